Background: an optimization exercise with open tools, aiming at small area, a short achievable clock period and few clock cycles per item. Do not read the settings as production practice.
Only simulation tests tie the RTL to the original design; equivalence was not proved.
Runs are listed by start time; runs that overlapped did not see each other's results, and the first one shown may already differ from the original design.
Some runs may be left out. An edit can pass the tests and still lose a function that they never use.
Power is estimated from default activity; no workload was simulated.

===== design/flow/run.sh =====
#!/bin/bash
# synth_recipe.tcl (not shown) runs the flow's synth.tcl, then flattens the netlist and writes it again
# the make line also repeats each setting of config.mk as NAME=value (left out here)
make -C /OpenROAD-flow-scripts/flow DESIGN_CONFIG=/design/flow/config.mk WORK_HOME=/design/flow/orfs CLKGATE_MAP_FILE= SYNTH_SCRIPT=/design/flow/synth_recipe.tcl finish

===== design/flow/config.mk =====
export PLATFORM = sky130hd
export DESIGN_NAME = chard_unit_coder
export DESIGN_NICKNAME = chard_unit_coder
export VERILOG_FILES = /design/flow/design.v
export SDC_FILE = /design/flow/constraint.sdc
export NUM_CORES = 4
export LEC_CHECK = 0
export CAP_MARGIN = 20
export CELL_PAD_IN_SITES_DETAIL_PLACEMENT = 2
export CELL_PAD_IN_SITES_GLOBAL_PLACEMENT = 4
export CORE_MARGIN = 2
export CORE_UTILIZATION = 25
export SLEW_MARGIN = 20

===== design/flow/constraint.sdc =====
create_clock -name core_clock -period 24.0 [get_ports {clk}]
set_input_delay 4.8000 -clock core_clock [delete_from_list [all_inputs] [get_ports {clk}]]
set_output_delay 4.8000 -clock core_clock [all_outputs]
set_load 0.01 [all_outputs]

===== design/flow/design.v =====
module chard_chain (
    input  wire        clk,
    input  wire        clear,       
    input  wire        step,        
    input  wire        d12,         
    input  wire [2:0]  q,           
    input  wire [1:0]  pmode,       
    input  wire        use_left,    
    input  wire [11:0] x,           
    input  wire [11:0] left,        
    input  wire [11:0] b,           
    input  wire [11:0] c,           
    input  wire [3:0]  k0,
    input  wire [3:0]  k1,
    input  wire [3:0]  k2,
    input  wire [3:0]  k3,
    output wire [11:0] recon,       
    output reg  [17:0] acc0,
    output reg  [17:0] acc1,
    output reg  [17:0] acc2,
    output reg  [17:0] acc3
);
    reg [11:0] prev;                
    wire [11:0] a = use_left ? left : prev;
    wire [11:0] mx = (a > b) ? a : b;
    wire [11:0] mn = (a > b) ? b : a;
    reg  [11:0] pred;
    always @(*) begin
        case (pmode)
            2'd0: pred = d12 ? 12'd2048 : 12'd512;
            2'd1: pred = a;
            2'd2: pred = b;
            default: begin
                if (c >= mx)      pred = mn;
                else if (c <= mn) pred = mx;
                else              pred = a + b - c;
            end
        endcase
    end
    wire signed [13:0] r    = $signed({2'b00, x}) - $signed({2'b00, pred});
    wire        [12:0] rmag = r[13] ? -r[12:0] : r[12:0];
    wire        [12:0] half = (q == 3'd0) ? 13'd0 : (13'd1 << (q - 3'd1));
    wire        [13:0] emag = ({1'b0, rmag} + {1'b0, half}) >> q;
    wire signed [14:0] e    = r[13] ? -$signed({1'b0, emag}) : $signed({1'b0, emag});
    wire signed [19:0] xr   = $signed({8'd0, pred}) + ($signed(e) <<< q);
    wire        [11:0] maxv = d12 ? 12'd4095 : 12'd1023;
    assign recon = xr[19] ? 12'd0 :
                   (xr > $signed({8'd0, maxv})) ? maxv : xr[11:0];
    wire [14:0] u = e[14] ? ((-e) * 2 - 1) : (e * 2);
    always @(posedge clk) begin
        if (clear) begin
            acc0 <= 18'd0;
            acc1 <= 18'd0;
            acc2 <= 18'd0;
            acc3 <= 18'd0;
        end else if (step) begin
            acc0 <= acc0 + (u >> k0);
            acc1 <= acc1 + (u >> k1);
            acc2 <= acc2 + (u >> k2);
            acc3 <= acc3 + (u >> k3);
        end
        if (step)
            prev <= recon;
    end
endmodule
module chard_unit_coder (
    input  wire         clk,
    input  wire         rst,
    input  wire         start,
    input  wire [1:0]   mode,         
    input  wire         d12,          
    input  wire         first_line,   
    input  wire         first_unit,   
    input  wire [3:0]   sp,           
    input  wire [15:0]  allow,        
    input  wire [11:0]  left,         
    input  wire [11:0]  above_left,   
    input  wire [383:0] above,        
    input  wire [383:0] samples,      
    output reg          done,
    output reg  [3:0]   hdr,
    output reg          lvl,
    output reg  [15:0]  size,
    output reg  [3:0]   sp_next,
    output reg  [383:0] recon
);
    localparam S_IDLE   = 3'd0,
               S_EVAL   = 3'd1,
               S_SCAN   = 3'd2,
               S_DECIDE = 3'd3,
               S_RECON  = 3'd4,
               S_DONE   = 3'd5;
    reg [2:0] state;
    reg [4:0] idx;
    reg [2:0] q_sel;
    wire exact = (mode == 2'd0);
    reg [2:0] q_max;
    reg [2:0] fb_bits1, fb_bits2;
    always @(*) begin
        case ({d12, mode})
            3'b001:  begin q_max = 3'd2; fb_bits1 = 3'd4; fb_bits2 = 3'd4; end
            3'b010:  begin q_max = 3'd3; fb_bits1 = 3'd3; fb_bits2 = 3'd3; end
            3'b011:  begin q_max = 3'd4; fb_bits1 = 3'd2; fb_bits2 = 3'd2; end
            3'b101:  begin q_max = 3'd4; fb_bits1 = 3'd6; fb_bits2 = 3'd4; end
            3'b110:  begin q_max = 3'd5; fb_bits1 = 3'd5; fb_bits2 = 3'd3; end
            3'b111:  begin q_max = 3'd6; fb_bits1 = 3'd4; fb_bits2 = 3'd2; end
            default: begin q_max = 3'd0; fb_bits1 = 3'd0; fb_bits2 = 3'd0; end
        endcase
    end
    reg [11:0] q_c;                  
    reg [63:0] k_c;                  
    integer ci, kj;
    reg signed [6:0] kt;
    reg signed [6:0] kmax;
    always @(*) begin
        kt   = 7'sd0;
        kmax = 7'sd0;
        for (ci = 0; ci < 4; ci = ci + 1) begin
            if (exact)
                q_c[3*ci +: 3] = 3'd0;
            else if ({1'b0, q_max} + ci >= 3)
                q_c[3*ci +: 3] = q_max + ci - 3;
            else
                q_c[3*ci +: 3] = 3'd0;
            kmax = (d12 ? 7'sd13 : 7'sd11) - $signed({4'd0, q_c[3*ci +: 3]});
            for (kj = 0; kj < 4; kj = kj + 1) begin
                if (exact)
                    k_c[4*(4*ci+kj) +: 4] = ci * 4 + kj;
                else begin
                    kt = $signed({3'd0, sp}) - $signed({4'd0, q_c[3*ci +: 3]}) + kj - 1;
                    if (kt < 0)         kt = 0;
                    if (kt > kmax)      kt = kmax;
                    k_c[4*(4*ci+kj) +: 4] = kt[3:0];
                end
            end
        end
    end
    wire [11:0] cur_x = samples[idx*12 +: 12];
    wire [11:0] cur_b = above[idx*12 +: 12];
    wire [11:0] cur_c = (idx == 5'd0) ? above_left : above[(idx-5'd1)*12 +: 12];
    wire        first = (idx == 5'd0);
    reg  [1:0]  pmode;
    always @(*) begin
        if (first_line)
            pmode = (first && first_unit) ? 2'd0 : 2'd1;
        else
            pmode = (first && first_unit) ? 2'd2 : 2'd3;
    end
    wire        clear = (state == S_IDLE) && start;
    wire        step  = (state == S_EVAL) || (state == S_RECON);
    wire [47:0]  rec_c;              
    wire [287:0] acc_c;              
    genvar g;
    generate
        for (g = 0; g < 4; g = g + 1) begin : chain
            chard_chain u_chain (
                .clk      (clk),
                .clear    (clear),
                .step     (step),
                .d12      (d12),
                .q        ((g == 0 && state == S_RECON) ? q_sel : q_c[3*g +: 3]),
                .pmode    (pmode),
                .use_left (first),
                .x        (cur_x),
                .left     (left),
                .b        (cur_b),
                .c        (cur_c),
                .k0       (k_c[4*(4*g+0) +: 4]),
                .k1       (k_c[4*(4*g+1) +: 4]),
                .k2       (k_c[4*(4*g+2) +: 4]),
                .k3       (k_c[4*(4*g+3) +: 4]),
                .recon    (rec_c[12*g +: 12]),
                .acc0     (acc_c[18*(4*g+0) +: 18]),
                .acc1     (acc_c[18*(4*g+1) +: 18]),
                .acc2     (acc_c[18*(4*g+2) +: 18]),
                .acc3     (acc_c[18*(4*g+3) +: 18])
            );
        end
    endgenerate
    reg  [3:0]  cand;
    wire [1:0]  c_ci = cand[3:2];
    wire [1:0]  c_kd = cand[1:0];
    wire [17:0] c_acc = acc_c[18*cand +: 18];
    wire [3:0]  c_k   = k_c[4*cand +: 4];
    wire [2:0]  c_q   = q_c[3*c_ci +: 3];
    wire [19:0] c_size = 20'd4 + {2'd0, c_acc} + {11'd0, c_k + 5'd1, 5'd0};
    reg  [19:0] best;                 
    reg  [3:0]  best_k;               
    reg  [3:0]  best_sp;              
    reg         found;                
    reg  [3:0]  f_hdr;
    reg  [15:0] f_size;
    reg  [3:0]  f_sp;
    reg  [2:0]  f_q;
    wire        c_valid = exact ? (cand != 4'd15) : !(c_ci == 2'd3 && c_kd == 2'd3);
    wire        c_first = exact ? (cand == 4'd0) : (c_kd == 2'd0);
    wire        c_take  = c_valid && (c_first || c_size < best);
    wire [19:0] nb_size = c_take ? c_size : best;
    wire [3:0]  nb_k    = c_take ? (exact ? cand : {2'd0, c_kd}) : best_k;
    wire [3:0]  nb_sp   = c_take ? ({1'b0, c_q} + c_k) : best_sp;
    wire [19:0] fb1_size = 20'd4 + {19'd0, d12} + {12'd0, fb_bits1, 5'd0};
    wire [19:0] fb2_size = 20'd4 + {19'd0, d12} + {12'd0, fb_bits2, 5'd0};
    wire [19:0] raw_size = d12 ? 20'd388 : 20'd324;
    wire        use_deep = d12 && (fb1_size > {4'd0, allow});
    wire [2:0]  dec_fb   = use_deep ? fb_bits2 : fb_bits1;
    reg [383:0] fb_recon;
    reg [3:0]   fb_s;
    integer si;
    always @(*) begin
        fb_s = (d12 ? 4'd12 : 4'd10) - {1'b0, dec_fb};
        for (si = 0; si < 32; si = si + 1)
            fb_recon[si*12 +: 12] = ((samples[si*12 +: 12] >> fb_s) << fb_s) | (12'd1 << (fb_s - 4'd1));
    end
    always @(posedge clk) begin
        if (rst) begin
            state <= S_IDLE;
            done  <= 1'b0;
            idx   <= 5'd0;
        end else begin
            done <= 1'b0;
            case (state)
                S_IDLE: begin
                    idx <= 5'd0;
                    if (start)
                        state <= S_EVAL;
                end
                S_EVAL: begin
                    idx <= idx + 5'd1;
                    cand  <= 4'd0;
                    found <= 1'b0;
                    if (idx == 5'd31)
                        state <= S_SCAN;
                end
                S_SCAN: begin
                    best    <= nb_size;
                    best_k  <= nb_k;
                    best_sp <= nb_sp;
                    cand    <= cand + 4'd1;
                    if (!exact && c_kd == 2'd3 && !found && nb_size <= {4'd0, allow}) begin
                        found  <= 1'b1;
                        f_hdr  <= {c_ci, nb_k[1:0]};
                        f_size <= nb_size[15:0];
                        f_sp   <= nb_sp;
                        f_q    <= c_q;
                    end
                    if (cand == 4'd15)
                        state <= S_DECIDE;
                end
                S_DECIDE: begin
                    idx   <= 5'd0;
                    lvl   <= 1'b0;
                    q_sel <= f_q;
                    if (exact) begin
                        sp_next <= sp;
                        recon   <= samples;
                        if (best - 20'd4 >= raw_size - 20'd4) begin
                            hdr  <= 4'hF;
                            size <= raw_size[15:0];
                        end else begin
                            hdr  <= best_k;
                            size <= best[15:0];
                        end
                        state <= S_DONE;
                        done  <= 1'b1;
                    end else if (found) begin
                        hdr     <= f_hdr;
                        size    <= f_size;
                        sp_next <= f_sp;
                        if (f_q == 3'd0) begin
                            recon <= samples;
                            state <= S_DONE;
                            done  <= 1'b1;
                        end else
                            state <= S_RECON;
                    end else begin
                        hdr     <= 4'hF;
                        sp_next <= sp;
                        lvl     <= use_deep;
                        size    <= use_deep ? fb2_size[15:0] : fb1_size[15:0];
                        recon   <= fb_recon;
                        state   <= S_DONE;
                        done    <= 1'b1;
                    end
                end
                S_RECON: begin
                    recon[idx*12 +: 12] <= rec_c[11:0];
                    idx <= idx + 5'd1;
                    if (idx == 5'd31) begin
                        state <= S_DONE;
                        done  <= 1'b1;
                    end
                end
                S_DONE: begin
                    state <= S_IDLE;
                end
                default: state <= S_IDLE;
            endcase
        end
    end
endmodule

==> results of run 1 <==
## metal layers
metal / vias up / global-route usage (%)
li1: 62950 / -
met1: 79660 / 51.98
met2: 7903 / 56.98
met3: 1856 / 10.92
met4: 96 / 20.97
met5: - / 0.1131
## worst paths after layout
kind,endpoint,slack (ns),cells after the start
max reg2reg,recon[50]$_DFFE_PP_,1.75,86
min,q_sel[1]$_DFFE_PP_,0.45,0
max,recon[50]$_DFFE_PP_,0.92,79
min reg2reg,q_sel[1]$_DFFE_PP_,0.45,0
## critical path, delay by kind of cell
family          cells  cell delay [ns]
mux                 4             1.76
compound gates     33             8.11
xor+xnor            3             0.68
simple gates       18             3.27
fa+ha+maj           6             1.99
buf+inv            15             2.96
## synthesized netlist by cell type (72+ instances only)
cell type,count,area [um^2]
nand2_1,2214,8310
a21oi_1,1963,9824
nor2_1,1248,4684
o21ai_0,1222,6116
clkbuf_1,965,3622
mux2i_1,838,8388
ha_1,761,9522
mux4_2,661,14890
inv_1,554,2079
edfxtp_1,520,15610
xnor2_1,477,4178
nand3_1,382,1912
dfxtp_1,297,5946
a21o_1,245,1839
buf_1,242,908.4
o211ai_1,233,1749
nor3_1,232,1161
a31oi_1,230,1439
a211oi_1,211,1584
o21bai_1,201,1509
o22ai_1,183,1145
xor2_1,161,1410
and3_1,127,794.5
o221ai_1,122,1069
a221oi_1,121,1060
and2_1,104,650.6
nor2b_1,99,619.3
nand4_1,90,563.0
nand2b_1,88,550.5
o22a_1,88,770.7
mux2_2,86,968.4
fa_1,81,1622
a22oi_1,77,578.1
o31ai_1,72,540.5
## cell families (layout without fill, tap and decap cells)
| group | count (synthesis) | in the layout |
|---|---|---|
| XOR/XNOR | 639 | 639 |
| other | 1 | 140 |
| multiplexers | 1586 | 1586 |
| AND/OR/NAND/NOR | 4850 | 4850 |
| buffers and inverters | 1807 | 3080 |
| flip-flops | 817 | 817 |
| AO/OA/AOI/OAI | 5573 | 5573 |
| adder cells (fa/ha/maj) | 850 | 850 |
## registers in the layout, indices dropped and copies added (netlist names), 5 cells and up
name	cells
chain.u_chain.acc0	72
f_size	16
chain.u_chain.acc2	72
best	20
size	16
idx	5
chain.u_chain.acc3	72
recon	384
chain.u_chain.acc1	72
chain.u_chain.prev	48
## layout make-up
type,count,share of cell area [%]
Tap cell,6655,5.352
Multi-Input combinational cell,13510,63.03
Timing Repair Buffer,2273,13.44
Clock inverter,66,0.4037
Antenna cell,132,0.2123
Sequential cell,817,13.87
Clock buffer,165,2.286
Inverter,576,1.407
## where the power goes
group | internal, W | switching, W
Combinational | 0.00781 | 0.0134
Sequential | 0.00172 | 0.000184
Clock | 0.00113 | 0.000878
## repair_timing
item,in CTS,in global routing
setup buffers,0,8
resized for setup,0,101
setup endpoints to repair,0,189
## stage by stage
step	instance area [um^2]	setup slack [ns]	utilization [%]	hold WS [ns]	setup TNS, ns
after floorplan	125200	1.282	-	0.4244	0
after global placement	150500	0.1357	30.21	0.4399	0
after detailed placement	150500	-0.2294	30.21	0.4391	-1.647
after CTS	154700	0.7478	31.05	0.4530	0
after global routing	155300	-0.03836	31.18	0.4632	-0.06566
final	155600	0.9211	31.24	0.4538	0
==> key figures, run 1 <==
Final layout
  – Area of the multi-input gates: approximately 0.098 mm^2
  – Fillers: approximately 57000
  – Share of cells above drive strength 1: between 10 and 15%
  – Layout Cells excl Fill: 24190
  – Reg area: about 0.022 mm^2
  – Commonest cells after routing, fill and taps aside: 2201 x nand2_1, 1919 x a21oi_1, 1221 x nor2_1, 1216 x clkdlybuf4s50_1, 1196 x o21ai_0
  – Total Nets Final: 18960
  – Commonest non-fill, non-tap cell in the layout: nand2_1
  – Area Overhead vs Synth: 24.31%

Timing
  – Fin Clk Skew: 0.1908 ns
  – Worst-Margin Slew: ~1.4 ns
  – Pins Over Slew Limit: 0
  – Setup violators final: 0
  – Tmin final: ~23 ns
  – RSZ-0062 raised after global routing: true
  – Final Hold Fails: 0
  – Max Clock Freq: approximately 0.043 GHz
  – Slew HR: 8.908%
  – Period utilisation layout: about 96%

Clocking
  – Clk root buf: clkbuf_16
  – Clk sinks: roughly 820
  – CTS tree: built
  – Reg clk slew, reported paths: around 0.07 ns
  – Htree depth: 3
  – CTS max path bufs: 4
  – Number of buffers created by CTS: 125
  – Clock latency (worst-skew pair): 0.99 ns
  – Cts hold-fix bufs: 0

Yosys
  – FF+latch count, synth: just over 800
  – Ys Warns: 2
  – Seq/Total Area, Yosys: about 17%
  – Main combinational cell family by area after synthesis: compound AO/OA/AOI/OAI gates
  – Post-synthesis simple-gate area fraction: between 10% and 20%
  – EDFF count, synth: 520
  – Asr flop ratio synth: 0%
  – XOR/XNOR Fraction of Synth Area: between 4 and 5%
  – Post-synthesis instance area: around 0.13 mm^2
  – Synth cell types: roughly 110
  – Multiplexer share of the synthesized area: 19.38%
  – Adder-cell share of the synthesized area: 8.968%
  – Post-Syn Area per Cell: between 7 and 8 um^2
  – Post-synthesis cell count: about 16000
  – Post-synthesis compound-gate area fraction: between 20 and 30%
  – Most used flip-flop cell after synthesis: edfxtp_1

Die
  – Die Width: slightly above 700 um
  – Die area: 0.5063 mm^2
  – Site row count: roughly 260
  – Die H: 711.5 um
  – Starting Density: roughly a quarter
  – I/O pins: ~1200
  – Core ar.: 0.4981 mm^2

Critical path
  – WP data arrival: 23.73 ns
  – Worst reg2reg path startpoint: idx[0]$_SDFFE_PP0P_
  – Critical Path Start: above[47]
  – Critical Path Sink Type: register
  – WP data required: 24.66 ns
  – Most frequent cell on the critical path: buf_4
  – CP Launch Type: primary input
  – CP peak stage delay: approximately 0.60 ns
  – Crit Path Max Fanout: 20
  – Slowest CP cell: mux2i_4
  – WS Path Type: primary input to register

Power
  – Pwr dens: 161.4 mW/mm^2
  – Power consumption: 0.02512 W
  – Leakage: 59.80 nW
  – VDD IR-drop max: 162.8 uV

Global routing
  – GR Util All Layers: 39.08%
  – Largest net degree at the start of global routing: 160
  – Global-route wire length before repair: around 1400000 um
  – Antenna violations before repair: about 240
  – Total grt overflow: 0
  – Vias in the first global route: around 150k

Min path
  – Worst min-delay path category: register to register
  – Worst Hold Launch: f_q[1]$_DFFE_PP_

Drt
  – Vias per cell: approximately 6.3
  – Drt drc: 0
  – DR iter-0 viols: ~18000
  – DRT Pass-1 Iters: 6
  – Met1 wire length: between 400000 and 500000 um
  – Total number of vias: ~150k
  – Final ANT Viol Nets: 0
  – Uppermost layer routed: met5
  – Routed wire length: ~1000000 um
  – DR WL/cell: 42.65 um
  – DR WL met2: roughly 430000 um
  – WL met3: between 90000 and 100000 um

Placement
  – I/O Buffers: between 1000 and 1500
  – DP Wirelength: 822300 um
  – Cells after DPL: roughly 24000
  – GPL Wtd Cong: a little over 1

Run status
  – Status: timing/DRC/antenna clean

Flow run
  – Max-cap violation count: 0
Testbench counts, summed over its fixed seeds: cycles 539,544, units 8,192.
==> run 2: changes to the inputs <==
==> design/flow/design.v (replaced) <==
module chard_chain (
    input  wire [11:0] a,           
    input  wire [11:0] b,           
    input  wire [11:0] c,           
    input  wire [11:0] x,           
    input  wire        fl,          
    input  wire [5:0]  h,           
    input  wire [5:0]  m,           
    input  wire        qnz,         
    input  wire [3:0]  qk,          
    input  wire        d12,         
    output wire [11:0] recon,       
    output wire [12:0] v            
);
    wire        [12:0] z   = {1'b0, x} + {7'd0, h};
    wire signed [13:0] zm  = $signed({2'b00, x}) - $signed({8'd0, h});
    wire signed [13:0] e3  = $signed({2'b00, x}) + $signed({2'b00, c}) - $signed({2'b00, b});
    wire               cb  = c >= b;
    wire               xb  = x < b;
    wire        [5:0]  bc  = b[5:0] - c[5:0];
    wire gt_ab = a > b;
    wire gt_ac = a > c;
    wire gt_ax = a > x;
    wire gt_ae = $signed({2'b00, a}) > e3;
    wire sel_m = !fl && (cb ? gt_ac : !gt_ac);
    wire sel_b = !fl && !sel_m && (cb ? gt_ab : !gt_ab);
    wire neg   = sel_m ? gt_ae : sel_b ? xb : gt_ax;    
    wire [5:0] plo = (sel_m ? (a[5:0] + bc) : sel_b ? b[5:0] : a[5:0]) & m;
    wire [5:0] zlo = z[5:0] & m;
    wire       bor = {1'b0, zlo} < ({1'b0, plo} + {6'd0, neg & qnz});
    wire [12:0] zhi  = z & ~{7'd0, m};
    wire [13:0] zmhi = zm & ~{8'd0, m};
    wire        z_ovf  = d12 ? z[12] : (z[12] | z[11] | z[10]);
    wire        zm_neg = zm[13];
    wire [11:0] maxv = d12 ? 12'd4095 : 12'd1023;
    assign recon = bor ? (zm_neg ? 12'd0 : (zmhi[11:0] | {6'd0, plo}))
                       : (z_ovf ? maxv : (zhi[11:0] | {6'd0, plo}));
    wire [11:0] pred = sel_m ? (a + b - c) : sel_b ? b : a;
    wire signed [13:0] t = $signed({1'b0, z}) - $signed({2'b00, pred}) - $signed({13'd0, neg & qnz});
    wire signed [14:0] w = {t & ~{8'd0, m}, 1'b0};
    wire signed [14:0] ws = w >>> qk;
    assign v = ws[12:0] ^ {13{t[13]}};
endmodule
module chard_unit_coder (
    input  wire         clk,
    input  wire         rst,
    input  wire         start,
    input  wire [1:0]   mode,         
    input  wire         d12,          
    input  wire         first_line,   
    input  wire         first_unit,   
    input  wire [3:0]   sp,           
    input  wire [15:0]  allow,        
    input  wire [11:0]  left,         
    input  wire [11:0]  above_left,   
    input  wire [383:0] above,        
    input  wire [383:0] samples,      
    output reg          done,
    output reg  [3:0]   hdr,
    output reg          lvl,
    output reg  [15:0]  size,
    output reg  [3:0]   sp_next,
    output wire [383:0] recon
);
    localparam N  = 2;              
    localparam B  = 32 / N;         
    localparam JW = 5;              
    localparam S_IDLE = 2'd0,       
               S_RUN  = 2'd1,       
               S_EXD  = 2'd2,       
               S_FBD  = 2'd3;       
    wire exact = (mode == 2'd0);
    reg [2:0] q_max, fb_bits1, fb_bits2;
    always @(*) begin
        case ({d12, mode})
            3'b001:  begin q_max = 3'd2; fb_bits1 = 3'd4; fb_bits2 = 3'd4; end
            3'b010:  begin q_max = 3'd3; fb_bits1 = 3'd3; fb_bits2 = 3'd3; end
            3'b011:  begin q_max = 3'd4; fb_bits1 = 3'd2; fb_bits2 = 3'd2; end
            3'b101:  begin q_max = 3'd4; fb_bits1 = 3'd6; fb_bits2 = 3'd4; end
            3'b110:  begin q_max = 3'd5; fb_bits1 = 3'd5; fb_bits2 = 3'd3; end
            3'b111:  begin q_max = 3'd6; fb_bits1 = 3'd4; fb_bits2 = 3'd2; end
            default: begin q_max = 3'd0; fb_bits1 = 3'd0; fb_bits2 = 3'd0; end
        endcase
    end
    function [2:0] qof(input [1:0] p, input [2:0] qm);
        reg [3:0] qi;
        begin
            qi  = {1'b0, qm} + {2'b00, p};
            qof = (qi >= 4'd3) ? qi[2:0] - 3'd3 : 3'd0;
        end
    endfunction
    function [15:0] ksof(input [2:0] q, input [3:0] spv, input d);
        integer kd, kt, km;
        begin
            km = (d ? 13 : 11) - q;
            for (kd = 0; kd < 4; kd = kd + 1) begin
                kt = spv - q - 1 + kd;
                if (kt < 0)  kt = 0;
                if (kt > km) kt = km;
                ksof[4*kd +: 4] = kt[3:0];
            end
        end
    endfunction
    wire [2:0]  qs [0:3];
    wire [15:0] ks [0:3];
    genvar pp;
    generate
        for (pp = 0; pp < 4; pp = pp + 1) begin : cand
            assign qs[pp] = exact ? 3'd0 : qof(pp, q_max);
            assign ks[pp] = exact ? 16'h3210 : ksof(qs[pp], sp, d12);
        end
    endgenerate
    wire [3:0] viable;
    assign viable[0] = ({7'd0, ks[0][3:0], 5'd0} + 16'd36 <= allow);
    assign viable[1] = ({7'd0, ks[1][3:0], 5'd0} + 16'd36 <= allow) && (qs[1] != qs[0]);
    assign viable[2] = ({7'd0, ks[2][3:0], 5'd0} + 16'd36 <= allow) && (qs[2] != qs[1]);
    assign viable[3] = ({7'd0, ks[3][3:0], 5'd0} + 16'd36 <= allow) && (qs[3] != qs[2]);
    function [2:0] nextof(input [1:0] p, input [3:0] vm);
        reg [3:0] nv;
        begin
            nv = vm & ((p == 2'd0) ? 4'b1110 : (p == 2'd1) ? 4'b1100 :
                       (p == 2'd2) ? 4'b1000 : 4'b0000);
            nextof = {|nv, nv[1] ? 2'd1 : nv[2] ? 2'd2 : 2'd3};
        end
    endfunction
    reg [1:0]    st;
    reg [1:0]    p;                 
    reg [JW-1:0] j;                 
    reg [1:0]    g;                 
    reg          ex_r, d12_r, fl_r;
    reg [12*N-1:0] xpf, bpf;        
    reg [11:0]   c0;                
    reg [11:0]   prev;              
    reg [17:0]   T;                 
    reg [59:0]   C;                 
    reg [383:0]  sr;                
    reg [9:0]    eb_size;           
    reg [3:0]    eb_k;
    reg [5:0]    lp_h, lp_m;
    reg          lp_qnz;
    reg [3:0]    lp_qk;
    reg [3:0]    dp_kb;             
    reg [3:0]    dp_qk;             
    reg [7:0]    dp_off;            
    reg [3:0]    dp_kv;             
    reg          dp_hn;             
    reg [1:0]    dp_pn;             
    wire chk = (j == B[JW-1:0]);
    wire [2:0] nx_first = nextof(2'd0, {viable[3:1], 1'b0});
    wire       any_viable = viable[0] | nx_first[2];
    wire [1:0] p_first = viable[0] ? 2'd0 : nx_first[1:0];
    reg  [1:0]  lq;
    wire [2:0]  lq_q  = qs[lq];
    wire [15:0] lq_ks = ks[lq];
    wire [1:0]  dq = chk ? dp_pn : p;
    wire [2:0]  dq_q  = qs[dq];
    wire [15:0] dq_ks = ks[dq];
    wire [2:0]  dq_nx = nextof(dq, viable);
    wire [3:0]  dq_o1 = dq_ks[7:4] - dq_ks[3:0];
    wire [3:0]  dq_o2 = dq_ks[11:8] - dq_ks[3:0];
    wire [3:0]  dq_o3 = dq_ks[15:12] - dq_ks[3:0];
    wire [11:0] half = d12 ? 12'd2048 : 12'd512;
    wire [11:0] b0   = above[11:0];
    wire [11:0] a_init = first_unit ? (first_line ? half : b0) : left;
    wire [11:0] c_init = first_unit ? b0 : above_left;
    wire [12*N-1:0] rec;
    wire [13*N-1:0] vv;
    genvar l;
    generate
        for (l = 0; l < N; l = l + 1) begin : lane
            wire [11:0] a_in = (l == 0) ? prev : rec[12*(l-1) +: 12];
            wire [11:0] c_in = (l == 0) ? c0 : bpf[12*(l-1) +: 12];
            chard_chain u_step (
                .a     (a_in),
                .b     (bpf[12*l +: 12]),
                .c     (c_in),
                .x     (xpf[12*l +: 12]),
                .fl    (fl_r),
                .h     (lp_h),
                .m     (lp_m),
                .qnz   (lp_qnz),
                .qk    (lp_qk),
                .d12   (d12_r),
                .recon (rec[12*l +: 12]),
                .v     (vv[13*l +: 13])
            );
        end
    endgenerate
    reg [17:0] vsum;
    reg [29:0] vcnt;                
    integer li, bi;
    always @(*) begin
        vsum = 18'd0;
        vcnt = 30'd0;
        for (li = 0; li < N; li = li + 1) begin
            vsum = vsum + {5'd0, vv[13*li +: 13]};
            for (bi = 0; bi < 10; bi = bi + 1)
                vcnt[3*bi +: 3] = vcnt[3*bi +: 3] + {2'd0, vv[13*li + bi]};
        end
    end
    wire [3:0]  kbase = ex_r ? {g, 2'b00} : dp_kb;
    wire [5:0]  C0 = C[5:0], C1 = C[11:6], C2 = C[17:12], C3 = C[23:18];
    wire [7:0]  L1 = {2'd0, C0};
    wire [7:0]  L2 = L1 + {1'd0, C1, 1'b0};
    wire [7:0]  L3 = L2 + {C2, 2'b00};
    wire [8:0]  L4 = {1'b0, L3} + {C3, 3'b000};
    wire [17:0] T1 = (T - {10'd0, L1}) >> 1;
    wire [17:0] T2 = (T - {10'd0, L2}) >> 2;
    wire [17:0] T3 = (T - {10'd0, L3}) >> 3;
    wire [17:0] T4 = (T - {9'd0, L4}) >> 4;
    wire [18:0] kb32 = {10'd0, kbase, 5'd0} + 19'd36;
    wire [18:0] sz0 = {1'b0, T}  + kb32;
    wire [18:0] sz1 = {1'b0, T1} + kb32 + 19'd32;
    wire [18:0] sz2 = {1'b0, T2} + kb32 + 19'd64;
    wire [18:0] sz3 = {1'b0, T3} + kb32 + 19'd96;
    wire [3:0]  dmax = d12_r ? 4'd10 : 4'd8;    
    reg  [7:0]  off;
    reg  [3:0]  kvalid;
    reg  [75:0] szk;                
    integer kd;
    always @(*) begin
        for (kd = 0; kd < 4; kd = kd + 1) begin
            if (ex_r) begin
                off[2*kd +: 2] = kd;
                kvalid[kd] = ({g, 2'b00} + kd) <= dmax;
            end else begin
                off[2*kd +: 2] = dp_off[2*kd +: 2];
                kvalid[kd] = dp_kv[kd];
            end
            case (off[2*kd +: 2])
                2'd0: szk[19*kd +: 19] = sz0;
                2'd1: szk[19*kd +: 19] = sz1;
                2'd2: szk[19*kd +: 19] = sz2;
                default: szk[19*kd +: 19] = sz3;
            endcase
            if (!kvalid[kd]) szk[19*kd +: 19] = 19'h7FFFF;
        end
    end
    wire [18:0] s0 = szk[18:0], s1 = szk[37:19], s2 = szk[56:38], s3 = szk[75:57];
    wire        w01 = s1 < s0;
    wire        w23 = s3 < s2;
    wire [18:0] m01 = w01 ? s1 : s0;
    wire [18:0] m23 = w23 ? s3 : s2;
    wire        wf  = m23 < m01;
    wire [18:0] best_sz = wf ? m23 : m01;
    wire [1:0]  best_kd = wf ? {1'b1, w23} : {1'b0, w01};
    wire        fits = best_sz <= {3'd0, allow};
    wire [9:0]  g_sat = (best_sz > 19'd1023) ? 10'd1023 : best_sz[9:0];
    wire        g_take = (st == S_RUN) || (g_sat < eb_size);
    wire [9:0]  e_size = g_take ? g_sat : eb_size;
    wire [3:0]  e_k    = g_take ? {g, best_kd} : eb_k;
    wire [9:0]  raw_size = d12_r ? 10'd388 : 10'd324;
    wire        e_raw  = (e_size >= raw_size);
    wire [15:0] fb1_size = 16'd4 + {15'd0, d12} + {8'd0, fb_bits1, 5'd0};
    wire [15:0] fb2_size = 16'd4 + {15'd0, d12} + {8'd0, fb_bits2, 5'd0};
    wire        use_deep = d12 && (fb1_size > allow);
    wire [2:0]  dec_fb   = use_deep ? fb_bits2 : fb_bits1;
    wire [3:0]  fb_s     = (d12 ? 4'd12 : 4'd10) - {1'b0, dec_fb};
    wire [11:0] fb_keep  = exact ? 12'hFFF : (12'hFFF << fb_s);
    wire [11:0] fb_half  = exact ? 12'h000 : (12'd1 << (fb_s - 4'd1));
    wire running = (st == S_RUN);
    wire fr_ok   = running && chk && !ex_r && fits;
    wire fr_fail = running && (j != {JW{1'b0}}) && !ex_r && !fits;
    wire fb_done = (fr_fail && !dp_hn) || (st == S_FBD);
    wire ex_done = (st == S_EXD) && (g == 2'd2);
    always @(*) begin
        done    = fr_ok || fb_done || ex_done;
        hdr     = 4'hF;
        lvl     = 1'b0;
        size    = use_deep ? fb2_size : fb1_size;
        sp_next = sp;
        if (fr_ok) begin
            hdr     = {p, best_kd};
            size    = best_sz[15:0];
            sp_next = dp_qk + {2'd0, dp_off[2*best_kd +: 2]};
        end else if (ex_r) begin
            hdr  = e_raw ? 4'hF : e_k;
            size = e_raw ? {6'd0, raw_size} : {6'd0, e_size};
        end else
            lvl  = use_deep;
    end
    genvar si;
    generate
        for (si = 0; si < 32; si = si + 1) begin : rsel
            assign recon[12*si +: 12] = fr_ok ? sr[12*si +: 12]
                                              : ((samples[12*si +: 12] & fb_keep) | fb_half);
        end
    endgenerate
    reg  [JW-1:0] jn;
    always @(*) begin
        if (st != S_RUN)
            jn = 0;
        else if (chk)
            jn = 1;
        else if (fr_fail)
            jn = 0;
        else if (j == B - 1)
            jn = 0;
        else
            jn = j + 1'b1;
    end
    always @(*) begin
        if (st != S_RUN)
            lq = p_first;
        else
            lq = dp_pn;
    end
    wire load_lp = (st == S_IDLE) || (running && !chk && (fr_fail || j == B - 1));
    wire load_dp = running && (j == 0 || chk);
    integer pi;
    always @(posedge clk) begin
        for (pi = 0; pi < N; pi = pi + 1) begin
            xpf[12*pi +: 12] <= samples[12*(N*jn[JW-2:0] + pi) +: 12];
            bpf[12*pi +: 12] <= above[12*(N*jn[JW-2:0] + pi) +: 12];
        end
        if (jn == 0) begin
            prev <= a_init;
            c0   <= c_init;
        end else begin
            prev <= rec[12*(N-1) +: 12];
            c0   <= bpf[12*(N-1) +: 12];
        end
        sr <= {rec, sr[383:12*N]};
        if (st == S_IDLE) begin
            ex_r  <= exact;
            d12_r <= d12;
            fl_r  <= first_line;
        end
        if (load_lp) begin
            lp_h   <= (lq_q == 3'd0) ? 6'd0 : (6'd1 << (lq_q - 3'd1));
            lp_m   <= ~(6'h3F << lq_q);
            lp_qnz <= (lq_q != 3'd0);
            lp_qk  <= {1'b0, lq_q} + lq_ks[3:0];
        end
        if (load_dp) begin
            dp_kb  <= dq_ks[3:0];
            dp_qk  <= {1'b0, dq_q} + dq_ks[3:0];
            dp_off <= {dq_o3[1:0], dq_o2[1:0], dq_o1[1:0], 2'b00};
            dp_kv  <= (dq == 2'd3) ? 4'b0111 : 4'b1111;
            dp_hn  <= dq_nx[2];
            dp_pn  <= dq_nx[1:0];
        end
        if (ex_r && (chk || st == S_EXD)) begin
            T <= T4[17:0];
            C <= {24'd0, C[59:24]};
        end else if (j == 0 || chk) begin
            T <= vsum;
            for (pi = 0; pi < 10; pi = pi + 1)
                C[6*pi +: 6] <= {3'd0, vcnt[3*pi +: 3]};
        end else begin
            T <= T + vsum;
            for (pi = 0; pi < 10; pi = pi + 1)
                C[6*pi +: 6] <= C[6*pi +: 6] + {3'd0, vcnt[3*pi +: 3]};
        end
        if (rst) begin
            st <= S_IDLE;
            j  <= 0;
            g  <= 2'd0;
            p  <= 2'd0;
        end else begin
            case (st)
                S_IDLE: begin
                    j <= 0;
                    g <= 2'd0;
                    if (start) begin
                        if (exact) begin
                            p  <= 2'd0;
                            st <= S_RUN;
                        end else if (any_viable) begin
                            p  <= p_first;
                            st <= S_RUN;
                        end else
                            st <= S_FBD;
                    end
                end
                S_RUN: begin
                    if (chk) begin
                        if (ex_r) begin
                            eb_size <= e_size;
                            eb_k    <= e_k;
                            g  <= 2'd1;
                            st <= S_EXD;
                        end else if (fits || !dp_hn)
                            st <= S_IDLE;
                        else begin
                            p <= dp_pn;
                            j <= 1;
                        end
                    end else if (fr_fail) begin
                        if (dp_hn) begin
                            p <= dp_pn;
                            j <= 0;
                        end else
                            st <= S_IDLE;
                    end else
                        j <= j + 1'b1;
                end
                S_EXD: begin
                    eb_size <= e_size;
                    eb_k    <= e_k;
                    g <= g + 2'd1;
                    if (g == 2'd2)
                        st <= S_IDLE;
                end
                default: st <= S_IDLE;
            endcase
        end
    end
endmodule
==> run 2 against run 1 <==
  * Largest cell class unchanged
  * Critical path depth fell by 18
  * Flip-flop and latch count fell by 221
  * Cell area fell by 50%
  * Global-route usage fell by 1.9 points
  * Still clean
  * Fmax increased by 0.81%
  * Worst setup slack improved by 0.19 ns
  * Critical endpoint is now hdr[3]
  * Synthesized cell count shrank 49%
  * Core utilization increased by 2.4 points
  * Clock skew is 0.13 ns lower
  * Routed wire length decreased by 55%
==> key figures, run 2 <==
Run status
  – Status: timing/DRC/antenna clean

Clocking
  – Number of buffers created by CTS: 86
  – CTS max path bufs: 3
  – Htree depth: 3
  – Clk root buf: clkbuf_16
  – Clock latency (worst-skew pair): 0.77 ns
  – Clk sinks: 596
  – Reg clk slew, reported paths: roughly 0.06 ns
  – Postcts setup bufs: 0
  – CTS tree: built
  – Cts hold-fix bufs: 0

Final layout
  – Number of flip-flops in the largest register: approximately 380
  – Total Nets Final: around 11000
  – Largest Register: sr
  – Largest regs: sr x384, C x60
  – Commonest non-fill, non-tap cell in the layout: nand2_1
  – Commonest cells after routing, fill and taps aside: 1596 x nand2_1, 1228 x clkdlybuf4s50_1, 1172 x a21oi_1, 708 x ha_1, 676 x o21ai_0
  – Fillers: between 20000 and 30000
  – Area of the multi-input gates: around 0.043 mm^2
  – Reg area: about 0.012 mm^2
  – Share of cells above drive strength 1: 5.616%
  – Area Overhead vs Synth: 34.15%

Yosys
  – Seq/Total Area, Yosys: 21.37%
  – Post-synth top cells: 1600 x nand2_1, 1179 x a21oi_1, 708 x ha_1
  – FF+latch count, synth: between 500 and 600
  – Asr flop ratio synth: 0%
  – Post-Syn Area per Cell: about 7.1 um^2
  – Synth area leader: dfxtp_1
  – Ys Warns: 1
  – Post-synthesis instance area: just under 0.06 mm^2
  – Post-synth top area share: a little under a fifth
  – EDFF count, synth: 51
  – Area contributors post-synth: dfxtp_1 19%, ha_1 15%, nand2_1 10%
  – Post-synthesis cell count: about 8000
  – Synth cell types: 93
  – Most used flip-flop cell after synthesis: dfxtp_1
  – Cell with the most instances after synthesis: nand2_1

Global routing
  – Vias in the first global route: about 72000
  – Total grt overflow: 0
  – Most Crowded Layer GR: met2
  – Met1 Track Usage GR: about half
  – GR Util All Layers: a little under two fifths
  – Global-route wire length before repair: about 600000 um
  – Met3 Resource Use GR: 10.30%
  – Largest net degree at the start of global routing: about 130
  – Antenna violations before repair: between 100 and 150
  – GR Util met2: 57.86%

Min path
  – Worst Hold Launch: sr[125]$_DFF_P_
  – Worst min-delay path category: register to register

Timing
  – Final Hold Fails: 0
  – Max Clock Freq: 0.04368 GHz
  – Setup TNS: 0 ns
  – Final WS setup: roughly 1.1 ns
  – Worst-Margin Slew: roughly 1.4 ns
  – Period utilisation layout: 95.39%
  – Slew HR: roughly 9.0%
  – Tmin final: roughly 23 ns
  – Fin Clk Skew: around 0.057 ns
  – Setup violators final: 0
  – Pins Over Slew Limit: 0
  – RSZ-0062 raised after global routing: false

Critical path
  – WP data arrival: 18.09 ns
  – Most frequent cell on the critical path: ha_1
  – Slowest CP cell: clkinv_1
  – Worst reg2reg path startpoint: xpf[1]$_DFF_P_
  – WP data required: approximately 19 ns
  – Critical Path Start: ex_r$_DFFE_PP_
  – WS Path Type: register to output port
  – CP peak stage delay: ~0.97 ns
  – Setup slack, reg-to-reg: between 1.5 and 2 ns
  – Critical Path Sink Type: output port
  – CP Launch Type: register
  – Crit Path Max Fanout: 26

Drt
  – Drt drc: 0
  – Vias per cell: ~5.7
  – Final ANT Viol Nets: 0
  – Total number of vias: roughly 70000
  – DRT Pass-1 Iters: 6
  – DR iter-0 viols: between 6000 and 7000
  – Routed wire length: about 460000 um
  – DR WL/cell: 36.83 um

Placement
  – DP Wirelength: approximately 380000 um
  – I/O Buffers: 1229
  – Setup Slack @ Placement: 1.568 ns
  – GPL Wtd Cong: between 0.9 and 1

Die
  – Starting Density: between 20% and 30%
  – Die area: 0.2368 mm^2
  – I/O pins: 1230
  – Core ar.: 0.2321 mm^2
  – Site row count: 177
  – Die H: about 490 um
  – Die Width: around 500 um

Flow run
  – Max-cap violation count: 0
## run 2: routing by layer
layer	vias up	routed length, um
met4	20	22600
li1	31030	-
met3	536	37960
met5	-	329
met2	2583	201500
met1	36480	197000
## run 2: path summary, 6_finish.rpt
kind	end	cells after the start
worst max-delay path	hdr[3]	61
worst min-delay path	sr[101]$_DFF_P_	0
worst max register to register	T[16]$_SDFF_PP0_	84
worst min register to register	sr[101]$_DFF_P_	0
## run 2: area by class of cell
type / instances / area share, %
multi-input cells: 6681 / 54.70
repair buffers: 1454 / 18.00
flip-flops and latches: 596 / 15.93
well taps: 3043 / 4.874
clock buffers: 117 / 3.189
inverters: 455 / 2.186
clock inverters: 45 / 0.8601
diodes: 82 / 0.2627
## run 2: repair_timing
action	CTS	global route
gates resized for setup	0	8
endpoints found under the setup margin	0	12
endpoints found under the hold margin	0	0
## run 2: logic make-up after synthesis
logic type      after synthesis  synth area share, %
buf+inv                     919                6.145
compound gates             2606                26.01
simple gates               2817                21.34
other cells                   1             0.006440
fa+ha+maj                   768                17.28
xor+xnor                    348                5.258
flops                       596                21.37
mux                         138                2.598
## run 2: stage by stage
step	hold slack, ns	util [%]	std cells	area (um^2)
2_1_floorplan	0.3306	-	8196	58240
3_3_place_gp	0.3333	32.16	12230	74640
3_5_place_dp	0.3376	32.17	12230	74670
4_1_cts	0.3389	33.54	12390	77840
5_1_grt	0.3476	33.63	12440	78050
6_report	0.3425	33.66	12470	78120
## run 2: worst max-delay path, delay by kind of cell, from the launching register on
kind | cells | cell delay, ns
muxes | 2 | 0.67
and+or+nand+nor | 23 | 5.73
adders and majority gates | 7 | 1.93
AOI/OAI and AO/OA | 19 | 4.83
buffers and inverters | 8 | 2.57
DFF | 1 | 0.82
xor gates and xnor gates | 2 | 0.76
Testbench counts for the RTL of run 2, summed over its fixed seeds: cycles 179,633, units 8,192.
Power of run 2 is left out: the tool's default activity adds up to more than one toggle a clock period on the data nets, which glitch-free logic cannot reach.
==> run 3: changes to the inputs <==
==> design/flow/design.v (replaced) <==
module chard_chain (
    input  wire [11:0] a,           
    input  wire [11:0] b,           
    input  wire [11:0] c,           
    input  wire [11:0] x,           
    input  wire [13:0] bcf,         
    input  wire [13:0] e3,          
    input  wire        fl,          
    input  wire [5:0]  h,           
    input  wire [5:0]  m,           
    input  wire        qnz,         
    input  wire [3:0]  qk,          
    input  wire        d12,         
    output wire [11:0] recon,       
    output wire [12:0] v            
);
    wire        [12:0] z   = {1'b0, x} + {7'd0, h};
    wire signed [13:0] zm  = $signed({2'b00, x}) - $signed({8'd0, h});
    wire               cb  = c >= b;
    wire               xb  = x < b;
    wire gt_ab = a > b;
    wire gt_ac = a > c;
    wire gt_ax = a > x;
    wire gt_ae = $signed({2'b00, a}) > $signed(e3);
    wire sel_m = !fl && (cb ? gt_ac : !gt_ac);
    wire sel_b = !fl && !sel_m && (cb ? gt_ab : !gt_ab);
    wire neg   = sel_m ? gt_ae : sel_b ? xb : gt_ax;    
    wire [13:0] pm  = {2'b00, a} + bcf;                  
    wire [11:0] pred = sel_m ? pm[11:0] : sel_b ? b : a;
    wire [5:0]  plo = pred[5:0] & m;
    wire [5:0] zlo = z[5:0] & m;
    wire       bor = {1'b0, zlo} < ({1'b0, plo} + {6'd0, neg & qnz});
    wire [12:0] zhi  = z & ~{7'd0, m};
    wire [13:0] zmhi = zm & ~{8'd0, m};
    wire        z_ovf  = d12 ? z[12] : (z[12] | z[11] | z[10]);
    wire        zm_neg = zm[13];
    wire [11:0] maxv = d12 ? 12'd4095 : 12'd1023;
    assign recon = bor ? (zm_neg ? 12'd0 : (zmhi[11:0] | {6'd0, plo}))
                       : (z_ovf ? maxv : (zhi[11:0] | {6'd0, plo}));
    wire signed [13:0] t = $signed({1'b0, z}) - $signed({2'b00, pred}) - $signed({13'd0, neg & qnz});
    wire signed [14:0] w = {t & ~{8'd0, m}, 1'b0};
    wire signed [14:0] ws = w >>> qk;
    assign v = ws[12:0] ^ {13{t[13]}};
endmodule
module chard_unit_coder (
    input  wire         clk,
    input  wire         rst,
    input  wire         start,
    input  wire [1:0]   mode,         
    input  wire         d12,          
    input  wire         first_line,   
    input  wire         first_unit,   
    input  wire [3:0]   sp,           
    input  wire [15:0]  allow,        
    input  wire [11:0]  left,         
    input  wire [11:0]  above_left,   
    input  wire [383:0] above,        
    input  wire [383:0] samples,      
    output reg          done,
    output reg  [3:0]   hdr,
    output reg          lvl,
    output reg  [15:0]  size,
    output reg  [3:0]   sp_next,
    output wire [383:0] recon
);
    localparam N  = 2;              
    localparam B  = 32 / N;         
    localparam JW = 5;              
    localparam S_IDLE = 2'd0,       
               S_RUN  = 2'd1,       
               S_EXD  = 2'd2,       
               S_FBD  = 2'd3;       
    wire exact = (mode == 2'd0);
    reg [2:0] q_max, fb_bits1, fb_bits2;
    always @(*) begin
        case ({d12, mode})
            3'b001:  begin q_max = 3'd2; fb_bits1 = 3'd4; fb_bits2 = 3'd4; end
            3'b010:  begin q_max = 3'd3; fb_bits1 = 3'd3; fb_bits2 = 3'd3; end
            3'b011:  begin q_max = 3'd4; fb_bits1 = 3'd2; fb_bits2 = 3'd2; end
            3'b101:  begin q_max = 3'd4; fb_bits1 = 3'd6; fb_bits2 = 3'd4; end
            3'b110:  begin q_max = 3'd5; fb_bits1 = 3'd5; fb_bits2 = 3'd3; end
            3'b111:  begin q_max = 3'd6; fb_bits1 = 3'd4; fb_bits2 = 3'd2; end
            default: begin q_max = 3'd0; fb_bits1 = 3'd0; fb_bits2 = 3'd0; end
        endcase
    end
    function [18:0] pinfo(input [1:0] p, input [2:0] qm, input [3:0] spv, input d);
        reg [3:0] qi;
        reg [2:0] q;
        integer kd, kt, km, k0, o;
        reg [3:0] um;
        reg [7:0] kdo;
        begin
            qi = {1'b0, qm} + {2'b00, p};
            q  = (qi >= 4'd3) ? qi[2:0] - 3'd3 : 3'd0;
            km = (d ? 13 : 11) - q;
            k0 = 0;
            um = 4'd0;
            kdo = 8'd0;
            for (kd = 3; kd >= 0; kd = kd - 1) begin
                kt = spv - q - 1 + kd;
                if (kt < 0)  kt = 0;
                if (kt > km) kt = km;
                if (kd == 0) k0 = kt;
            end
            for (kd = 3; kd >= 0; kd = kd - 1) begin
                kt = spv - q - 1 + kd;
                if (kt < 0)  kt = 0;
                if (kt > km) kt = km;
                o = kt - k0;
                if (!(p == 2'd3 && kd == 3)) begin
                    um[o[1:0]] = 1'b1;
                    kdo[2*o[1:0] +: 2] = kd;
                end
            end
            pinfo = {q, k0[3:0], um, kdo};
        end
    endfunction
    function [6:0] qk0of(input [1:0] p, input [2:0] qm, input [3:0] spv, input d);
        reg [3:0] qi;
        reg [2:0] q;
        reg [5:0] s;
        reg [3:0] km, k0;
        begin
            qi = {1'b0, qm} + {2'b00, p};
            q  = (qi >= 4'd3) ? qi[2:0] - 3'd3 : 3'd0;
            km = (d ? 4'd13 : 4'd11) - {1'b0, q};
            s  = {2'b00, spv} - {3'b000, q} - 6'd1;
            k0 = s[5] ? 4'd0 : (s[4:0] > {1'b0, km}) ? km : s[3:0];
            qk0of = {q, k0};
        end
    endfunction
    wire [3:0] viable;
    wire [27:0] qk0;                
    wire [83:0] lpv;                
    genvar pp;
    generate
        for (pp = 0; pp < 4; pp = pp + 1) begin : cand
            wire [2:0] cq  = exact ? 3'd0 : qk0[7*pp+4 +: 3];
            wire [3:0] ck0 = exact ? 4'd0 : qk0[7*pp +: 4];
            wire [4:0] k1  = {1'b0, qk0[7*pp +: 4]} + 5'd1;
            assign qk0[7*pp +: 7] = qk0of(pp, q_max, sp, d12);
            assign viable[pp] = ({6'd0, k1} < allow[15:5] ||
                                 ({6'd0, k1} == allow[15:5] && allow[4:2] != 3'd0)) &&
                                (pp == 0 || {1'b0, q_max} + pp >= 4);
            assign lpv[21*pp +: 21] = {(cq == 3'd0) ? 6'd0 : (6'd1 << (cq - 3'd1)),
                                       ~(6'h3F << cq), (cq != 3'd0),
                                       {1'b0, cq} + ck0, ck0};
        end
    endgenerate
    function [2:0] nextof(input [1:0] p, input [3:0] vm);
        reg [3:0] nv;
        begin
            nv = vm & ((p == 2'd0) ? 4'b1110 : (p == 2'd1) ? 4'b1100 :
                       (p == 2'd2) ? 4'b1000 : 4'b0000);
            nextof = {|nv, nv[1] ? 2'd1 : nv[2] ? 2'd2 : 2'd3};
        end
    endfunction
    reg [1:0]    st;
    reg [1:0]    p;                 
    reg [JW-1:0] j;                 
    reg [3:0]    kx;                
    reg          ex_r, d12_r, fl_r;
    reg [2:0]    qm_r;
    reg [3:0]    sp_r;
    reg [12*N-1:0] xpf, bpf;        
    reg [11:0]   c0;                
    reg [11:0]   prev;              
    reg [14*N-1:0] bcfr, e3r;       
    reg [17:0]   S0, S1, S2, S3;    
    reg [13*N-1:0] vr;              
    reg          fa;                
    reg [15:0]   allow_r;
    reg [41:0]   C;                 
    reg [383:0]  sr;                
    reg [12*N-1:0] srd;             
    reg [9:0]    eb_size;           
    reg [3:0]    eb_k;
    reg [5:0]    lp_h, lp_m;
    reg          lp_qnz;
    reg [3:0]    lp_qk;
    reg [3:0]    lp_kb;             
    reg [3:0]    dp_qk;             
    reg [3:0]    dp_um;             
    reg [7:0]    dp_kd;             
    reg [3:0]    vm_r;              
    wire chk = (j == B[JW-1:0] + 1'b1);    
    wire [2:0] nx = nextof(p, vm_r);
    wire       dp_hn = nx[2];       
    wire [1:0] dp_pn = nx[1:0];     
    wire [20:0] lq_v = (st != S_RUN) ? lpv[20:0] : lpv[21*dp_pn +: 21];
    wire [1:0]  dq = p;
    wire [18:0] dq_i  = pinfo(dq, qm_r, sp_r, d12_r);
    wire [11:0] half = d12 ? 12'd2048 : 12'd512;
    wire [11:0] b0   = above[11:0];
    wire [11:0] a_init = first_unit ? (first_line ? half : b0) : left;
    wire [11:0] c_init = first_unit ? b0 : above_left;
    wire [12*N-1:0] rec;
    wire [13*N-1:0] vv;
    genvar l;
    generate
        for (l = 0; l < N; l = l + 1) begin : lane
            wire [11:0] a_in = (l == 0) ? prev : rec[12*(l-1) +: 12];
            wire [11:0] c_in = (l == 0) ? c0 : bpf[12*(l-1) +: 12];
            wire [13:0] bcf_in = bcfr[14*l +: 14];
            wire [13:0] e3_in  = e3r[14*l +: 14];
            chard_chain u_step (
                .a     (a_in),
                .b     (bpf[12*l +: 12]),
                .c     (c_in),
                .x     (xpf[12*l +: 12]),
                .bcf   (bcf_in),
                .e3    (e3_in),
                .fl    (fl_r),
                .h     (lp_h),
                .m     (lp_m),
                .qnz   (lp_qnz),
                .qk    (lp_qk),
                .d12   (d12_r),
                .recon (rec[12*l +: 12]),
                .v     (vv[13*l +: 13])
            );
        end
    endgenerate
    reg [17:0] vs0, vs1, vs2, vs3;
    reg [20:0] vcnt;                
    integer li, bi;
    always @(*) begin
        vs0 = 18'd0; vs1 = 18'd0; vs2 = 18'd0; vs3 = 18'd0;
        vcnt = 21'd0;
        for (li = 0; li < N; li = li + 1) begin
            vs0 = vs0 + {5'd0, vr[13*li +: 13]};
            vs1 = vs1 + {6'd0, vr[13*li+1 +: 12]};
            vs2 = vs2 + {7'd0, vr[13*li+2 +: 11]};
            vs3 = vs3 + {8'd0, vr[13*li+3 +: 10]};
            for (bi = 3; bi < 10; bi = bi + 1)
                vcnt[3*(bi-3) +: 3] = vcnt[3*(bi-3) +: 3] + {2'd0, vr[13*li + bi]};
        end
    end
    wire [3:0]  um  = ex_r ? 4'b1111 : dp_um;
    wire        o0 = S0 > {2'd0, allow_r};
    wire        o1 = S1 > {2'd0, allow_r};
    wire        o2 = S2 > {2'd0, allow_r};
    wire        o3 = S3 > {2'd0, allow_r};
    wire        fits = (um[0] & !o0) | (um[1] & !o1) | (um[2] & !o2) | (um[3] & !o3);
    wire [17:0] s0 = S0;
    wire [17:0] s1 = um[1] ? S1 : 18'h3FFFF;
    wire [17:0] s2 = um[2] ? S2 : 18'h3FFFF;
    wire [17:0] s3 = um[3] ? S3 : 18'h3FFFF;
    wire        w01 = s1 < s0;
    wire        w23 = s3 < s2;
    wire [17:0] m01 = w01 ? s1 : s0;
    wire [17:0] m23 = w23 ? s3 : s2;
    wire        wf  = m23 < m01;
    wire [17:0] best_sz = wf ? m23 : m01;
    wire [1:0]  best_o  = wf ? {1'b1, w23} : {1'b0, w01};
    wire [9:0]  b_sat  = (best_sz > 18'd1023) ? 10'd1023 : best_sz[9:0];
    wire [9:0]  k_sat  = (S3 > 18'd1023) ? 10'd1023 : S3[9:0];
    wire        k_take = k_sat < eb_size;
    wire [9:0]  e_size = k_take ? k_sat : eb_size;
    wire [3:0]  e_k    = k_take ? kx : eb_k;
    wire [9:0]  raw_size = d12_r ? 10'd388 : 10'd324;
    wire        e_raw  = (e_size >= raw_size);
    wire [3:0]  dmax   = d12_r ? 4'd10 : 4'd8;   
    wire [3:0]  kd3    = (st == S_EXD) ? kx : 4'd3;
    wire [9:0]  d_op   = {1'b0, kd3, 5'd0} + 10'd100 - {4'd0, C[5:0]};
    wire        ex_dv  = ex_r && (chk || st == S_EXD);
    wire [15:0] fb1_size = 16'd4 + {15'd0, d12} + {8'd0, fb_bits1, 5'd0};
    wire [15:0] fb2_size = 16'd4 + {15'd0, d12} + {8'd0, fb_bits2, 5'd0};
    wire        use_deep_c = d12 && (fb1_size > allow);
    wire [2:0]  dec_fb   = use_deep_c ? fb_bits2 : fb_bits1;
    wire [3:0]  fb_s     = (d12 ? 4'd12 : 4'd10) - {1'b0, dec_fb};
    reg         use_deep;
    reg  [8:0]  fb_size;
    reg  [11:0] fb_keep, fb_half;
    wire running = (st == S_RUN);
    wire fr_ok   = running && chk && !ex_r && fits;
    wire fr_fail = running && !ex_r && ((j >= 2) ? !fits : (j == 0) && !vm_r[p]);
    wire fb_done = fr_fail && !dp_hn;
    wire ex_done = (st == S_EXD) && (kx == dmax);
    always @(*) begin
        done    = fr_ok || fb_done || ex_done;
        hdr     = 4'hF;
        lvl     = 1'b0;
        size    = {7'd0, fb_size};
        sp_next = sp;
        if (fr_ok) begin
            hdr     = {p, dp_kd[2*best_o +: 2]};
            size    = best_sz[15:0];
            sp_next = dp_qk + {2'd0, best_o};
        end else if (ex_r) begin
            hdr  = e_raw ? 4'hF : e_k;
            size = e_raw ? {6'd0, raw_size} : {6'd0, e_size};
        end else
            lvl  = use_deep;
    end
    wire [11:0] fb_km = fb_keep & {12{!fr_ok}};
    wire [11:0] fb_hm = fb_half & {12{!fr_ok}};
    genvar si;
    generate
        for (si = 0; si < 32; si = si + 1) begin : rsel
            assign recon[12*si +: 12] = (sr[12*si +: 12] & {12{fr_ok}})
                                      | (samples[12*si +: 12] & fb_km) | fb_hm;
        end
    endgenerate
    reg  [JW-1:0] jn;
    always @(*) begin
        if (st != S_RUN || fr_fail || j >= B - 1)
            jn = 0;
        else
            jn = j + 1'b1;
    end
    wire load_lp = (st == S_IDLE) || fr_fail;
    wire load_dp = running && (j == 0);
    wire first   = fa;
    wire [17:0] kb32 = {9'd0, lp_kb, 5'd0} + 18'd36;
    wire [B-1:0] jh = {{(B-1){1'b0}}, 1'b1} << jn[JW-2:0];
    reg  [12*N-1:0] xn, bn;
    integer bj;
    always @(*) begin
        xn = {12*N{1'b0}};
        bn = {12*N{1'b0}};
        for (bj = 0; bj < B; bj = bj + 1) begin
            xn = xn | (samples[12*N*bj +: 12*N] & {12*N{jh[bj]}});
            bn = bn | (above[12*N*bj +: 12*N] & {12*N{jh[bj]}});
        end
    end
    wire [12*N-1:0] cn = {bn[12*N-13:0], (jn == 0) ? c_init : bpf[12*(N-1) +: 12]};
    integer pi;
    reg [18:0] s3n;
    always @(posedge clk) begin
        for (pi = 0; pi < N; pi = pi + 1) begin
            xpf[12*pi +: 12] <= xn[12*pi +: 12];
            bpf[12*pi +: 12] <= bn[12*pi +: 12];
            bcfr[14*pi +: 14] <= {2'b00, bn[12*pi +: 12]} - {2'b00, cn[12*pi +: 12]};
            e3r[14*pi +: 14]  <= {2'b00, xn[12*pi +: 12]} - {2'b00, bn[12*pi +: 12]} + {2'b00, cn[12*pi +: 12]};
        end
        if (jn == 0) begin
            prev <= a_init;
            c0   <= c_init;
        end else begin
            prev <= rec[12*(N-1) +: 12];
            c0   <= bpf[12*(N-1) +: 12];
        end
        srd <= rec;
        sr <= {srd, sr[383:12*N]};
        vr <= vv;
        fa <= running && (j == 0);
        if (st == S_IDLE) begin
            ex_r  <= exact;
            d12_r <= d12;
            fl_r  <= first_line;
            qm_r  <= q_max;
            sp_r  <= sp;
            allow_r  <= allow;
            use_deep <= use_deep_c;
            fb_size  <= use_deep_c ? fb2_size[8:0] : fb1_size[8:0];
            fb_keep  <= exact ? 12'hFFF : (12'hFFF << fb_s);
            fb_half  <= exact ? 12'h000 : (12'd1 << (fb_s - 4'd1));
        end
        if (load_lp) begin
            {lp_h, lp_m, lp_qnz, lp_qk, lp_kb} <= lq_v;
        end
        if (load_dp) begin
            dp_qk  <= {1'b0, dq_i[18:16]} + dq_i[15:12];
            dp_um  <= dq_i[11:8];
            dp_kd  <= dq_i[7:0];
        end
        S0 <= (first ? kb32 : S0) + vs0;
        S1 <= (first ? kb32 + 18'd32 : S1) + vs1;
        S2 <= (first ? kb32 + 18'd64 : S2) + vs2;
        s3n = {1'b0, ex_dv ? S3 : first ? kb32 + 18'd96 : S3} + (ex_dv ? {9'd0, d_op} : {1'b0, vs3});
        S3 <= ex_dv ? s3n[18:1] : s3n[17:0];
        if (ex_dv)
            C <= {6'd0, C[41:6]};
        else if (first) begin
            for (pi = 0; pi < 7; pi = pi + 1)
                C[6*pi +: 6] <= {3'd0, vcnt[3*pi +: 3]};
        end else begin
            for (pi = 0; pi < 7; pi = pi + 1)
                C[6*pi +: 6] <= C[6*pi +: 6] + {3'd0, vcnt[3*pi +: 3]};
        end
        if (rst) begin
            st <= S_IDLE;
            j  <= 0;
            p  <= 2'd0;
        end else begin
            case (st)
                S_IDLE: begin
                    j <= 0;
                    p <= 2'd0;
                    vm_r <= viable;
                    if (start)
                        st <= S_RUN;
                end
                S_RUN: begin
                    if (chk && ex_r) begin
                        eb_size <= b_sat;
                        eb_k    <= {2'd0, best_o};
                        kx <= 4'd4;
                        st <= S_EXD;
                    end else if (fr_ok)
                        st <= S_IDLE;
                    else if (fr_fail) begin
                        if (dp_hn) begin
                            p <= dp_pn;
                            j <= 0;
                        end else
                            st <= S_IDLE;
                    end else
                        j <= j + 1'b1;
                end
                S_EXD: begin
                    eb_size <= e_size;
                    eb_k    <= e_k;
                    kx <= kx + 4'd1;
                    if (kx == dmax)
                        st <= S_IDLE;
                end
                default: st <= S_IDLE;
            endcase
        end
    end
endmodule
--- a/design/flow/config.mk
+++ b/design/flow/config.mk
@@ -5,9 +5,10 @@
 export SDC_FILE = /design/flow/constraint.sdc
 export NUM_CORES = 4
 export LEC_CHECK = 0
+export ABC_AREA = 1
 export CAP_MARGIN = 20
 export CELL_PAD_IN_SITES_DETAIL_PLACEMENT = 2
 export CELL_PAD_IN_SITES_GLOBAL_PLACEMENT = 4
 export CORE_MARGIN = 2
-export CORE_UTILIZATION = 25
+export CORE_UTILIZATION = 30
 export SLEW_MARGIN = 20
==> run 3 against run 2 <==
  * First-iteration DRC count is 9.0% higher
  * Synthesized cell count grew 2.1%
  * Flip-flop and latch count is 195 higher
  * Clock skew grew 0.031 ns
  * Non-clock buffer count is 136 lower
  * Critical path type unchanged
  * Highest routed layer unchanged
==> key figures, run 3 <==
Critical path
  – Reg2reg end: vr[20]$_DFF_P_
  – CP Depth: 26
  – R2R depth: 64
  – CP peak stage delay: ~0.74 ns
  – Worst reg2reg path startpoint: bpf[8]$_DFF_P_
  – Slowest CP cell: inv_1
  – WP data arrival: 7.90 ns
  – Critical Path End: sp_next[2]
  – Crit Path Max Fanout: 34
  – CP Launch Type: register
  – Worst path top cell family by delay: buffers and inverters
  – Setup slack, reg-to-reg: 12.14 ns
  – Critical Path Start: ex_r$_DFFE_PP_
  – WP data required: around 19 ns
  – CP Buf/Inv Count: 5
  – Critical Path Sink Type: output port
  – WS Path Type: register to output port

Final layout
  – Largest Register: sr
  – Total Nets Final: between 10000 and 15000
  – Area Overhead vs Synth: 32.81%
  – Finished Cell Area: between 0.07 and 0.08 mm^2
  – Share of cells above drive strength 1: 4.814%
  – Layout Cells excl Fill: ~12000
  – Fillers: about 23000
  – Commonest non-fill, non-tap cell in the layout: nand2_1
  – Number of flip-flops in the largest register: 384
  – Commonest cells after routing, fill and taps aside: 2282 x nand2_1, 1228 x clkdlybuf4s50_1, 1044 x inv_1, 682 x dfxtp_1, 681 x ha_1
  – Largest regs: sr x384, C x42, e3r x28

Power
  – Power consumption: between 0.01 and 0.015 W
  – Pwr dens: 162.0 mW/mm^2
  – Leakage: around 36 nW
  – VDD IR-drop max: around 120 uV

Placement
  – Placed Area: between 0.07 and 0.08 mm^2
  – Cells after DPL: about 12000
  – DP Wirelength: 385900 um
  – GPL Wtd Cong: 1.324
  – I/O Buffers: roughly 1200

Global routing
  – Global-route wire length before repair: a little over 600000 um
  – Antenna violations before repair: between 200 and 300
  – Most Crowded Layer GR: met2
  – Met3 Resource Use GR: between 10% and 20%
  – Met1 Track Usage GR: 46.73%
  – Vias in the first global route: 70780
  – Total grt overflow: 0
  – Largest net degree at the start of global routing: 149
  – GR Util met2: approximately two thirds
  – GR Util All Layers: approximately 45%

Timing
  – Setup TNS: 0 ns
  – Max Clock Freq: 0.07875 GHz
  – Worst hold slack: between 0.3 and 0.4 ns
  – Fin Clk Skew: between 0.08 and 0.09 ns
  – Period utilisation layout: 52.91%
  – Final Hold Fails: 0
  – Worst-Margin Slew: around 1.3 ns
  – Setup violators final: 0
  – Slew HR: between 10% and 20%
  – Pins Over Slew Limit: 0
  – RSZ-0062 raised after global routing: false
  – Tmin final: between 10 and 15 ns

Clocking
  – CTS tree: built
  – Clk sinks: 791
  – CTS max path bufs: 3
  – Clk root buf: clkbuf_16
  – Postcts setup bufs: 0
  – Number of buffers created by CTS: between 100 and 150
  – Htree depth: 3
  – Clock latency (worst-skew pair): 0.83 ns
  – Reg clk slew, reported paths: roughly 0.06 ns
  – CTS resizes: 0
  – Cts hold-fix bufs: 0

Die
  – Die H: 447.1 um
  – Die area: between 0.15 and 0.2 mm^2
  – Site row count: about 160
  – I/O pins: ~1200
  – Die Width: 447.1 um
  – Starting Density: 30.20%
  – Core ar.: ~0.19 mm^2

Yosys
  – Post-synthesis instance area: just under 0.06 mm^2
  – EDFF count, synth: approximately 110
  – Post-synthesis cell count: between 8000 and 9000
  – Post-synth top area share: 23.18%
  – Most used flip-flop cell after synthesis: dfxtp_1
  – Ys Warns: 1
  – Post-Syn Area per Cell: around 7.0 um^2
  – Asr flop ratio synth: 0%
  – FF+latch count, synth: about 790
  – Synth area leader: dfxtp_1
  – Post-synth top cells: 2288 x nand2_1, 1046 x inv_1, 682 x dfxtp_1
  – Area contributors post-synth: dfxtp_1 23%, nand2_1 15%, ha_1 14%
  – Seq/Total Area, Yosys: 28.74%
  – Cell with the most instances after synthesis: nand2_1
  – Synth cell types: between 70 and 80

Flow run
  – Max-cap violation count: 0

Min path
  – Hold path cells: 0
  – Worst min-delay path category: register to register

Drt
  – Vias per cell: about 5.6
  – Total number of vias: ~70000
  – DR iter-0 viols: approximately 6700
  – DRT Pass-1 Iters: 6
  – DR WL/cell: around 37 um
  – Final ANT Viol Nets: 0
  – Drt drc: 0
  – Routed wire length: 459200 um

Run status
  – Status: timing/DRC/antenna clean
-- run 3: changes by cell type after synthesis, sizes merged, moves of 89 or more --
cell,change
nand2,+712
clkbuf,-144
inv,+638
nor2,+176
o21ai,-255
a22o,+127
a21o,-125
nor4,-109
nor2b,-89
nand3,+538
mux2i,-105
xnor2,-192
dfxtp,+137
a21oi,-746
-- run 3: metal layers --
layer | part of all wire [%] | up-vias
li1 | - | 30020
met1 | 35 | 35360
met2 | 43 | 3507
met3 | 10 | 1171
met4 | 11 | 60
met5 | 0.23 | -
-- run 3: how the worst min path moves through the flow --
stage                    startpoint         endpoint  slack (ns)
finish               sr[99]$_DFF_P_   sr[75]$_DFF_P_        0.31
global route         sr[99]$_DFF_P_   sr[75]$_DFF_P_        0.34
CTS                  sr[99]$_DFF_P_   sr[75]$_DFF_P_        0.32
detailed placement   srd[4]$_DFF_P_  sr[364]$_DFF_P_        0.31
global placement    srd[15]$_DFF_P_  sr[375]$_DFF_P_        0.31
floorplan            srd[0]$_DFF_P_  sr[360]$_DFF_P_        0.31
-- run 3: cell type report --
class,instances,area [um^2],share of cell area (%)
clock buffer,148,3084,3.943
sequential,791,16930,21.64
multi-input combinational,6178,36690,46.91
clock inverter,47,569.3,0.7279
inverter,1095,4131,5.283
antenna,215,538.0,0.6879
timing repair buffer,1318,12990,16.61
tap,2624,3283,4.198
-- run 3: power breakdown --
group	leakage (nW)	internal [W]	switching [W]
combinational	27.9	0.00290	0.00557
sequential	6.82	0.00201	0.000483
clock	1.80	0.000976	0.000730
-- run 3: through the flow --
step	setup slack [ns]	util (%)
finish	11.30	40.11
global route	10.65	40.02
CTS	11.18	39.81
detailed placement	11.35	37.94
global placement	11.76	37.94
floorplan	13.74	-
-- run 3: kinds of logic after synthesis --
family	synth area share [%]
other	0.006368
adder cells (fa/ha/maj)	17.12
multiplexers	0.05100
AO/OA/AOI/OAI	13.88
AND/OR/NAND/NOR	27.53
XOR/XNOR	3.480
flip-flops	28.74
buffers and inverters	9.187
Testbench counts for the RTL of run 3, summed over its fixed seeds: cycles 202,003, units 8,192.
==> run 4: changes to the inputs <==
==> design/flow/flow/run.sh (new file) <==
#!/bin/bash
# The standard layout, with each port buffered by the platform's smallest
# buffer (sky130_fd_sc_hd__buf_1) instead of the delay buffer buffer_ports
# picks by default. Everything else is standard.sh unchanged.
set -euo pipefail
export BUFFER_PORTS_ARGS="-buffer_cell sky130_fd_sc_hd__buf_1"
bash standard.sh > standard_flow.log 2>&1
==> design/flow/standard.sh (new file) <==
#!/bin/bash
# synth_recipe.tcl (not shown) runs the flow's synth.tcl, then flattens the netlist and writes it again
# the make line also repeats each setting of config.mk as NAME=value (left out here)
make -C /OpenROAD-flow-scripts/flow DESIGN_CONFIG=/design/flow/config.mk WORK_HOME=/design/flow/orfs CLKGATE_MAP_FILE= SYNTH_SCRIPT=/design/flow/synth_recipe.tcl "${@:-finish}"
removed: design/flow/run.sh
==> run 4 against run 3 <==
  * Fmax grew 0.54%
  * Worst setup slack improved by 0.069 ns
  * Via count about the same
  * Clock-buffer cell count is 17 lower
  * First-iteration DRC count increased by 3.4%
  * Largest power group unchanged
  * Global-route usage grew 0.66 points
  * Routed wire length grew 1.7%
  * Highest routed layer unchanged
==> key figures, run 4 <==
Clocking
  – CTS resizes: 0
  – Reg clk slew, reported paths: approximately 0.07 ns
  – Postcts setup bufs: 0
  – Clock latency (worst-skew pair): around 0.81 ns
  – Clk root buf: clkbuf_16
  – CTS max path bufs: 3
  – Clk sinks: ~800
  – Number of buffers created by CTS: 102
  – Cts hold-fix bufs: 0
  – CTS tree: built
  – Htree depth: 3

Final layout
  – Share of cells above drive strength 1: ~4.9%
  – Fillers: 23750
  – Area Overhead vs Synth: 20.13%
  – Commonest cells after routing, fill and taps aside: 2283 x nand2_1, 1225 x buf_1, 1044 x inv_1, 682 x dfxtp_1, 681 x ha_1
  – Reg area: ~0.017 mm^2
  – Area of the multi-input gates: approximately 0.037 mm^2
  – Number of flip-flops in the largest register: ~380
  – Commonest non-fill, non-tap cell in the layout: nand2_1
  – Largest Register: sr
  – Largest regs: sr x384, C x42, e3r x28
  – Total Nets Final: about 11000
  – Core Util, Final: ~36%

Yosys
  – EDFF count, synth: roughly 110
  – Post-synthesis cell count: roughly 8400
  – Most used flip-flop cell after synthesis: dfxtp_1
  – Post-synthesis instance area: slightly below 0.06 mm^2
  – Post-synth top area share: 23.18%
  – Seq/Total Area, Yosys: ~29%
  – Asr flop ratio synth: 0%
  – Post-synth top cells: 2288 x nand2_1, 1046 x inv_1, 682 x dfxtp_1
  – FF+latch count, synth: just under 800
  – Synth area leader: dfxtp_1
  – Ys Warns: 1
  – Cell with the most instances after synthesis: nand2_1
  – Area contributors post-synth: dfxtp_1 23%, nand2_1 15%, ha_1 14%
  – Synth cell types: 77
  – Post-Syn Area per Cell: 7.043 um^2

Timing
  – Worst-Margin Slew: around 1.3 ns
  – Period utilisation layout: 52.63%
  – Pins Over Slew Limit: 0
  – RSZ-0062 raised after global routing: false
  – Slew HR: around 16%
  – Final Hold Fails: 0
  – Worst hold slack: 0.3248 ns
  – Tmin final: approximately 13 ns
  – Fin Clk Skew: 0.07707 ns
  – Setup violators final: 0
  – Max Clock Freq: 0.07917 GHz
  – Setup TNS: 0 ns

Global routing
  – Most Crowded Layer GR: met2
  – Total grt overflow: 0
  – GR Util met2: 67.54%
  – Global-route wire length before repair: about 610000 um
  – Met3 Resource Use GR: around 18%
  – Antenna violations before repair: about 250
  – GR Util All Layers: a little under half
  – Largest net degree at the start of global routing: 166
  – Met1 Track Usage GR: 47.43%
  – Vias in the first global route: a little over 70000

Drt
  – Total number of vias: 70080
  – DRT Pass-1 Iters: 5
  – Vias per cell: ~5.6
  – DR WL/cell: about 38 um
  – DR iter-0 viols: 6950
  – Routed wire length: ~470000 um
  – Final ANT Viol Nets: 0
  – Drt drc: 0

Critical path
  – WP data required: roughly 19 ns
  – Crit Path Max Fanout: 34
  – CP Launch Type: register
  – Critical Path Sink Type: output port
  – WS Path Type: register to output port
  – WP data arrival: just under 8 ns
  – R2R depth: 66

Flow run
  – Max-cap violation count: 0

Die
  – Core ar.: just under 0.2 mm^2
  – Site row count: approximately 160
  – Starting Density: 30.20%
  – Die H: about 450 um
  – Die area: roughly 0.20 mm^2
  – I/O pins: around 1200
  – Die Width: approximately 450 um

Power
  – VDD IR-drop max: approximately 120 uV
  – Pwr dens: 176.7 mW/mm^2
  – Leakage: ~33 nW

Run status
  – Status: timing/DRC/antenna clean

Placement
  – GPL Wtd Cong: 1.106
  – I/O Buffers: between 1000 and 1500
  – DP Wirelength: just under 400000 um

Min path
  – Hold path cells: 0
  – Worst min-delay path category: register to register
==> run 4: cell counts after synthesis <==
No cell type changed its count.
==> run 4: where the power goes <==
part	leakage, nW	switching (W)	total, W	internal, W
registers	6.82	0.000511	0.00252	0.00201
logic	24.6	0.00556	0.00821	0.00266
clock network	1.82	0.000736	0.00176	0.00102
==> run 4: per-layer routing <==
layer / share of wire (%) / wire length [um]
met2: 44 / 203500
met4: 11 / 49910
met1: 35 / 164300
met3: 10 / 48750
met5: 0.090 / 419
==> run 4: cell type report <==
cell class,instances,share of cell area (%)
diodes,242,0.8561
clock buffers,131,4.061
clock inverters,60,1.240
inverters,1095,5.837
multi-input cells,6178,51.86
flip-flops and latches,791,23.93
well taps,2624,4.641
repair buffers,1324,7.579
==> run 4: through the flow <==
step / cells / total power [W] / worst slack [ns] / cell area (um^2)
6_report: 12450 / 0.01250 / 11.37 / 70740
5_1_grt: 12370 / 0.01353 / 10.69 / 70560
4_1_cts: 12200 / 0.01240 / 11.35 / 70090
3_5_place_dp: 12010 / 0.01056 / 11.67 / 66340
3_3_place_gp: 12010 / 0.01017 / 11.99 / 66340
2_1_floorplan: 8361 / 0.007645 / 13.74 / 58890
==> run 4: critical path, stage by stage, from the launching register on <==
cell and delay [ns]:
edfxtp_1 0.79, nor2_1 0.18, inv_1 0.46, nand2_1 0.16, ha_1 0.34, a21oi_1 0.14
nor2_1 0.06, nor3_1 0.12, o221ai_1 0.19, nand2_1 0.10, nand3_1 0.24, inv_1 0.75
o21ai_0 0.26, ha_1 0.37, a21oi_1 0.15, o21a_1 0.12, o221ai_1 0.16, a221oi_1 0.31
nand2_1 0.37, o21ai_0 0.52, ha_1 0.26, inv_1 0.06, fa_1 0.37, xor2_1 0.15
o21ai_0 0.20, buf_1 0.20
==> run 4: worst paths after layout <==
kind                         from         endpoint  slack [ns]
setup / recovery   ex_r$_DFFE_PP_       sp_next[2]       11.37
hold reg to reg   sr[305]$_DFF_P_  sr[281]$_DFF_P_        0.32
setup reg to reg  prev[6]$_DFF_P_   vr[17]$_DFF_P_       12.24
hold / removal    sr[305]$_DFF_P_  sr[281]$_DFF_P_        0.32
==> run 4: cells by family after synthesis <==
family / Yosys count / share of synthesized area [%]
and+or+nand+nor: 3836 / 27.53
buffers and inverters: 1392 / 9.187
AOI/OAI and AO/OA: 1345 / 13.88
DFF: 791 / 28.74
adders and majority gates: 759 / 17.12
xor gates and xnor gates: 234 / 3.480
muxes: 3 / 0.05100
other: 1 / 0.006368
==> run 5: changes to the inputs <==
--- a/design/flow/design.v
+++ b/design/flow/design.v
@@ -115,6 +115,18 @@
             pinfo = {q, k0[3:0], um, kdo};
         end
     endfunction
+    function [3:0] qkof(input [1:0] p, input [2:0] qm, input [3:0] spv, input d);
+        reg [3:0] qi;
+        reg [2:0] q;
+        reg [5:0] s;
+        begin
+            qi = {1'b0, qm} + {2'b00, p};
+            q  = (qi >= 4'd3) ? qi[2:0] - 3'd3 : 3'd0;
+            s  = {2'b00, spv} - 6'd1;
+            qkof = (s[5] || s[4:0] < {2'b00, q}) ? {1'b0, q} :
+                   (s[4:0] > (d ? 5'd13 : 5'd11)) ? (d ? 4'd13 : 4'd11) : s[3:0];
+        end
+    endfunction
     function [6:0] qk0of(input [1:0] p, input [2:0] qm, input [3:0] spv, input d);
         reg [3:0] qi;
         reg [2:0] q;
@@ -123,9 +135,10 @@
         begin
             qi = {1'b0, qm} + {2'b00, p};
             q  = (qi >= 4'd3) ? qi[2:0] - 3'd3 : 3'd0;
-            km = (d ? 4'd13 : 4'd11) - {1'b0, q};
-            s  = {2'b00, spv} - {3'b000, q} - 6'd1;
-            k0 = s[5] ? 4'd0 : (s[4:0] > {1'b0, km}) ? km : s[3:0];
+            s  = {2'b00, spv} - 6'd1;
+            km = (s[5] || s[4:0] < {2'b00, q}) ? {1'b0, q} :
+                 (s[4:0] > (d ? 5'd13 : 5'd11)) ? (d ? 4'd13 : 4'd11) : s[3:0];
+            k0 = km - {1'b0, q};
             qk0of = {q, k0};
         end
     endfunction
@@ -144,7 +157,7 @@
                                 (pp == 0 || {1'b0, q_max} + pp >= 4);
             assign lpv[21*pp +: 21] = {(cq == 3'd0) ? 6'd0 : (6'd1 << (cq - 3'd1)),
                                        ~(6'h3F << cq), (cq != 3'd0),
-                                       {1'b0, cq} + ck0, ck0};
+                                       exact ? 4'd0 : qkof(pp, q_max, sp, d12), ck0};
         end
     endgenerate
     function [2:0] nextof(input [1:0] p, input [3:0] vm);
@@ -165,7 +178,7 @@
     reg [12*N-1:0] xpf, bpf;        
     reg [11:0]   c0;                
     reg [11:0]   prev;              
-    reg [14*N-1:0] bcfr, e3r;       
+    reg [13:0]   bcfr, e3r;         
     reg [17:0]   S0, S1, S2, S3;    
     reg [13*N-1:0] vr;              
     reg          fa;                
@@ -201,8 +214,9 @@
         for (l = 0; l < N; l = l + 1) begin : lane
             wire [11:0] a_in = (l == 0) ? prev : rec[12*(l-1) +: 12];
             wire [11:0] c_in = (l == 0) ? c0 : bpf[12*(l-1) +: 12];
-            wire [13:0] bcf_in = bcfr[14*l +: 14];
-            wire [13:0] e3_in  = e3r[14*l +: 14];
+            wire [13:0] bcf_c  = {2'b00, bpf[12*l +: 12]} - {2'b00, c_in};
+            wire [13:0] bcf_in = (l == 0) ? bcfr : bcf_c;
+            wire [13:0] e3_in  = (l == 0) ? e3r : {2'b00, xpf[12*l +: 12]} - bcf_c;
             chard_chain u_step (
                 .a     (a_in),
                 .b     (bpf[12*l +: 12]),
@@ -282,7 +296,7 @@
         hdr     = 4'hF;
         lvl     = 1'b0;
         size    = {7'd0, fb_size};
-        sp_next = sp;
+        sp_next = sp_r;
         if (fr_ok) begin
             hdr     = {p, dp_kd[2*best_o +: 2]};
             size    = best_sz[15:0];
@@ -331,8 +345,6 @@
         for (pi = 0; pi < N; pi = pi + 1) begin
             xpf[12*pi +: 12] <= xn[12*pi +: 12];
             bpf[12*pi +: 12] <= bn[12*pi +: 12];
-            bcfr[14*pi +: 14] <= {2'b00, bn[12*pi +: 12]} - {2'b00, cn[12*pi +: 12]};
-            e3r[14*pi +: 14]  <= {2'b00, xn[12*pi +: 12]} - {2'b00, bn[12*pi +: 12]} + {2'b00, cn[12*pi +: 12]};
         end
         if (jn == 0) begin
             prev <= a_init;
@@ -342,6 +354,8 @@
             c0   <= bpf[12*(N-1) +: 12];
         end
         srd <= rec;
+        bcfr <= {2'b00, bn[11:0]} - {2'b00, cn[11:0]};
+        e3r  <= {2'b00, xn[11:0]} - {2'b00, bn[11:0]} + {2'b00, cn[11:0]};
         sr <= {srd, sr[383:12*N]};
         vr <= vv;
         fa <= running && (j == 0);
==> design/flow/flow/run.sh (replaced) <==
#!/bin/bash
# The standard layout (standard.sh), with two changes in how it is made:
# - every port gets a buffer as usual, but the buffer is sky130_fd_sc_hd__buf_1,
#   the platform's smallest, instead of the delay buffer buffer_ports picks;
# - repair_timing aims for 13 ns of setup slack instead of 0, so it keeps
#   working on the critical paths although they already meet the 24 ns clock.
# The clock period, the SDC, the synthesis and all other steps are unchanged.
# standard.sh's whole output goes to standard_flow.log; ORFS keeps each step's
# log under orfs/logs.
set -euo pipefail
export BUFFER_PORTS_ARGS="-buffer_cell sky130_fd_sc_hd__buf_1"
bash standard.sh SETUP_SLACK_MARGIN=13 finish > standard_flow.log 2>&1
==> run 5 against run 4 <==
  * Sequential share of layout area down 0.13 points
  * Hold slack worse by 0.016 ns
  * Synthesized cell count down 1.7%
  * Core utilization up 0.88 points
  * Global-route usage down 0.25 points
  * Critical path depth down 21
  * Combinational power up 15%
==> key figures, run 5 <==
Critical path
  – Worst reg2reg path startpoint: prev[3]$_DFF_P_
  – WS Path Type: primary input to output port
  – CP Launch Type: primary input
  – Critical Path Sink Type: output port
  – R2R depth: between 50 and 60
  – Critical Path Start: samples[374]
  – WP data arrival: around 6.2 ns
  – WP data required: about 19 ns
  – Crit Path Max Fanout: 2

Clocking
  – Reg clk slew, reported paths: 0.06 ns
  – Clk root buf: clkbuf_16
  – CTS tree: built
  – Clk sinks: approximately 770
  – Clock latency (worst-skew pair): 0.82 ns
  – CTS max path bufs: 3
  – Htree depth: 3
  – Cts hold-fix bufs: 0
  – Number of buffers created by CTS: 102

Global routing
  – Antenna violations before repair: 229
  – Total grt overflow: 0
  – GR Util All Layers: 44.95%
  – Global-route wire length before repair: roughly 590000 um
  – Vias in the first global route: 68950
  – Largest net degree at the start of global routing: around 100

Timing
  – Fin Clk Skew: 0.06503 ns
  – Max Clock Freq: between 0.09 and 0.1 GHz
  – Setup violators final: 0
  – Period utilisation layout: 45.91%
  – Slew HR: between 10% and 20%
  – Worst hold slack: approximately 0.3 ns
  – Pins Over Slew Limit: 0
  – Worst-Margin Slew: approximately 1.3 ns
  – Tmin final: roughly 11 ns
  – Setup TNS: 0 ns
  – RSZ-0062 raised after global routing: true
  – Final Hold Fails: 0

Final layout
  – Share of cells above drive strength 1: under 10%
  – Commonest non-fill, non-tap cell in the layout: nand2_1
  – Area Overhead vs Synth: 22.80%
  – Largest Register: sr
  – Core Util, Final: a little under two fifths
  – Number of flip-flops in the largest register: approximately 380
  – Total Nets Final: around 11000
  – Largest regs: sr x384, C x42, vr x26
  – Commonest cells after routing, fill and taps aside: 2655 x nand2_1, 1225 x buf_1, 890 x inv_1, 650 x dfxtp_1, 615 x nand3_1

Min path
  – Worst min-delay path category: register to register
  – Hold path cells: 0
  – Worst Hold Launch: sr[233]$_DFF_P_

Drt
  – Drt drc: 0
  – Total number of vias: slightly below 70000
  – Final ANT Viol Nets: 0
  – DR iter-0 viols: slightly below 7000
  – Vias per cell: 5.623
  – DRT Pass-1 Iters: 7
  – Routed wire length: around 450000 um
  – DR WL/cell: between 30 and 40 um

Yosys
  – Post-synthesis cell count: 8221
  – Seq/Total Area, Yosys: 29.21%
  – Most used flip-flop cell after synthesis: dfxtp_1
  – Post-synth top area share: between 20% and 30%
  – Asr flop ratio synth: 0%
  – Area contributors post-synth: dfxtp_1 23%, nand2_1 18%, ha_1 14%
  – FF+latch count, synth: about 770
  – Ys Warns: 1
  – Post-Syn Area per Cell: between 6 and 7 um^2
  – Synth area leader: dfxtp_1
  – Post-synthesis instance area: about 0.056 mm^2
  – EDFF count, synth: around 110
  – Post-synth top cells: 2675 x nand2_1, 922 x inv_1, 656 x dfxtp_1
  – Synth cell types: between 60 and 70
  – Cell with the most instances after synthesis: nand2_1

Run status
  – Status: timing/DRC/antenna clean

Die
  – Core ar.: between 0.15 and 0.2 mm^2
  – Site row count: about 160
  – Starting Density: slightly above 30%
  – Die area: 0.1907 mm^2
  – I/O pins: ~1200
  – Die Width: roughly 440 um
  – Die H: about 440 um

Power
  – VDD IR-drop max: about 140 uV
  – Pwr dens: a little under 200 mW/mm^2
  – Leakage: roughly 32 nW

Placement
  – DP Wirelength: around 380000 um
  – I/O Buffers: between 1000 and 1500
  – GPL Wtd Cong: roughly 1.1

Flow run
  – Max-cap violation count: 0
## run 5: cell types whose count changed after synthesis, sizes merged, moves of 27 or more
| cell | previous run | this run |
|---|---|---|
| inv | 1085 | 936 |
| ha | 681 | 623 |
| a21oi | 434 | 371 |
| nand3 | 679 | 631 |
| buf | 99 | 69 |
| a22o | 137 | 8 |
| o21ai | 462 | 408 |
| nand2 | 2312 | 2689 |
| nand4 | 110 | 200 |
| nor2 | 589 | 558 |
| clkbuf | 198 | 225 |
## run 5: cell families after synthesis
| logic type | synth area share, % |
|---|---|
| and+or+nand+nor | 31.31 |
| buffers and inverters | 8.449 |
| DFF | 29.21 |
| muxes | 0.1782 |
| xor gates and xnor gates | 3.446 |
| AOI/OAI and AO/OA | 10.97 |
| adders and majority gates | 16.44 |
## run 5: worst max-delay path: stages
cell	delay [ns]
buf_1	0.56
nand2_1	0.22
nand3_1	0.26
buf_1	0.38
## run 5: metal layers
metal  GRT usage, %  wire, um
met5              0      1187
met2          64.84    186600
met1          50.34    167600
met4          40.08     45480
met3          19.00     49570
## run 5: path summary, 6_finish.rpt
| check | end | slack (ns) |
|---|---|---|
| setup / recovery | recon[374] | 12.98 |
| hold / removal | sr[209]$_DFF_P_ | 0.31 |
| setup reg to reg | vr[14]$_DFF_P_ | 13.63 |
| hold reg to reg | sr[209]$_DFF_P_ | 0.31 |
## run 5: layout make-up
type	count	area [um^2]
inverter	946	3633
sequential	765	16420
clock inverter	38	509.2
timing repair inverter	1	7.507
timing repair buffer	1388	6072
tap	2480	3103
antenna	227	568.0
multi-input combinational	6220	35720
fill	22620	116700
clock buffer	153	2948
## run 5: through the flow
step,std cells,worst slack (ns),power (W),area [um^2]
finish,12220,12.98,0.01349,68970
global placement,11730,12.02,0.01072,63570
floorplan,8221,13.73,0.007966,56170
detailed placement,11730,11.90,0.01109,63570
CTS,11950,13.03,0.01304,67590
global route,12110,12.81,0.01456,68690
## run 5: what timing repair did
| item | CTS | global route |
|---|---|---|
| setup buffers | 27 | 33 |
| pin swaps | 12 | 28 |
| resized for setup | 70 | 137 |
| gates cloned | 6 | 7 |
| endpoints found under the setup margin | 267 | 75 |
## run 5: where the power goes
group	switching, W	internal, W
Sequential	0.000486	0.00197
Clock	0.000704	0.000921
Combinational	0.00619	0.00322
Testbench counts for the RTL of run 5, summed over its fixed seeds: cycles 202,003, units 8,192.
==> run 6: changes to the inputs <==
--- a/design/flow/design.v
+++ b/design/flow/design.v
@@ -144,7 +144,7 @@
     endfunction
     wire [3:0] viable;
     wire [27:0] qk0;                
-    wire [83:0] lpv;                
+    wire [43:0] lpv;                
     genvar pp;
     generate
         for (pp = 0; pp < 4; pp = pp + 1) begin : cand
@@ -155,9 +155,7 @@
             assign viable[pp] = ({6'd0, k1} < allow[15:5] ||
                                  ({6'd0, k1} == allow[15:5] && allow[4:2] != 3'd0)) &&
                                 (pp == 0 || {1'b0, q_max} + pp >= 4);
-            assign lpv[21*pp +: 21] = {(cq == 3'd0) ? 6'd0 : (6'd1 << (cq - 3'd1)),
-                                       ~(6'h3F << cq), (cq != 3'd0),
-                                       exact ? 4'd0 : qkof(pp, q_max, sp, d12), ck0};
+            assign lpv[11*pp +: 11] = {cq, exact ? 4'd0 : qkof(pp, q_max, sp, d12), ck0};
         end
     endgenerate
     function [2:0] nextof(input [1:0] p, input [3:0] vm);
@@ -188,8 +186,10 @@
     reg [12*N-1:0] srd;             
     reg [9:0]    eb_size;           
     reg [3:0]    eb_k;
-    reg [5:0]    lp_h, lp_m;
-    reg          lp_qnz;
+    reg [2:0]    lp_q;
+    wire [5:0]   lp_h   = (lp_q == 3'd0) ? 6'd0 : (6'd1 << (lp_q - 3'd1));
+    wire [5:0]   lp_m   = ~(6'h3F << lp_q);
+    wire         lp_qnz = (lp_q != 3'd0);
     reg [3:0]    lp_qk;
     reg [3:0]    lp_kb;             
     reg [3:0]    dp_qk;             
@@ -200,7 +200,7 @@
     wire [2:0] nx = nextof(p, vm_r);
     wire       dp_hn = nx[2];       
     wire [1:0] dp_pn = nx[1:0];     
-    wire [20:0] lq_v = (st != S_RUN) ? lpv[20:0] : lpv[21*dp_pn +: 21];
+    wire [10:0] lq_v = (st != S_RUN) ? lpv[10:0] : lpv[11*dp_pn +: 11];
     wire [1:0]  dq = p;
     wire [18:0] dq_i  = pinfo(dq, qm_r, sp_r, d12_r);
     wire [11:0] half = d12 ? 12'd2048 : 12'd512;
@@ -260,13 +260,13 @@
     wire [17:0] s1 = um[1] ? S1 : 18'h3FFFF;
     wire [17:0] s2 = um[2] ? S2 : 18'h3FFFF;
     wire [17:0] s3 = um[3] ? S3 : 18'h3FFFF;
-    wire        w01 = s1 < s0;
-    wire        w23 = s3 < s2;
-    wire [17:0] m01 = w01 ? s1 : s0;
-    wire [17:0] m23 = w23 ? s3 : s2;
-    wire        wf  = m23 < m01;
-    wire [17:0] best_sz = wf ? m23 : m01;
-    wire [1:0]  best_o  = wf ? {1'b1, w23} : {1'b0, w01};
+    wire        c01 = s1 < s0, c02 = s2 < s0, c03 = s3 < s0;
+    wire        c12 = s2 < s1, c13 = s3 < s1, c23 = s3 < s2;
+    wire [3:0]  win = {c03 & c13 & c23, c02 & c12 & !c23,
+                       c01 & !c12 & !c13, !c01 & !c02 & !c03};
+    wire [17:0] best_sz = ({18{win[0]}} & s0) | ({18{win[1]}} & s1) |
+                          ({18{win[2]}} & s2) | ({18{win[3]}} & s3);
+    wire [1:0]  best_o  = {win[2] | win[3], win[1] | win[3]};
     wire [9:0]  b_sat  = (best_sz > 18'd1023) ? 10'd1023 : best_sz[9:0];
     wire [9:0]  k_sat  = (S3 > 18'd1023) ? 10'd1023 : S3[9:0];
     wire        k_take = k_sat < eb_size;
@@ -284,8 +284,11 @@
     wire [2:0]  dec_fb   = use_deep_c ? fb_bits2 : fb_bits1;
     wire [3:0]  fb_s     = (d12 ? 4'd12 : 4'd10) - {1'b0, dec_fb};
     reg         use_deep;
-    reg  [8:0]  fb_size;
-    reg  [11:0] fb_keep, fb_half;
+    reg  [3:0]  fb_s_r;             
+    wire [3:0]  fb_b     = (d12_r ? 4'd12 : 4'd10) - fb_s_r;     
+    wire [8:0]  fb_size  = 9'd4 + {8'd0, d12_r} + {fb_b, 5'd0};
+    wire [11:0] fb_keep  = ex_r ? 12'hFFF : (12'hFFF << fb_s_r);
+    wire [11:0] fb_half  = ex_r ? 12'h000 : (12'd1 << (fb_s_r - 4'd1));
     wire running = (st == S_RUN);
     wire fr_ok   = running && chk && !ex_r && fits;
     wire fr_fail = running && !ex_r && ((j >= 2) ? !fits : (j == 0) && !vm_r[p]);
@@ -300,7 +303,8 @@
         if (fr_ok) begin
             hdr     = {p, dp_kd[2*best_o +: 2]};
             size    = best_sz[15:0];
-            sp_next = dp_qk + {2'd0, best_o};
+            sp_next = ({4{win[0]}} & dp_qk) | ({4{win[1]}} & (dp_qk + 4'd1)) |
+                      ({4{win[2]}} & (dp_qk + 4'd2)) | ({4{win[3]}} & (dp_qk + 4'd3));
         end else if (ex_r) begin
             hdr  = e_raw ? 4'hF : e_k;
             size = e_raw ? {6'd0, raw_size} : {6'd0, e_size};
@@ -367,12 +371,10 @@
             sp_r  <= sp;
             allow_r  <= allow;
             use_deep <= use_deep_c;
-            fb_size  <= use_deep_c ? fb2_size[8:0] : fb1_size[8:0];
-            fb_keep  <= exact ? 12'hFFF : (12'hFFF << fb_s);
-            fb_half  <= exact ? 12'h000 : (12'd1 << (fb_s - 4'd1));
+            fb_s_r   <= fb_s;
         end
         if (load_lp) begin
-            {lp_h, lp_m, lp_qnz, lp_qk, lp_kb} <= lq_v;
+            {lp_q, lp_qk, lp_kb} <= lq_v;
         end
         if (load_dp) begin
             dp_qk  <= {1'b0, dq_i[18:16]} + dq_i[15:12];
==> run 6 against run 5 <==
  * Critical path type unchanged
  * Cell area down 0.68%
  * Routed wire length rose by 3.2%
  * Largest cell class unchanged
  * Worst setup slack got worse by 0.11 ns
==> key figures, run 6 <==
Final layout
  – Total Nets Final: approximately 11000
  – Finished Cell Area: 0.06850 mm^2
  – Commonest cells after routing, fill and taps aside: 2428 x nand2_1, 1228 x buf_1, 1037 x inv_1, 679 x ha_1, 649 x dfxtp_1
  – Layout Cells excl Fill: about 12000
  – Share of cells above drive strength 1: around 5.0%
  – Fillers: about 23000
  – Number of flip-flops in the largest register: 384
  – Core Util, Final: between 30 and 40%
  – Largest regs: sr x384, C x42, vr x26
  – Commonest non-fill, non-tap cell in the layout: nand2_1
  – Area Overhead vs Synth: 20.95%
  – Largest Register: sr

Die
  – Die H: roughly 440 um
  – Die area: 0.1923 mm^2
  – Core ar.: between 0.15 and 0.2 mm^2
  – I/O pins: between 1000 and 1500
  – Die Width: between 400 and 500 um
  – Starting Density: between 30 and 40%
  – Site row count: 159

Power
  – Leakage: 32.30 nW
  – Switching share of power: ~55%
  – VDD IR-drop max: 125.7 uV
  – Pint: 0.005416 W
  – Switching power: 0.006682 W
  – Pwr dens: ~180 mW/mm^2
  – Sequential power share: between 10% and 20%
  – Logic pwr share: roughly 67%
  – Share of total power in the clock network: 12.9%

Clocking
  – Clk sinks: ~730
  – Number of buffers created by CTS: 96
  – Clk root buf: clkbuf_16
  – Reg clk slew, reported paths: approximately 0.060 ns
  – Cts hold-fix bufs: 0
  – CTS tree: built
  – CTS max path bufs: 3
  – Clock latency (worst-skew pair): approximately 0.80 ns
  – Htree depth: 3

Timing
  – Max Clock Freq: 0.08987 GHz
  – Period utilisation layout: between 40% and 50%
  – Fin Clk Skew: 0.06635 ns
  – Final Hold Fails: 0
  – Worst hold slack: about 0.33 ns
  – Pins Over Slew Limit: 0
  – Worst-Margin Slew: ~1.2 ns
  – Tmin final: 11.13 ns
  – Slew HR: between 20% and 30%
  – RSZ-0062 raised after global routing: true
  – Setup TNS: 0 ns
  – Setup violators final: 0

Yosys
  – Seq/Total Area, Yosys: a little over a quarter
  – EDFF count, synth: between 70 and 80
  – Cell with the most instances after synthesis: nand2_1
  – Post-synthesis cell count: between 8000 and 9000
  – Area contributors post-synth: dfxtp_1 23%, nand2_1 16%, ha_1 15%
  – Post-Syn Area per Cell: just under 7 um^2
  – Ys Warns: 1
  – Post-synth top cells: 2429 x nand2_1, 1056 x inv_1, 681 x ha_1
  – Post-synth top area share: a little under a quarter
  – Asr flop ratio synth: 0%
  – Synth cell types: 76
  – FF+latch count, synth: about 730
  – Synth area leader: dfxtp_1
  – Post-synthesis instance area: about 0.057 mm^2
  – Most used flip-flop cell after synthesis: dfxtp_1

Min path
  – Hold path cells: 0
  – Worst min-delay path category: register to register

Drt
  – Final ANT Viol Nets: 0
  – Routed wire length: approximately 460000 um
  – DR WL/cell: roughly 38 um
  – Total number of vias: about 70000
  – DRT Pass-1 Iters: 7
  – Vias per cell: between 5 and 6
  – Drt drc: 0
  – DR iter-0 viols: between 6000 and 7000

Global routing
  – Vias in the first global route: between 70000 and 80000
  – Largest net degree at the start of global routing: 96
  – GR Util All Layers: 46.30%
  – Global-route wire length before repair: around 600000 um
  – Antenna violations before repair: approximately 180
  – Total grt overflow: 0

Placement
  – DP Wirelength: between 300000 and 400000 um
  – Placed Area: 0.06419 mm^2
  – Cells after DPL: about 12000
  – I/O Buffers: roughly 1200
  – GPL Wtd Cong: roughly 1.1

Critical path
  – WP data required: about 19 ns
  – R2R depth: 70
  – CP Launch Type: primary input
  – WP data arrival: 6.33 ns
  – Crit Path Max Fanout: 2
  – Critical Path Sink Type: output port
  – WS Path Type: primary input to output port

Flow run
  – Max-cap violation count: 0

Run status
  – Status: timing/DRC/antenna clean
## run 6: kinds of logic (layout without fill, tap and decap cells)
| logic type | count (synthesis) | after routing | synth area share [%] |
|---|---|---|---|
| adders and majority gates | 753 | 753 | 17.59 |
| and+or+nand+nor | 4004 | 4004 | 29.62 |
| muxes | 10 | 10 | 0.1767 |
| xor gates and xnor gates | 208 | 208 | 3.217 |
| buffers and inverters | 1369 | 2633 | 9.263 |
| AOI/OAI and AO/OA | 1219 | 1220 | 12.86 |
| other | 0 | 195 | 0 |
| DFF | 733 | 733 | 27.27 |
## run 6: through the flow
step / total power, W / setup slack [ns]
after detailed placement: 0.01017 / 12.01
after global placement: 0.009786 / 11.83
after floorplan: 0.007282 / 14.12
after CTS: 0.01186 / 13.01
final: 0.01210 / 12.87
after global routing: 0.01301 / 12.94
## run 6: path summary, 6_finish.rpt
check	startpoint	to	slack (ns)
hold reg to reg	sr[354]$_DFF_P_	sr[330]$_DFF_P_	0.33
setup reg to reg	bpf[7]$_DFF_P_	vr[16]$_DFF_P_	13.69
setup / recovery	samples[70]	recon[70]	12.87
hold / removal	sr[354]$_DFF_P_	sr[330]$_DFF_P_	0.33
## run 6: final cells by class
class                           count  area, um^2  share of cell area, %
Antenna cell                      195       488.0                 0.7123
Clock buffer                      132        2791                  4.075
Clock inverter                     44       508.0                 0.7416
Inverter                         1094        4175                  6.095
Multi-Input combinational cell   6195       36290                  52.98
Sequential cell                   733       15460                  22.56
Tap cell                         2495        3122                  4.557
Timing Repair Buffer             1363        5672                  8.279
## run 6: metal layers
| metal | GRT usage, % | up-vias | wire [um] |
|---|---|---|---|
| met4 | 45.45 | 34 | 52640 |
| met1 | 49.47 | 35560 | 163100 |
| li1 | - | 29850 | - |
| met2 | 70.59 | 3829 | 200600 |
| met3 | 15.95 | 1115 | 47860 |
| met5 | 0 | - | 577 |
## run 6: power groups by stage
stage | sequential (W) | clock [W] | combinational, W
after floorplan | 0.00209 | 0 | 0.00519
after global routing | 0.00241 | 0.00161 | 0.00899
after CTS | 0.00236 | 0.00156 | 0.00794
final | 0.00239 | 0.00156 | 0.00815
after global placement | 0.00236 | 0 | 0.00743
after detailed placement | 0.00237 | 0 | 0.00780
## run 6: critical path, cell delays in order
cell,delay (ns)
buf_1,0.71
nand2_1,0.21
nand3_1,0.12
buf_1,0.46
## run 6: repair_timing
| item | CTS | global route |
|---|---|---|
| pin swaps | 4 | 3 |
| gates resized for setup | 47 | 45 |
| setup buffers | 17 | 15 |
| gates cloned | 1 | 0 |
| setup endpoints to repair | 321 | 125 |
| hold endpoints to repair | 0 | 0 |
Testbench counts for the RTL of run 6, summed over its fixed seeds: cycles 202,003, units 8,192.
==> run 7: changes to the inputs <==
==> design/flow/flow/run.sh (replaced) <==
#!/bin/bash
# The standard layout (standard.sh), with two changes in how it is made:
# - every port gets a buffer as usual, but the buffer is sky130_fd_sc_hd__buf_1,
#   the platform's smallest, instead of the delay buffer buffer_ports picks;
# - repair_timing aims for 14.5 ns of setup slack instead of 0, so it keeps
#   working on the critical paths although they already meet the 24 ns clock.
# The clock period, the SDC, the synthesis and all other steps are unchanged.
# standard.sh's whole output goes to standard_flow.log; ORFS keeps each step's
# log under orfs/logs.
set -euo pipefail
export BUFFER_PORTS_ARGS="-buffer_cell sky130_fd_sc_hd__buf_1"
bash standard.sh SETUP_SLACK_MARGIN=14.5 finish > standard_flow.log 2>&1
--- a/design/flow/config.mk
+++ b/design/flow/config.mk
@@ -10,5 +10,5 @@
 export CELL_PAD_IN_SITES_DETAIL_PLACEMENT = 2
 export CELL_PAD_IN_SITES_GLOBAL_PLACEMENT = 4
 export CORE_MARGIN = 2
-export CORE_UTILIZATION = 30
+export CORE_UTILIZATION = 35
 export SLEW_MARGIN = 20
==> run 7 against run 6 <==
  * The run now fails in global placement without I/O (3_1_place_gp_skip_io)
  * Synthesized area stayed put
  * Synthesized cell count is the same
==> key figures, run 7 <==
Run status
  – Status: stopped before the end
  – First error: [ERROR GPL-0301] Utilization 101.178 % exceeds 100%.
  – Failing step: global placement without I/O (3_1_place_gp_skip_io)

Yosys
  – FF+latch count, synth: around 730
  – Asr flop ratio synth: 0%
  – EDFF count, synth: 77
  – Synth cell types: 76
  – Post-synth top area share: between 20% and 30%
  – Area contributors post-synth: dfxtp_1 23%, nand2_1 16%, ha_1 15%
  – Most used flip-flop cell after synthesis: dfxtp_1
  – Post-Syn Area per Cell: 6.827 um^2
  – Seq/Total Area, Yosys: a little over a quarter
  – Post-synth top cells: 2429 x nand2_1, 1056 x inv_1, 681 x ha_1
  – Post-synthesis cell count: just over 8000
  – Ys Warns: 1
  – Synth area leader: dfxtp_1
  – Cell with the most instances after synthesis: nand2_1
  – Post-synthesis instance area: 0.05664 mm^2

Die
  – Die H: between 400 and 500 um
  – Site row count: 147
  – Starting Density: between 30% and 40%
  – Die Width: between 400 and 500 um
==> run 7: kinds of logic after synthesis <==
family / count (synthesis) / synth area share (%)
flops: 733 / 27.27
xor+xnor: 208 / 3.217
compound gates: 1219 / 12.86
simple gates: 4004 / 29.62
mux: 10 / 0.1767
fa+ha+maj: 753 / 17.59
buf+inv: 1369 / 9.263
==> run 8: changes to the inputs <==
--- a/design/flow/design.v
+++ b/design/flow/design.v
@@ -293,7 +293,8 @@
     wire fr_ok   = running && chk && !ex_r && fits;
     wire fr_fail = running && !ex_r && ((j >= 2) ? !fits : (j == 0) && !vm_r[p]);
     wire fb_done = fr_fail && !dp_hn;
-    wire ex_done = (st == S_EXD) && (kx == dmax);
+    wire ex_small = (S3 <= {9'd0, kx, 5'd0} + 18'd68);
+    wire ex_done = (st == S_EXD) && (kx == dmax || ex_small);
     always @(*) begin
         done    = fr_ok || fb_done || ex_done;
         hdr     = 4'hF;
@@ -429,7 +430,7 @@
                     eb_size <= e_size;
                     eb_k    <= e_k;
                     kx <= kx + 4'd1;
-                    if (kx == dmax)
+                    if (ex_done)
                         st <= S_IDLE;
                 end
                 default: st <= S_IDLE;
==> design/flow/flow/run.sh (replaced) <==
#!/bin/bash
# The standard layout (standard.sh), with two changes in how it is made:
# - every port gets a buffer as usual, but the buffer is sky130_fd_sc_hd__buf_1,
#   the platform's smallest, instead of the delay buffer buffer_ports picks;
# - repair_timing aims for 13 ns of setup slack instead of 0, so it keeps
#   working on the critical paths although they already meet the 24 ns clock.
# The clock period, the SDC, the synthesis and all other steps are unchanged.
# standard.sh's whole output goes to standard_flow.log; ORFS keeps each step's
# log under orfs/logs.
set -euo pipefail
export BUFFER_PORTS_ARGS="-buffer_cell sky130_fd_sc_hd__buf_1"
bash standard.sh SETUP_SLACK_MARGIN=13 finish > standard_flow.log 2>&1
--- a/design/flow/config.mk
+++ b/design/flow/config.mk
@@ -10,5 +10,5 @@
 export CELL_PAD_IN_SITES_DETAIL_PLACEMENT = 2
 export CELL_PAD_IN_SITES_GLOBAL_PLACEMENT = 4
 export CORE_MARGIN = 2
-export CORE_UTILIZATION = 35
+export CORE_UTILIZATION = 30
 export SLEW_MARGIN = 20
==> run 8 against run 7 <==
  * Now clean on timing, DRC and antenna
  * Synthesized area grew 0.33%
  * Synthesized cell count is essentially flat
==> key figures, run 8 <==
Yosys
  – Post-synth top cells: 2418 x nand2_1, 1062 x inv_1, 683 x ha_1
  – Post-synth top area share: 23.11%
  – EDFF count, synth: 77
  – Synth area leader: dfxtp_1
  – Ys Warns: 1
  – Asr flop ratio synth: 0%
  – Most used flip-flop cell after synthesis: dfxtp_1
  – Cell with the most instances after synthesis: nand2_1
  – Area contributors post-synth: dfxtp_1 23%, nand2_1 16%, ha_1 15%
  – Seq/Total Area, Yosys: a little over a quarter
  – FF+latch count, synth: ~730
  – Synth cell types: 74
  – Post-Syn Area per Cell: about 7 um^2
  – Post-synthesis cell count: around 8300
  – Post-synthesis instance area: 0.05682 mm^2

Power
  – Pwr dens: ~190 mW/mm^2
  – Leakage: 32.22 nW
  – VDD IR-drop max: around 130 uV

Run status
  – Status: timing/DRC/antenna clean

Final layout
  – Commonest cells after routing, fill and taps aside: 2416 x nand2_1, 1227 x buf_1, 1039 x inv_1, 681 x ha_1, 647 x dfxtp_1
  – Total Nets Final: 11060
  – Commonest non-fill, non-tap cell in the layout: nand2_1
  – Core Util, Final: around 37%
  – Largest Register: sr
  – Largest regs: sr x384, C x42, vr x26
  – Area Overhead vs Synth: 20.77%
  – Number of flip-flops in the largest register: between 300 and 400
  – Share of cells above drive strength 1: around 5.4%

Clocking
  – Reg clk slew, reported paths: roughly 0.060 ns
  – Clk root buf: clkbuf_16
  – Clock latency (worst-skew pair): about 0.8 ns
  – CTS max path bufs: 3
  – Clk sinks: 733
  – Cts hold-fix bufs: 0
  – Htree depth: 3
  – Number of buffers created by CTS: between 90 and 100
  – CTS tree: built

Global routing
  – Antenna violations before repair: between 100 and 150
  – Vias in the first global route: ~70000
  – Largest net degree at the start of global routing: a little over 90
  – GR Util All Layers: about 45%
  – Global-route wire length before repair: slightly below 600000 um
  – Total grt overflow: 0

Placement
  – I/O Buffers: between 1000 and 1500
  – GPL Wtd Cong: around 1.1
  – DP Wirelength: between 300000 and 400000 um

Die
  – I/O pins: roughly 1200
  – Starting Density: slightly above 30%
  – Die H: about 440 um
  – Site row count: about 160
  – Die area: roughly 0.19 mm^2
  – Die Width: around 440 um
  – Core ar.: ~0.19 mm^2

Critical path
  – CP Launch Type: primary input
  – Critical Path Start: samples[208]
  – WP data arrival: ~6.3 ns
  – WS Path Type: primary input to output port
  – Critical Path Sink Type: output port
  – Worst reg2reg path startpoint: prev[4]$_DFF_P_
  – WP data required: roughly 19 ns
  – Crit Path Max Fanout: 2

Timing
  – RSZ-0062 raised after global routing: true
  – Setup TNS: 0 ns
  – Tmin final: about 11 ns
  – Slew HR: about a fifth
  – Setup violators final: 0
  – Fin Clk Skew: 0.03288 ns
  – Final Hold Fails: 0
  – Pins Over Slew Limit: 0
  – Max Clock Freq: roughly 0.09 GHz
  – Worst-Margin Slew: 1.210 ns
  – Period utilisation layout: a little under half

Drt
  – Routed wire length: 449100 um
  – Vias per cell: approximately 5.7
  – Drt drc: 0
  – Final ANT Viol Nets: 0
  – DR WL/cell: around 37 um
  – Total number of vias: between 60000 and 70000
  – DR iter-0 viols: 6808
  – DRT Pass-1 Iters: 8

Min path
  – Worst Hold Launch: srd[0]$_DFF_P_
  – Worst min-delay path category: register to register

Flow run
  – Max-cap violation count: 0
run 8: layout make-up:
cell class                 count  area [um^2]
fill                       23080       119400
multi-input combinational   6189        36440
sequential                   733        15460
timing repair buffer        1367         5778
inverter                    1098         4193
tap                         2495         3122
clock buffer                 131         2714
clock inverter                42        626.9
antenna                      115        287.8
timing repair inverter         1        7.507
run 8: worst max-delay path, cell delays in order:
cell and delay (ns):
buf_1 0.78, nand2_1 0.17, nand3_1 0.14, buf_1 0.36
run 8: power by group:
part           switching [W]  total (W)  internal (W)
combinational        0.00599    0.00889       0.00290
sequential          0.000531    0.00242       0.00189
clock               0.000676    0.00158      0.000905
total                0.00720     0.0129       0.00570
run 8: logic make-up after synthesis:
group | Yosys count | synth area share, %
muxes | 4 | 0.07046
AOI/OAI and AO/OA | 1223 | 12.89
adders and majority gates | 755 | 17.58
and+or+nand+nor | 3984 | 29.57
xor gates and xnor gates | 219 | 3.375
buffers and inverters | 1375 | 9.336
DFF | 733 | 27.18
run 8: final timing paths:
check                           slack, ns  cells past startpoint         endpoint
worst max register to register      13.46                     65   vr[13]$_DFF_P_
worst max-delay path                12.93                      4       recon[208]
worst min register to register       0.33                      0  sr[360]$_DFF_P_
worst min-delay path                 0.33                      0  sr[360]$_DFF_P_
run 8: repair_timing:
| item | in CTS | in global routing |
|---|---|---|
| endpoints found under the setup margin | 305 | 164 |
| setup buffers | 7 | 31 |
| gates resized for setup | 31 | 64 |
| endpoints found under the hold margin | 0 | 0 |
| gates cloned | 4 | 1 |
| pin swaps | 1 | 5 |
run 8: per-layer routing:
layer	share of wire (%)	global-route usage, %	wire, um
met1	38	51.44	171000
met2	41	65.45	185600
met3	11	19.55	50940
met4	9.1	34.43	40970
met5	0.13	1.092	591
run 8: stage by stage:
stage	power, W	hold WS (ns)	cell area (um^2)	instances	worst slack, ns
2_1_floorplan	0.007779	0.3096	56820	8293	14.12
3_3_place_gp	0.01049	0.3147	64330	11840	12.01
3_5_place_dp	0.01091	0.3154	64390	11840	12.41
4_1_cts	0.01260	0.3232	67890	12020	13.00
5_1_grt	0.01393	0.3449	68530	12130	12.81
6_report	0.01289	0.3306	68630	12170	12.93
Testbench counts for the RTL of run 8, summed over its fixed seeds: cycles 193,887, units 8,192.
==> run 9: changes to the inputs <==
--- a/design/flow/design.v
+++ b/design/flow/design.v
@@ -260,13 +260,13 @@
     wire [17:0] s1 = um[1] ? S1 : 18'h3FFFF;
     wire [17:0] s2 = um[2] ? S2 : 18'h3FFFF;
     wire [17:0] s3 = um[3] ? S3 : 18'h3FFFF;
-    wire        c01 = s1 < s0, c02 = s2 < s0, c03 = s3 < s0;
-    wire        c12 = s2 < s1, c13 = s3 < s1, c23 = s3 < s2;
-    wire [3:0]  win = {c03 & c13 & c23, c02 & c12 & !c23,
-                       c01 & !c12 & !c13, !c01 & !c02 & !c03};
-    wire [17:0] best_sz = ({18{win[0]}} & s0) | ({18{win[1]}} & s1) |
-                          ({18{win[2]}} & s2) | ({18{win[3]}} & s3);
-    wire [1:0]  best_o  = {win[2] | win[3], win[1] | win[3]};
+    wire        w01 = s1 < s0;
+    wire        w23 = s3 < s2;
+    wire [17:0] m01 = w01 ? s1 : s0;
+    wire [17:0] m23 = w23 ? s3 : s2;
+    wire        wf  = m23 < m01;
+    wire [17:0] best_sz = wf ? m23 : m01;
+    wire [1:0]  best_o  = wf ? {1'b1, w23} : {1'b0, w01};
     wire [9:0]  b_sat  = (best_sz > 18'd1023) ? 10'd1023 : best_sz[9:0];
     wire [9:0]  k_sat  = (S3 > 18'd1023) ? 10'd1023 : S3[9:0];
     wire        k_take = k_sat < eb_size;
@@ -304,8 +304,7 @@
         if (fr_ok) begin
             hdr     = {p, dp_kd[2*best_o +: 2]};
             size    = best_sz[15:0];
-            sp_next = ({4{win[0]}} & dp_qk) | ({4{win[1]}} & (dp_qk + 4'd1)) |
-                      ({4{win[2]}} & (dp_qk + 4'd2)) | ({4{win[3]}} & (dp_qk + 4'd3));
+            sp_next = dp_qk + {2'd0, best_o};
         end else if (ex_r) begin
             hdr  = e_raw ? 4'hF : e_k;
             size = e_raw ? {6'd0, raw_size} : {6'd0, e_size};
==> run 9 against run 8 <==
  * Worst setup slack gained 0.061 ns
  * Final cell count decreased by 1.3%
  * Critical path type unchanged
  * Highest routed layer unchanged
  * Flip-flop and latch count stayed put
  * Critical endpoint is now recon[346]
==> key figures, run 9 <==
Run status
  – Status: timing/DRC/antenna clean

Critical path
  – Critical Path Sink Type: output port
  – Worst path cell trace: buf_1, nand2_1, nand3_1, buf_1
  – WP data required: roughly 19 ns
  – WS Path Type: primary input to output port
  – Critical Path Start: samples[346]
  – Worst reg2reg path startpoint: allow_r[9]$_DFFE_PP_
  – WP data arrival: 6.21 ns
  – Slowest CP cell: buf_1
  – CP Launch Type: primary input
  – CP peak stage delay: around 0.67 ns
  – Most frequent cell on the critical path: buf_1
  – Crit Path Max Fanout: 2

Global routing
  – Antenna violations before repair: between 200 and 250
  – Vias in the first global route: approximately 70000
  – Total grt overflow: 0
  – Global-route wire length before repair: 593200 um
  – GR Util All Layers: a little under half
  – Largest net degree at the start of global routing: around 190

Placement
  – Cells after DPL: between 10000 and 15000
  – GPL Wtd Cong: approximately 1.1
  – I/O Buffers: approximately 1200
  – DP Wirelength: around 380000 um

Final layout
  – Largest Register: sr
  – Commonest non-fill, non-tap cell in the layout: nand2_1
  – Layout Cells excl Fill: 12020
  – Commonest cells after routing, fill and taps aside: 2346 x nand2_1, 1226 x buf_1, 986 x inv_1, 647 x dfxtp_1, 632 x nand3_1
  – Fillers: 22380
  – Total Nets Final: 10790
  – Area Overhead vs Synth: 23.33%
  – Share of cells above drive strength 1: under 10%
  – Number of flip-flops in the largest register: approximately 380
  – Largest regs: sr x384, C x42, vr x26
  – Reg area: between 0.015 and 0.02 mm^2
  – Area of the multi-input gates: between 0.03 and 0.04 mm^2

Die
  – Die H: 433.1 um
  – Core ar.: about 0.18 mm^2
  – Starting Density: between 30% and 40%
  – I/O pins: 1230
  – Die area: about 0.19 mm^2
  – Die Width: between 400 and 500 um
  – Site row count: 157

Timing
  – RSZ-0062 raised after global routing: true
  – Setup TNS: 0 ns
  – Pins Over Slew Limit: 0
  – Worst-Margin Slew: roughly 1.2 ns
  – Slew HR: between 20% and 30%
  – Worst hold slack: 0.3420 ns
  – Setup violators final: 0
  – Period utilisation layout: a little under half
  – Final Hold Fails: 0
  – Tmin final: between 10 and 15 ns
  – Max Clock Freq: about 0.09 GHz
  – Fin Clk Skew: approximately 0.027 ns

Yosys
  – Asr flop ratio synth: 0%
  – Synth area leader: dfxtp_1
  – Post-synthesis instance area: between 0.05 and 0.06 mm^2
  – Post-synthesis cell count: about 8000
  – Post-synth top area share: approximately a quarter
  – Cell with the most instances after synthesis: nand2_1
  – Post-synth top cells: 2362 x nand2_1, 1007 x inv_1, 656 x dfxtp_1
  – Area contributors post-synth: dfxtp_1 24%, nand2_1 16%, ha_1 14%
  – EDFF count, synth: just under 80
  – Most used flip-flop cell after synthesis: dfxtp_1
  – Ys Warns: 1
  – FF+latch count, synth: roughly 730
  – Synth cell types: around 70
  – Post-Syn Area per Cell: between 6 and 7 um^2
  – Seq/Total Area, Yosys: between 20% and 30%

Clocking
  – CTS tree: built
  – Clock latency (worst-skew pair): ~0.76 ns
  – Clk sinks: ~730
  – CTS max path bufs: 3
  – Clk root buf: clkbuf_16
  – Reg clk slew, reported paths: approximately 0.060 ns
  – Htree depth: 3
  – Number of buffers created by CTS: 93

Drt
  – Total number of vias: ~70000
  – DR iter-0 viols: between 6000 and 7000
  – Final ANT Viol Nets: 0
  – Vias per cell: 5.693
  – DR WL/cell: approximately 38 um
  – Routed wire length: 454500 um
  – DRT Pass-1 Iters: 6
  – Drt drc: 0

Min path
  – Worst Hold Launch: srd[2]$_DFF_P_
  – Worst min-delay path category: register to register

Flow run
  – Max-cap violation count: 0
run 9: cell count changes in the layout (fill, tap and decap cells not counted), moves of 19 or more:
cell / delta
buf_4: +36
o21ai_0: +41
a21oi_1: -47
ha_1: -60
nand4_1: -33
inv_1: -53
a22o_1: +46
nand2_1: -70
o21ai_1: +19
nor2_1: -80
o211ai_1: -59
diode_2: +96
run 9: layer usage:
metal	vias to the layer above	global-route usage, %	wire (um)
met2	3629	69.56	194100
met5	-	0	739
li1	29090	-	-
met3	1169	18.77	47460
met4	64	45.12	50560
met1	34470	49.59	161700
run 9: path summary, 6_finish.rpt:
kind,to,slack [ns],cells past startpoint
worst max-delay path,recon[346],12.99,4
worst min-delay path,sr[362]$_DFF_P_,0.34,0
worst max register to register,e3r[12]$_DFF_P_,13.51,40
worst min register to register,sr[362]$_DFF_P_,0.34,0
run 9: metrics by stage:
stage          utilization (%)  cell area, um^2  worst slack, ns
2_1_floorplan                -            55250            13.66
3_3_place_gp             34.31            62820            11.95
3_5_place_dp             34.32            62840            11.77
4_1_cts                  36.56            66930            12.92
5_1_grt                  37.12            67960            12.81
6_report                 37.22            68140            12.99
run 9: cell type report:
cell class	instances	share of cell area (%)
inverters	1036	5.836
repair inverters	2	0.02204
diodes	211	0.7749
clock buffers	136	4.174
flip-flops and latches	733	22.69
well taps	2464	4.525
multi-input cells	5990	52.13
clock inverters	39	0.8631
repair buffers	1407	8.987
run 9: what timing repair did:
action	CTS	global route
pin swaps	13	39
endpoints found under the setup margin	342	66
resized for setup	68	124
setup buffers	39	33
hold buffers	0	0
cloned	6	0
run 9: cells by family (layout without fill, tap and decap cells):
kind of cell | Yosys count | in the layout | synth area share [%]
AO/OA/AOI/OAI | 1222 | 1223 | 13.19
XOR/XNOR | 217 | 217 | 3.440
multiplexers | 4 | 4 | 0.07248
other | 0 | 211 | 0
flip-flops | 733 | 733 | 27.96
adder cells (fa/ha/maj) | 706 | 706 | 16.98
AND/OR/NAND/NOR | 3839 | 3840 | 29.20
buffers and inverters | 1320 | 2620 | 9.159
run 9: critical path: cells and delay by family:
kind / cells / cell delay [ns]
AND/OR/NAND/NOR: 2 / 0.53
buffers and inverters: 2 / 0.87
Testbench counts for the RTL of run 9, summed over its fixed seeds: cycles 193,887, units 8,192.
Power of run 9 is not shown: the default activity estimate is doubtful for this run.
==> run 10: changes to the inputs <==
--- a/design/flow/design.v
+++ b/design/flow/design.v
@@ -260,13 +260,13 @@
     wire [17:0] s1 = um[1] ? S1 : 18'h3FFFF;
     wire [17:0] s2 = um[2] ? S2 : 18'h3FFFF;
     wire [17:0] s3 = um[3] ? S3 : 18'h3FFFF;
-    wire        w01 = s1 < s0;
-    wire        w23 = s3 < s2;
-    wire [17:0] m01 = w01 ? s1 : s0;
-    wire [17:0] m23 = w23 ? s3 : s2;
-    wire        wf  = m23 < m01;
-    wire [17:0] best_sz = wf ? m23 : m01;
-    wire [1:0]  best_o  = wf ? {1'b1, w23} : {1'b0, w01};
+    wire        c01 = s1 < s0, c02 = s2 < s0, c03 = s3 < s0;
+    wire        c12 = s2 < s1, c13 = s3 < s1, c23 = s3 < s2;
+    wire [3:0]  win = {c03 & c13 & c23, c02 & c12 & !c23,
+                       c01 & !c12 & !c13, !c01 & !c02 & !c03};
+    wire [17:0] best_sz = ({18{win[0]}} & s0) | ({18{win[1]}} & s1) |
+                          ({18{win[2]}} & s2) | ({18{win[3]}} & s3);
+    wire [1:0]  best_o  = {win[2] | win[3], win[1] | win[3]};
     wire [9:0]  b_sat  = (best_sz > 18'd1023) ? 10'd1023 : best_sz[9:0];
     wire [9:0]  k_sat  = (S3 > 18'd1023) ? 10'd1023 : S3[9:0];
     wire        k_take = k_sat < eb_size;
@@ -304,7 +304,8 @@
         if (fr_ok) begin
             hdr     = {p, dp_kd[2*best_o +: 2]};
             size    = best_sz[15:0];
-            sp_next = dp_qk + {2'd0, best_o};
+            sp_next = ({4{win[0]}} & dp_qk) | ({4{win[1]}} & (dp_qk + 4'd1)) |
+                      ({4{win[2]}} & (dp_qk + 4'd2)) | ({4{win[3]}} & (dp_qk + 4'd3));
         end else if (ex_r) begin
             hdr  = e_raw ? 4'hF : e_k;
             size = e_raw ? {6'd0, raw_size} : {6'd0, e_size};
==> design/flow/flow/run.sh (replaced) <==
#!/bin/bash
# The standard layout (standard.sh), with two changes in how it is made:
# - every port gets a buffer as usual, but the buffer is sky130_fd_sc_hd__buf_2,
#   a size up from the smallest, instead of the delay buffer buffer_ports picks;
# - repair_timing aims for 13 ns of setup slack instead of 0, so it keeps
#   working on the critical paths although they already meet the 24 ns clock.
# The clock period, the SDC, the synthesis and all other steps are unchanged.
# standard.sh's whole output goes to standard_flow.log; ORFS keeps each step's
# log under orfs/logs.
set -euo pipefail
export BUFFER_PORTS_ARGS="-buffer_cell sky130_fd_sc_hd__buf_2"
bash standard.sh SETUP_SLACK_MARGIN=13 finish > standard_flow.log 2>&1
==> run 10 against run 9 <==
  * Worst setup slack improved by 0.13 ns
  * Core utilization about the same
  * Flip-flop and latch count unchanged
  * Routed wire length is 1.1% lower
  * Hold slack worse by 0.017 ns
  * Critical path depth is the same
  * Synthesized cell count is 3.1% higher
  * Global-route usage down 1.9 points
  * Critical path type unchanged
  * Non-clock buffer count decreased by 69
  * Sequential share of layout area fell by 0.61 points
  * Still clean
==> key figures, run 10 <==
Run status
  – Status: timing/DRC/antenna clean

Critical path
  – Worst reg2reg path startpoint: prev[2]$_DFF_P_
  – Reg2reg end: vr[18]$_DFF_P_
  – Critical Path Sink Type: output port
  – Slowest CP cell: nand3_1
  – Worst path cell trace: buf_2, nand2_1, nand3_1, buf_2
  – R2R depth: 52
  – CP Buf/Inv Count: 2
  – CP Launch Type: primary input
  – WP data arrival: around 6 ns
  – WP data required: between 15 and 20 ns
  – Critical Path End: recon[336]
  – Most frequent cell on the critical path: buf_2
  – WS Path Type: primary input to output port
  – Critical Path Start: samples[336]
  – CP peak stage delay: about 0.69 ns
  – CP Depth: 4
  – Worst path top cell family by delay: simple AND/OR/NAND/NOR gates
  – Crit Path Max Fanout: 2
  – Setup slack, reg-to-reg: around 14 ns

Yosys
  – Post-synth top cells: 2418 x nand2_1, 1062 x inv_1, 683 x ha_1
  – Post-synthesis instance area: approximately 0.057 mm^2
  – Post-synthesis cell count: 8293
  – Ys Warns: 1
  – Asr flop ratio synth: 0%
  – Post-synth top area share: between 20% and 30%
  – Area contributors post-synth: dfxtp_1 23%, nand2_1 16%, ha_1 15%
  – Most used flip-flop cell after synthesis: dfxtp_1
  – EDFF count, synth: 77
  – Seq/Total Area, Yosys: around 27%
  – FF+latch count, synth: about 730
  – Synth cell types: between 70 and 80
  – Cell with the most instances after synthesis: nand2_1
  – Synth area leader: dfxtp_1
  – Post-Syn Area per Cell: slightly below 7 um^2

Final layout
  – Commonest cells after routing, fill and taps aside: 2416 x nand2_1, 1229 x buf_2, 1047 x inv_1, 680 x ha_1, 649 x dfxtp_1
  – Largest regs: sr x384, C x42, vr x26
  – Area Overhead vs Synth: 23.23%
  – Fillers: ~23000
  – Core Util, Final: roughly 37%
  – Total Nets Final: 11030
  – Commonest non-fill, non-tap cell in the layout: nand2_1
  – Finished Cell Area: 0.07002 mm^2
  – Number of flip-flops in the largest register: around 380
  – Largest Register: sr
  – Share of cells above drive strength 1: approximately 18%

Clocking
  – Number of buffers created by CTS: 95
  – Clk sinks: 733
  – Clock latency (worst-skew pair): a little under 0.8 ns
  – Reg clk slew, reported paths: ~0.060 ns
  – CTS max path bufs: 3
  – Htree depth: 3
  – Clk root buf: clkbuf_16
  – CTS tree: built
  – Cts hold-fix bufs: 0

Drt
  – DR WL/cell: around 37 um
  – Total number of vias: slightly below 70000
  – Drt drc: 0
  – Routed wire length: ~450000 um
  – Vias per cell: 5.670
  – Final ANT Viol Nets: 0
  – DRT Pass-1 Iters: 5
  – DR iter-0 viols: approximately 6900

Timing
  – Tmin final: approximately 11 ns
  – Period utilisation layout: between 40% and 50%
  – Setup TNS: 0 ns
  – Setup violators final: 0
  – Slew HR: roughly 23%
  – Max Clock Freq: 0.09193 GHz
  – Fin Clk Skew: 0.03534 ns
  – RSZ-0062 raised after global routing: true
  – Pins Over Slew Limit: 0
  – Final Hold Fails: 0
  – Worst-Margin Slew: between 1 and 1.5 ns

Global routing
  – Largest net degree at the start of global routing: slightly above 90
  – Total grt overflow: 0
  – Antenna violations before repair: 164
  – GR Util All Layers: about 45%
  – Global-route wire length before repair: about 590000 um
  – Vias in the first global route: approximately 70000

Power
  – Power consumption: about 0.013 W
  – Pwr dens: 184.1 mW/mm^2
  – VDD IR-drop max: roughly 110 uV
  – Leakage: roughly 36 nW

Min path
  – Worst min-delay path category: register to register

Placement
  – I/O Buffers: between 1000 and 1500
  – Placed Area: between 0.06 and 0.07 mm^2
  – GPL Wtd Cong: 1.108
  – DP Wirelength: 379400 um

Die
  – Starting Density: a little under a third
  – I/O pins: approximately 1200
  – Core ar.: ~0.19 mm^2
  – Die area: a little under 0.2 mm^2
  – Die Width: 439.2 um
  – Die H: around 440 um
  – Site row count: around 160

Flow run
  – Max-cap violation count: 0
## run 10: logic make-up (layout without fill, tap and decap cells)
group / after synthesis / after routing / synth area share, %
flip-flops: 733 / 733 / 27.18
AND/OR/NAND/NOR: 3984 / 3986 / 29.57
AO/OA/AOI/OAI: 1223 / 1224 / 12.89
XOR/XNOR: 219 / 219 / 3.375
buffers and inverters: 1375 / 2610 / 9.336
multiplexers: 4 / 4 / 0.07046
other: 0 / 187 / 0
adder cells (fa/ha/maj): 755 / 755 / 17.58
## run 10: area by class of cell
class	instances	area [um^2]	share of cell area, %
Multi-Input combinational cell	6188	36470	52.08
Sequential cell	733	15460	22.08
Timing Repair Buffer	1338	7098	10.14
Inverter	1098	4184	5.975
Tap cell	2495	3122	4.458
Clock buffer	139	2756	3.936
Antenna cell	187	467.9	0.6683
Clock inverter	34	461.7	0.6594
Timing Repair inverter	1	7.507	0.01072
## run 10: layer usage
metal	part of all wire, %	up-vias	global-route usage [%]
li1	-	29790	-
met1	38	34870	51.37
met2	42	3539	65.33
met3	11	983	18.89
met4	8.9	66	34.16
met5	0.13	-	0.9181
## run 10: power breakdown
group	switching (W)	internal (W)	leakage (nW)
sequential	0.000526	0.00189	6.27
clock	0.000676	0.000876	1.57
combinational	0.00601	0.00291	27.8
total	0.00721	0.00568	35.6
## run 10: per-stage QoR
step,setup WS [ns],hold slack [ns],instances
CTS,13.02,0.3291,12010
global route,12.92,0.3345,12140
finish,13.12,0.3254,12210
floorplan,14.12,0.3096,8293
global placement,12.57,0.3136,11820
detailed placement,11.93,0.3158,11820
## run 10: how the worst min path moves through the flow
| stage | start | endpoint | cells after the start |
|---|---|---|---|
| 2_1_floorplan | srd[0]$_DFF_P_ | sr[360]$_DFF_P_ | 0 |
| 3_3_place_gp | srd[11]$_DFF_P_ | sr[371]$_DFF_P_ | 0 |
| 3_5_place_dp | srd[3]$_DFF_P_ | sr[363]$_DFF_P_ | 0 |
| 4_1_cts | srd[4]$_DFF_P_ | sr[364]$_DFF_P_ | 0 |
| 5_1_grt | srd[4]$_DFF_P_ | sr[364]$_DFF_P_ | 0 |
| 6_report | srd[4]$_DFF_P_ | sr[364]$_DFF_P_ | 0 |
## run 10: repair_timing
| item | in CTS | in global routing |
|---|---|---|
| resized for setup | 34 | 55 |
| setup buffers | 9 | 15 |
| gates cloned | 3 | 1 |
| endpoints found under the setup margin | 339 | 105 |
| pin swaps | 1 | 7 |
## run 10: worst reg2reg max path: cells and delay by family (launching register included)
kind	cells	cell delay (ns)
DFF	1	0.61
buffers and inverters	9	1.42
adders and majority gates	7	2.03
xor gates and xnor gates	2	0.53
and+or+nand+nor	14	1.93
AOI/OAI and AO/OA	20	3.85
Testbench counts for the RTL of run 10, summed over its fixed seeds: cycles 193,887, units 8,192.

what the ideal ports hide:
The results above use ideal ports. As a check the final layouts listed here were re-extracted and re-timed, cells and wires unchanged. Step 1 assumes that a clkbuf_16 drives the clock port and a buf_2 every other input. Step 2, shift: input delay + t, output delay - t, t = (earliest + latest rising clock arrival at the registers) / 2. This alone moves slack from input paths to output paths. Three values: ideal, step 1, step 2; two values: the first two.
| run | shift t [ns] | slack for setup (ns) | worst register clock-pin slew, ns | worst data-port slew with drivers (ns) | pins driven straight from the clock port |
|---|---|---|---|---|---|
| run 1 | 1.030 | 0.921 / 1.013 / -0.017 | 0.08 / 0.08 | 0.48 | 1 |
| run 2 | 0.855 | 1.107 / 0.992 / 1.847 | 0.07 / 0.07 | 0.41 | 1 |
| run 3 | 0.892 | 11.301 / 11.196 / 11.063 | 0.07 / 0.07 | 0.49 | 1 |
| run 4 | 0.880 | 11.370 / 11.261 / 11.475 | 0.07 / 0.07 | 0.53 | 1 |
| run 5 | 0.889 | 12.980 / 12.925 / 12.442 | 0.07 / 0.07 | 0.62 | 1 |
| run 6 | 0.883 | 12.873 / 12.844 / 12.567 | 0.07 / 0.07 | 0.53 | 1 |
| run 8 | 0.885 | 12.930 / 12.810 / 12.762 | 0.07 / 0.07 | 0.44 | 1 |
| run 9 | 0.857 | 12.991 / 12.961 / 12.458 | 0.07 / 0.07 | 0.49 | 1 |
| run 10 | 0.881 | 13.122 / 13.041 / 12.646 | 0.08 / 0.08 | 0.46 | 1 |
Met with ideal ports but missed after step 2: setup timing in run 1. The setup slack of run 1, which loses most, moves by +0.092 ns with the drivers and by -0.938 ns with both steps.
